From an optimization exercise on the open Yosys and OpenROAD flow, aimed at small area and a short achievable clock period; shortcuts taken in it are not production practice.
Only simulation tests tie the RTL to the original design; equivalence was not proved.
Order is by start time. A run may have started before the one above it ended, and the first run may already hold edits.
Not every run is shown, and edits may drop behaviour that the tests do not exercise.
Power is estimated from default activity; no workload was simulated.

**design/flow/config.mk**
```make
export PLATFORM = sky130hd
export DESIGN_NAME = tt_fpu
export DESIGN_NICKNAME = tt_fpu
export VERILOG_FILES = /design/flow/design.v
export SDC_FILE = /design/flow/constraint.sdc
export NUM_CORES = 4
export LEC_CHECK = 0
export ABC_CLOCK_PERIOD_IN_PS = 20000
export CAP_MARGIN = 20
export CORE_MARGIN = 2
export CORE_UTILIZATION = 30
export SETUP_SLACK_MARGIN = 1.0
export SLEW_MARGIN = 20
```
**design/flow/constraint.sdc**
```tcl
create_clock -name core_clock -period 25.0 [get_ports {clk}]
set_input_delay 5.0000 -clock core_clock [delete_from_list [all_inputs] [get_ports {clk}]]
set_output_delay 5.0000 -clock core_clock [all_outputs]
set_load 0.01 [all_outputs]
```
**design/flow/design.v**
```verilog
module tt_fpu (
    input             clk,
    input             rst,
    input             in_valid,
    input      [3:0]  in_op,
    input      [2:0]  in_cond,
    input             in_pred,
    input      [31:0] in_a,
    input      [31:0] in_b,
    input      [31:0] in_d,
    output reg        out_valid,
    output reg [31:0] out_result,
    output reg [3:0]  out_flags
);
    localparam [3:0] OP_FADD  = 4'h1;
    localparam [3:0] OP_FSUB  = 4'h2;
    localparam [3:0] OP_FMUL  = 4'h3;
    localparam [3:0] OP_FMA   = 4'h4;
    localparam [3:0] OP_FMS   = 4'h5;
    localparam [3:0] OP_FMIN  = 4'h6;
    localparam [3:0] OP_FMAX  = 4'h7;
    localparam [3:0] OP_FABS  = 4'h8;
    localparam [3:0] OP_FNEG  = 4'h9;
    localparam [3:0] OP_FCVTI = 4'hA;
    localparam [3:0] OP_FCVTF = 4'hB;
    localparam [3:0] OP_FCMP  = 4'hC;
    localparam [3:0] OP_FSEL  = 4'hF;
    localparam [3:0] F_INVALID   = 4'd1;
    localparam [3:0] F_DIVZERO   = 4'd2;
    localparam [3:0] F_OVERFLOW  = 4'd4;
    localparam [3:0] F_UNDERFLOW = 4'd8;
    localparam [31:0] QNAN = 32'h7FC0_0000;
    reg        v0;
    reg [3:0]  op0;
    reg [2:0]  cond0;
    reg        pred0;
    reg [31:0] a0, b0, d0;
    always @(posedge clk) begin
        if (rst)
            v0 <= 1'b0;
        else
            v0 <= in_valid;
        op0   <= in_op;
        cond0 <= in_cond;
        pred0 <= in_pred;
        a0    <= in_a;
        b0    <= in_b;
        d0    <= in_d;
    end
    wire a_zero = (a0[30:23] == 8'h00);
    wire b_zero = (b0[30:23] == 8'h00);
    wire a_nan  = (a0[30:23] == 8'hFF) && (a0[22:0] != 0);
    wire b_nan  = (b0[30:23] == 8'hFF) && (b0[22:0] != 0);
    wire a_snan = a_nan && !a0[22];
    wire b_snan = b_nan && !b0[22];
    wire [31:0] a_fl = a_zero ? {a0[31], 31'd0} : a0;
    wire [31:0] b_fl = b_zero ? {b0[31], 31'd0} : b0;
    wire [31:0] a_key = a_fl[31] ? ~a_fl : (a_fl ^ 32'h8000_0000);
    wire [31:0] b_key = b_fl[31] ? ~b_fl : (b_fl ^ 32'h8000_0000);
    reg [31:0] mm_res;
    reg [3:0]  mm_flags;
    always @* begin
        mm_flags = (a_snan || b_snan) ? F_INVALID : 4'd0;
        if (a_nan && b_nan)
            mm_res = QNAN;
        else if (a_nan)
            mm_res = b_fl;
        else if (b_nan)
            mm_res = a_fl;
        else if (op0 == OP_FMAX)
            mm_res = (a_key >= b_key) ? a_fl : b_fl;
        else
            mm_res = (a_key <= b_key) ? a_fl : b_fl;
    end
    reg [31:0] sgn_res;
    always @* begin
        if (a_nan)
            sgn_res = QNAN;
        else if (op0 == OP_FABS)
            sgn_res = {1'b0, a_fl[30:0]};
        else
            sgn_res = {~a_fl[31], a_fl[30:0]};
    end
    reg        cmp_bit;
    reg [3:0]  cmp_flags;
    wire       cmp_eq = (a_fl[30:0] == 31'd0 && b_fl[30:0] == 31'd0) || (a_fl == b_fl);
    wire       cmp_lt = !cmp_eq && (a_key < b_key);
    always @* begin
        if (a_nan || b_nan) begin
            cmp_bit   = (cond0 == 3'd1) || (cond0 == 3'd4);
            cmp_flags = (a_snan || b_snan || cond0 == 3'd2 || cond0 == 3'd3) ? F_INVALID : 4'd0;
        end else begin
            cmp_flags = 4'd0;
            case (cond0)
                3'd0:    cmp_bit = cmp_eq;
                3'd1:    cmp_bit = !cmp_eq;
                3'd2:    cmp_bit = cmp_lt;
                3'd3:    cmp_bit = !cmp_lt;
                default: cmp_bit = 1'b0;
            endcase
        end
    end
    reg [31:0] ci_mag;
    reg [5:0]  ci_lz;
    reg [31:0] ci_norm;
    reg [24:0] ci_rnd;
    reg [7:0]  ci_exp;
    reg [31:0] ci_res;
    integer    i;
    always @* begin
        ci_mag = a0[31] ? (~a0 + 32'd1) : a0;
        ci_lz = 6'd32;
        for (i = 0; i < 32; i = i + 1)
            if (ci_mag[i])
                ci_lz = 6'd31 - i[5:0];
        ci_norm = ci_mag << ci_lz[4:0];
        ci_rnd = {1'b0, ci_norm[31:8]} +
                 {24'd0, ci_norm[7] & ((|ci_norm[6:0]) | ci_norm[8])};
        ci_exp = 8'd158 - {2'b00, ci_lz};
        if (ci_mag == 32'd0)
            ci_res = 32'd0;
        else if (ci_rnd[24])
            ci_res = {a0[31], ci_exp + 8'd1, 23'd0};
        else
            ci_res = {a0[31], ci_exp, ci_rnd[22:0]};
    end
    reg [31:0] cf_res;
    reg [3:0]  cf_flags;
    reg [55:0] cf_shr;
    reg [32:0] cf_mag;
    reg [7:0]  cf_rsh;
    always @* begin
        cf_shr = 56'd0;
        cf_mag = 33'd0;
        cf_rsh = 8'd150 - a0[30:23];
        if (a0[30:23] >= 8'd150) begin
            cf_mag = {9'd0, 1'b1, a0[22:0]} << (a0[30:23] - 8'd150);
        end else begin
            cf_shr = {1'b1, a0[22:0], 32'd0} >> ((cf_rsh > 8'd56) ? 8'd56 : cf_rsh);
            cf_mag = {9'd0, cf_shr[55:32]} +
                     {32'd0, cf_shr[31] & ((|cf_shr[30:0]) | cf_shr[32])};
        end
        if (a_nan) begin
            cf_res = 32'd0;
            cf_flags = F_INVALID;
        end else if (a_zero) begin
            cf_res = 32'd0;
            cf_flags = 4'd0;
        end else if (a0[30:23] > 8'd158) begin
            cf_res = a0[31] ? 32'h8000_0000 : 32'h7FFF_FFFF;
            cf_flags = F_INVALID;
        end else if (!a0[31] && cf_mag > 33'h0_7FFF_FFFF) begin
            cf_res = 32'h7FFF_FFFF;
            cf_flags = F_INVALID;
        end else if (a0[31] && cf_mag > 33'h0_8000_0000) begin
            cf_res = 32'h8000_0000;
            cf_flags = F_INVALID;
        end else begin
            cf_res = a0[31] ? (~cf_mag[31:0] + 32'd1) : cf_mag[31:0];
            cf_flags = 4'd0;
        end
    end
    reg [31:0] fz, fx, fy;
    reg        fneg;
    always @* begin
        fz = d0;
        fx = a0;
        fy = b0;
        fneg = 1'b0;
        case (op0)
            OP_FADD: begin fz = a0; fx = b0; fy = 32'h3F80_0000; end
            OP_FSUB: begin fz = a0; fx = b0; fy = 32'h3F80_0000; fneg = 1'b1; end
            OP_FMUL: begin fz = 32'h8000_0000; end
            OP_FMS:  begin fneg = 1'b1; end
            default: ;
        endcase
    end
    wire z_zero = (fz[30:23] == 8'h00);
    wire x_zero = (fx[30:23] == 8'h00);
    wire y_zero = (fy[30:23] == 8'h00);
    wire z_inf  = (fz[30:23] == 8'hFF) && (fz[22:0] == 0);
    wire x_inf  = (fx[30:23] == 8'hFF) && (fx[22:0] == 0);
    wire y_inf  = (fy[30:23] == 8'hFF) && (fy[22:0] == 0);
    wire z_nan  = (fz[30:23] == 8'hFF) && (fz[22:0] != 0);
    wire x_nan  = (fx[30:23] == 8'hFF) && (fx[22:0] != 0);
    wire y_nan  = (fy[30:23] == 8'hFF) && (fy[22:0] != 0);
    wire any_snan = (z_nan && !fz[22]) || (x_nan && !fx[22]) || (y_nan && !fy[22]);
    wire zs = fz[31];
    wire ps = fx[31] ^ fy[31] ^ fneg;
    wire p_zero = x_zero || y_zero;
    wire [23:0] mz = z_zero ? 24'd0 : {1'b1, fz[22:0]};
    wire [23:0] mx = x_zero ? 24'd0 : {1'b1, fx[22:0]};
    wire [23:0] my = y_zero ? 24'd0 : {1'b1, fy[22:0]};
    wire [47:0] mp = mx * my;
    wire signed [11:0] ep = $signed({4'd0, fx[30:23]}) + $signed({4'd0, fy[30:23]}) - 12'sd300;
    wire signed [11:0] ez = $signed({4'd0, fz[30:23]}) - 12'sd174;
    reg         z_big;
    reg  [47:0] big_m, small_m;
    reg         big_s, small_s;
    reg  signed [11:0] e_big;
    reg  signed [11:0] diff;
    reg [199:0] small_sh;
    reg  [99:0] big_w, small_w;
    reg         sticky;
    reg [101:0] sum;
    reg         sum_s;
    reg [100:0] sum_mag;
    reg   [6:0] lz;
    reg [100:0] norm;
    reg  [24:0] rnd;
    reg  signed [11:0] e_res;
    reg  [31:0] fma_res;
    reg  [3:0]  fma_flags;
    integer     k;
    always @* begin
        z_big   = p_zero || (!z_zero && (ez >= ep));
        big_m   = z_big ? {mz, 24'd0} : mp;
        small_m = z_big ? mp : {mz, 24'd0};
        big_s   = z_big ? zs : ps;
        small_s = z_big ? ps : zs;
        e_big   = z_big ? ez : ep;
        diff    = z_big ? (ez - ep) : (ep - ez);
        big_w = {big_m, 52'd0};
        if (diff < 0 || diff > 12'sd100) begin
            small_sh = {100'd0, 100'd0};
            small_w  = 100'd0;
            sticky   = (small_m != 48'd0);
        end else begin
            small_sh = {small_m, 52'd0, 100'd0} >> diff[6:0];
            small_w  = small_sh[199:100];
            sticky   = (small_sh[99:0] != 100'd0);
        end
        small_w[0] = small_w[0] | sticky;
        if (big_s == small_s)
            sum = {2'b00, big_w} + {2'b00, small_w};
        else
            sum = {2'b00, big_w} - {2'b00, small_w};
        if (sum[101]) begin
            sum_mag = ~sum[100:0] + 101'd1;
            sum_s   = small_s;
        end else begin
            sum_mag = sum[100:0];
            sum_s   = big_s;
        end
        lz = 7'd0;
        for (k = 0; k <= 100; k = k + 1)
            if (sum_mag[k])
                lz = 7'd100 - k[6:0];
        norm = sum_mag << lz;
        rnd = {1'b0, norm[100:77]} +
              {24'd0, norm[76] & ((|norm[75:0]) | norm[77])};
        e_res = e_big - 12'sd52 + (12'sd100 - $signed({5'd0, lz}));
        if (rnd[24])
            e_res = e_res + 12'sd1;
        if (z_nan || x_nan || y_nan) begin
            fma_res   = QNAN;
            fma_flags = any_snan ? F_INVALID : 4'd0;
        end else if ((x_inf && y_zero) || (y_inf && x_zero)) begin
            fma_res   = QNAN;
            fma_flags = F_INVALID;
        end else if ((x_inf || y_inf) && z_inf && (ps != zs)) begin
            fma_res   = QNAN;
            fma_flags = F_INVALID;
        end else if (x_inf || y_inf) begin
            fma_res   = {ps, 31'h7F80_0000};
            fma_flags = 4'd0;
        end else if (z_inf) begin
            fma_res   = {zs, 31'h7F80_0000};
            fma_flags = 4'd0;
        end else if (sum_mag == 101'd0) begin
            fma_res   = {zs & ps, 31'd0};
            fma_flags = 4'd0;
        end else if (e_res > 12'sd127) begin
            fma_res   = {sum_s, 31'h7F80_0000};
            fma_flags = F_OVERFLOW;
        end else if (e_res < -12'sd126) begin
            fma_res   = {sum_s, 31'd0};
            fma_flags = F_UNDERFLOW;
        end else begin
            fma_res   = {sum_s, e_res[7:0] + 8'd127, rnd[24] ? 23'd0 : rnd[22:0]};
            fma_flags = 4'd0;
        end
    end
    reg [31:0] res;
    reg [3:0]  flags;
    always @* begin
        case (op0)
            OP_FADD, OP_FSUB, OP_FMUL, OP_FMA, OP_FMS: begin res = fma_res; flags = fma_flags; end
            OP_FMIN, OP_FMAX:  begin res = mm_res;  flags = mm_flags; end
            OP_FABS, OP_FNEG:  begin res = sgn_res; flags = 4'd0; end
            OP_FCVTI:          begin res = ci_res;  flags = 4'd0; end
            OP_FCVTF:          begin res = cf_res;  flags = cf_flags; end
            OP_FCMP:           begin res = {31'd0, cmp_bit}; flags = cmp_flags; end
            OP_FSEL:           begin res = pred0 ? a0 : b0; flags = 4'd0; end
            default:           begin res = 32'd0;   flags = 4'd0; end
        endcase
    end
    always @(posedge clk) begin
        if (rst)
            out_valid <= 1'b0;
        else
            out_valid <= v0;
        out_result <= res;
        out_flags  <= flags;
    end
endmodule
```
**design/flow/run.sh**
```bash
#!/bin/bash
# synth_recipe.tcl (not shown) runs the flow's synth.tcl, then flattens the netlist and writes it again
# the make line also repeats each setting of config.mk as NAME=value (left out here)
make -C /OpenROAD-flow-scripts/flow DESIGN_CONFIG=/design/flow/config.mk WORK_HOME=/design/flow/orfs CLKGATE_MAP_FILE= SYNTH_SCRIPT=/design/flow/synth_recipe.tcl finish
```
==> results.py, run 1 <==
metrics = {
    "outcome": {
        "outcome": "timing/DRC/antenna clean",
    },
    "cts": {
        "cts_root_buf": "clkbuf_16",
        "clock_path_buffers": 2,
        "path_clk_slew_ps": 70,
        "cts.sinks": 141,
        "cts_hold_buf": 0,
        "worstSkewPairLatency_ps": 520,
        "cts_tree": "done",
        "htreeDepth": 4,
        "cts_buffers": 17,
    },
    "global_route": {
        "grt_antenna_before_repair": 34,
        "grt_max_degree": 68,
        "overflow": 0,
        "grt_pass1_wl_um": 573000,
        "grt.total_usage": 0.318,
        "grt_pass1_vias": 79165,
    },
    "timing": {
        "max_freq_mhz": 42.4,
        "slew_headroom": 0.142,
        "hold_viol": 0,
        "skew_ps": 20.2,
        "slew_viol_final": 0,
        "timing.final.ws_setup_ps": 1430,
        "finalSetupViolCount": 0,
        "tns_ps": 0,
        "rsz0062_at_grt": "no",
        "finalCritPeriodShare": 0.943,
        "period_needed_ps": 23570,
        "worst_pin_slew_ps": 1270,
    },
    "route": {
        "drtAntennaViolNets": 0,
        "dr.pass1.iters": 10,
        "wl_um": 404000,
        "via_per_inst": 6.42,
        "drc": 0,
        "wl_per_cell_um": 30.3,
        "drtIter0Drc": 13001,
        "num_vias": 85692,
    },
    "synth": {
        "synth_top_area_share": 0.137,
        "ys_types": 136,
        "syn-instance-count": 10294,
        "synthFlopType": "dfxtp_1",
        "ys_seq_area_frac": 0.0396,
        "synthSimpleGateAreaFrac": 0.260,
        "yosys-top-cells-area": "fa_1 (14%), ha_1 (6.6%), nand2_1 (6.2%)",
        "synth-seq-cells": 141,
        "synth_area_um2": 71400,
        "synth_warnings": 1,
        "syn_avg_cell_area_um2": 6.93,
        "synth_edf_count": 0,
        "synth_xor_area_frac": 0.0543,
        "synth_compound_area_frac": 0.292,
        "synth_comb_area_leader": "compound AO/OA/AOI/OAI gates",
        "async_flop_share": 0,
        "synthAdderAreaFrac": 0.203,
        "synthMuxAreaShare": 0.0622,
        "yosys.area.top_type": "fa_1",
    },
    "final_layout": {
        "finalInstanceArea_um2": 78400,
        "mostFrequentLayoutCell": "nand2_1",
        "drive_above_1_share": 0.0874,
        "fin_nets": 11120,
        "layout_common_cells": "nand2_1 (1171), nor2_1 (1097), inv_1 (813)",
        "area_growth_pct": 9.81,
    },
    "die": {
        "die_x_um": 492,
        "num_io_pins": 144,
        "start_util": 0.301,
        "fp.dieArea_um2": 242000,
        "core-area_um2": 237000,
        "num_rows": 179,
        "die_h_um": 492,
    },
    "worst_setup_path": {
        "rr_worst_depth": 65,
        "cp-end-kind": "register",
        "crit_start": "op0[1]",
        "worst_ep_arrival_time_ps": 24010,
        "endpoint": "out_result[14]",
        "critPathKind": "register to register",
        "r2r_slack_ps": 1430,
        "critPathLaunchType": "register",
        "path_max_fanout": 23,
        "crit_top_cell": "fa_1",
        "r2r-end": "out_result[14]",
        "cp.required_ps": 25440,
        "critPathSlowestCell": "a2111oi_0",
        "r2r-start": "op0[1]",
        "cpPeakStageDelay_ps": 970,
    },
    "place": {
        "placed_area_um2": 77100,
        "place_congestion": 1.11,
        "port_buffers": 142,
        "post-place-ws_ps": 662,
        "dp_hpwl_um": 324000,
    },
    "flow_run": {
        "max-cap-violations": 0,
    },
    "worst_hold_path": {
        "hold_class": "register to register",
    },
}
==> final cells by class <==
type	instances	area, um2
Fill cell	25881	159000
Multi-Input combinational cell	8578	62900
Timing Repair Buffer	578	4840
Tap cell	3167	3960
Inverter	831	3160
Sequential cell	141	2830
Clock buffer	18	429
Clock inverter	13	155
Antenna cell	16	40.0
==> per-layer routing <==
layer / vias to the layer above / track usage / wire (um)
met4: 22 / 0.228 / 36700
met1: 41080 / 0.399 / 151000
met5: - / 0 / 147
li1: 36948 / - / -
met2: 6112 / 0.470 / 167000
met3: 1530 / 0.0816 / 49100
==> sequential cells by signal (all words and copies together), names as in the netlist <==
register and cells:
a0 32, cond0 3, op0 4, d0 32
pred0 1, out_flags 3, b0 32, v0 1
out_result 32, out_valid 1
==> cell families (layout without fill, tap and decap cells) <==
group / count (synthesis) / in the layout
compound gates: 2976 / 2977
xor+xnor: 440 / 440
fa+ha+maj: 866 / 866
buf+inv: 1581 / 1440
flops: 141 / 141
mux: 392 / 392
other cells: 2 / 21
simple gates: 3896 / 3898
==> stage by stage <==
| stage | util | std cells | hold WS [ps] |
|---|---|---|---|
| 4_1_cts | 0.328 | 13304 | 452 |
| 6_report | 0.330 | 13342 | 445 |
| 5_1_grt | 0.330 | 13331 | 470 |
| 3_3_place_gp | 0.325 | 13271 | 418 |
| 2_1_floorplan | - | 10297 | 414 |
| 3_5_place_dp | 0.325 | 13272 | 422 |
==> worst max-delay path: cells and delay by family (launching register included) <==
family	cells	cell delay (ps)
compound gates	18	6420
xor+xnor	3	970
fa+ha+maj	9	4330
buf+inv	10	1420
flops	1	530
mux	1	920
simple gates	24	8840
==> timing repair <==
item	4_1_cts	5_1_grt
pin swaps	0	5
cloned	1	2
endpoints found under the setup margin	27	33
setup buffers	0	19
resized for setup	13	69
==> worst min path at each step <==
| stage | slack [ps] | endpoint | start | cells after the start |
|---|---|---|---|---|
| floorplan | 410 | out_valid | v0 | 1 |
| global placement | 420 | out_valid | v0 | 1 |
| detailed placement | 420 | out_valid | v0 | 1 |
| CTS | 450 | out_valid | v0 | 1 |
| global route | 470 | out_valid | v0 | 1 |
| finish | 450 | out_valid | v0 | 1 |
==> synthesized netlist by cell type (all sizes together) (88+ instances only) <==
cell type,n
nand3,319
o22ai,148
o31ai,99
and3,88
mux2i,289
a211oi,120
nor4,102
a31oi,126
ha,379
a21oi,564
xnor2,267
nor2,1107
and2,138
inv,825
o211ai,133
or3,95
a21o,107
nand2,1180
o21ai,593
nand4,159
nor3,284
fa,487
nand2b,106
buf,238
xor2,172
dfxtp,141
clkbuf,512
Power of run 1 is not shown: default switching activity piles up to over one toggle a cycle in this logic, so the estimate is an artifact.
==> run 2: too many edits to list; what changed since run 1 <==
design/flow/design.v: 306 -> 1456 lines; modules unchanged: 0
  tt_fpu: edited, 306 -> 350 lines
  lzc128: new, 52 lines
  eac76: new, 33 lines
  mul24cs: new, 1021 lines, shown in part
==> module tt_fpu as of run 2 <==
module tt_fpu (
    input             clk,
    input             rst,
    input             in_valid,
    input      [3:0]  in_op,
    input      [2:0]  in_cond,
    input             in_pred,
    input      [31:0] in_a,
    input      [31:0] in_b,
    input      [31:0] in_d,
    output reg        out_valid,
    output reg [31:0] out_result,
    output reg [3:0]  out_flags
);
    localparam [3:0] OP_FADD  = 4'h1;
    localparam [3:0] OP_FSUB  = 4'h2;
    localparam [3:0] OP_FMUL  = 4'h3;
    localparam [3:0] OP_FMA   = 4'h4;
    localparam [3:0] OP_FMS   = 4'h5;
    localparam [3:0] OP_FMIN  = 4'h6;
    localparam [3:0] OP_FMAX  = 4'h7;
    localparam [3:0] OP_FABS  = 4'h8;
    localparam [3:0] OP_FNEG  = 4'h9;
    localparam [3:0] OP_FCVTI = 4'hA;
    localparam [3:0] OP_FCVTF = 4'hB;
    localparam [3:0] OP_FCMP  = 4'hC;
    localparam [3:0] OP_FSEL  = 4'hF;
    localparam [3:0] F_INVALID   = 4'd1;
    localparam [3:0] F_OVERFLOW  = 4'd4;
    localparam [3:0] F_UNDERFLOW = 4'd8;
    localparam [31:0] QNAN = 32'h7FC0_0000;
    localparam [1:0] K_ARITH = 2'd0;    
    localparam [1:0] K_CVTF  = 2'd1;    
    localparam [1:0] K_SIMPLE = 2'd2;   
    wire in_addsub = (in_op == OP_FADD) || (in_op == OP_FSUB);
    reg        v0;
    reg [3:0]  op0;
    reg [2:0]  cond0;
    reg        pred0;
    reg [31:0] a0, y0, z0;
    always @(posedge clk) begin
        if (rst)
            v0 <= 1'b0;
        else
            v0 <= in_valid;
        op0   <= in_op;
        cond0 <= in_cond;
        pred0 <= in_pred;
        a0    <= in_a;
        y0    <= in_addsub ? 32'h3F80_0000 : in_b;
        z0    <= in_addsub ? in_b : in_d;
    end
    wire is_fma   = (op0 == OP_FADD) || (op0 == OP_FSUB) || (op0 == OP_FMUL) ||
                    (op0 == OP_FMA) || (op0 == OP_FMS);
    wire is_cvti  = (op0 == OP_FCVTI);
    wire is_cvtf  = (op0 == OP_FCVTF);
    wire is_fmul  = (op0 == OP_FMUL);
    wire [31:0] b0 = y0;
    wire [7:0] ea = a0[30:23];
    wire [7:0] ey = y0[30:23];
    wire [7:0] ez = z0[30:23];
    wire a_zero = (ea == 8'h00);
    wire y_zero = (ey == 8'h00);
    wire a_max  = (ea == 8'hFF);
    wire y_max  = (ey == 8'hFF);
    wire z_max  = (ez == 8'hFF);
    wire a_fz   = (a0[22:0] == 23'd0);
    wire y_fz   = (y0[22:0] == 23'd0);
    wire z_fz   = (z0[22:0] == 23'd0);
    wire a_nan  = a_max && !a_fz;
    wire b_nan  = y_max && !y_fz;
    wire a_snan = a_nan && !a0[22];
    wire b_snan = b_nan && !y0[22];
    wire b_zero = y_zero;
    wire [31:0] a_fl = a_zero ? {a0[31], 31'd0} : a0;
    wire [31:0] b_fl = b_zero ? {b0[31], 31'd0} : b0;
    wire mag_lt = (a_fl[30:0] <  b_fl[30:0]);
    wire mag_eq = (a_fl[30:0] == b_fl[30:0]);
    wire both_zero = a_zero && b_zero;
    wire key_lt = (a_fl[31] != b_fl[31]) ? a_fl[31] :
                  (a_fl[31] ? (!mag_lt && !mag_eq) : mag_lt);
    wire key_eq = (a_fl[31] == b_fl[31]) && mag_eq;
    reg [31:0] sp_res;
    reg [3:0]  sp_flags;
    reg        cmp_bit;
    wire       cmp_eq = both_zero || key_eq;
    wire       cmp_lt = !cmp_eq && key_lt;
    always @* begin
        cmp_bit = 1'b0;
        case (cond0)
            3'd0:    cmp_bit = cmp_eq;
            3'd1:    cmp_bit = !cmp_eq;
            3'd2:    cmp_bit = cmp_lt;
            3'd3:    cmp_bit = !cmp_lt;
            default: cmp_bit = 1'b0;
        endcase
        sp_res   = 32'd0;
        sp_flags = 4'd0;
        case (op0)
            OP_FMIN, OP_FMAX: begin
                sp_flags = (a_snan || b_snan) ? F_INVALID : 4'd0;
                if (a_nan && b_nan)
                    sp_res = QNAN;
                else if (a_nan)
                    sp_res = b_fl;
                else if (b_nan)
                    sp_res = a_fl;
                else if (op0[0])    
                    sp_res = (!key_lt) ? a_fl : b_fl;
                else
                    sp_res = (key_lt || key_eq) ? a_fl : b_fl;
            end
            OP_FABS, OP_FNEG: begin
                if (a_nan)
                    sp_res = QNAN;
                else
                    sp_res = {(op0[0] ? ~a_fl[31] : 1'b0), a_fl[30:0]};
            end
            OP_FCMP: begin
                if (a_nan || b_nan) begin
                    sp_res   = {31'd0, (cond0 == 3'd1) || (cond0 == 3'd4)};
                    sp_flags = (a_snan || b_snan || cond0 == 3'd2 || cond0 == 3'd3) ? F_INVALID : 4'd0;
                end else begin
                    sp_res   = {31'd0, cmp_bit};
                end
            end
            default: begin    
                sp_res = pred0 ? a0 : b0;
            end
        endcase
    end
    wire z_zero = is_fmul || (ez == 8'h00);
    wire z_inf  = !is_fmul && z_max && z_fz;
    wire z_nan  = !is_fmul && z_max && !z_fz;
    wire x_inf  = a_max && a_fz;
    wire y_inf  = y_max && y_fz;
    wire any_nan  = a_nan || b_nan || z_nan;
    wire any_snan = a_snan || b_snan || (z_nan && !z0[22]);
    wire zs = is_fmul || (z0[31] ^ (op0 == OP_FSUB));
    wire ps = a0[31] ^ y0[31] ^ (op0 == OP_FMS);
    wire p_zero = a_zero || y_zero;
    reg [1:0] spec;
    reg       spec_s;
    reg       spec_inv;
    always @* begin
        spec = 2'd0; spec_s = 1'b0; spec_inv = 1'b0;
        if (any_nan) begin
            spec = 2'd1; spec_inv = any_snan;
        end else if ((x_inf && y_zero) || (y_inf && a_zero)) begin
            spec = 2'd1; spec_inv = 1'b1;
        end else if ((x_inf || y_inf) && z_inf && (ps != zs)) begin
            spec = 2'd1; spec_inv = 1'b1;
        end else if (x_inf || y_inf) begin
            spec = 2'd2; spec_s = ps;
        end else if (z_inf) begin
            spec = 2'd2; spec_s = zs;
        end
    end
    wire [47:0] pr_s, pr_c;
    mul24cs u_mul (.x({1'b1, a0[22:0]}), .y({1'b1, y0[22:0]}), .s(pr_s), .c(pr_c));
    wire use_p = is_fma && !p_zero;
    wire cvti_neg = is_cvti && a0[31];
    wire signed [10:0] sh_fma = $signed({3'd0, ea}) + $signed({3'd0, ey}) -
                                $signed({3'd0, ez}) - 11'sd100;
    wire signed [10:0] sh_cvf = 11'sd181 - $signed({3'd0, ea});
    wire clamp = p_zero || (!z_zero && sh_fma[10]);
    wire signed [10:0] sh_sel = is_cvtf ? sh_cvf : (clamp ? 11'sd0 : sh_fma);
    wire [6:0] sh = sh_sel[10] ? 7'd0 : ((sh_sel > 11'sd127) ? 7'd127 : sh_sel[6:0]);
    wire [23:0] mz = is_cvtf ? (a_zero ? 24'd0 : {1'b1, a0[22:0]}) :
                     ((is_fma && !z_zero) ? {1'b1, z0[22:0]} : 24'd0);
    wire [74:0] al_w = {mz, 51'd0} >> sh;
    reg         al_st;
    integer     j;
    always @* begin
        al_st = 1'b0;
        for (j = 0; j < 24; j = j + 1)
            if (mz[j] && ({4'd0, sh} > 11'd51 + j))
                al_st = 1'b1;
    end
    wire [74:0] aw = al_w |
                     {74'd0, al_st} |
                     (is_cvti ? {43'd0, a0} : 75'd0) |
                     ((is_fma || is_cvti || is_cvtf) ? 75'd0 : {39'd0, sp_flags, sp_res});
    wire signed [10:0] ew0 = is_cvti ? 11'sd0 :
                             clamp ? ($signed({3'd0, ez}) - 11'sd201) :
                                     ($signed({3'd0, ea}) + $signed({3'd0, ey}) - 11'sd301);
    wire cf_nan = a_nan;
    wire cf_sat = !a_nan && ((ea > 8'd158) || ((ea == 8'd158) && (!a0[31] || !a_fz)));
    reg        v1;
    reg [1:0]  kind1;
    reg [47:0] ps1r, pc1r;
    reg [74:0] aw1;
    reg        sub1;
    reg        zs1, ps1, zsps1;
    reg signed [10:0] ew1;
    reg [1:0]  spec1;
    reg        spec_s1, spec_inv1;
    reg        cf_s1, cf_nan1, cf_sat1;
    always @(posedge clk) begin
        if (rst)
            v1 <= 1'b0;
        else
            v1 <= v0;
        kind1     <= (is_fma || is_cvti) ? K_ARITH : (is_cvtf ? K_CVTF : K_SIMPLE);
        ps1r      <= use_p ? pr_s : {16'd0, cvti_neg, 31'd0};
        pc1r      <= use_p ? pr_c : 48'd0;
        aw1       <= aw;
        sub1      <= is_fma ? (zs != ps) : cvti_neg;
        zs1       <= is_cvti ? a0[31] : zs;
        ps1       <= is_cvti ? a0[31] : ps;
        zsps1     <= is_cvti ? 1'b0 : (zs && ps);
        ew1       <= ew0;
        spec1     <= is_fma ? spec : 2'd0;
        spec_s1   <= spec_s;
        spec_inv1 <= spec_inv;
        cf_s1     <= a0[31];
        cf_nan1   <= cf_nan;
        cf_sat1   <= cf_sat;
    end
    wire [75:0] r_s = {27'd0, ps1r, 1'b0};
    wire [75:0] r_c = {27'd0, pc1r, 1'b0};
    wire [75:0] r_z = sub1 ? ~{1'b0, aw1} : {1'b0, aw1};
    wire [75:0] cs_s = r_s ^ r_c ^ r_z;
    wire [75:0] cs_c = {(r_s[74:0] & r_c[74:0]) | (r_s[74:0] & r_z[74:0]) | (r_c[74:0] & r_z[74:0]), 1'b0};
    wire [75:0] sum;
    wire        cout;
    eac76 u_add (.a(cs_s), .b(cs_c), .eac(sub1), .s(sum), .cout(cout));
    wire        neg = sub1 && !cout;
    wire [74:0] mag = sum[74:0];
    wire        rs  = neg ? zs1 : ps1;
    reg        v2;
    reg [1:0]  kind2;
    reg [74:0] mag2;
    reg        rs2, zsps2;
    reg signed [10:0] ew2;
    reg [1:0]  spec2;
    reg        spec_s2, spec_inv2;
    reg        cf_s2, cf_nan2, cf_sat2;
    always @(posedge clk) begin
        if (rst)
            v2 <= 1'b0;
        else
            v2 <= v1;
        kind2     <= kind1;
        mag2      <= mag;
        rs2       <= rs;
        zsps2     <= zsps1;
        ew2       <= ew1;
        spec2     <= spec1;
        spec_s2   <= spec_s1;
        spec_inv2 <= spec_inv1;
        cf_s2     <= cf_s1;
        cf_nan2   <= cf_nan1;
        cf_sat2   <= cf_sat1;
    end
    wire [6:0] lz;
    wire       nz;
    lzc128 u_lzc (.x({mag2, 53'd0}), .cnt(lz), .any(nz));
    wire [74:0] norm = mag2 << lz;
    wire [74:0] hi_or;    
    genvar q;
    generate
        for (q = 0; q < 75; q = q + 1) begin : ho
            assign hi_or[q] = |mag2[74:q];
        end
    endgenerate
    wire st3 = |(mag2[49:0] & hi_or[74:25]);
    wire signed [10:0] e_lead = ew2 + 11'sd74 - $signed({4'd0, lz});
    wire [31:0] ci  = mag2[51:20];
    wire        crb = mag2[19];
    wire        cst = |mag2[18:0];
    wire        cr  = crb && (cst || ci[0]);
    wire [31:0] cv  = (cf_s2 ? ~ci : ci) + {31'd0, cf_s2 ? !cr : cr};
    reg  [35:0] cf_x;
    always @* begin
        if (cf_nan2)
            cf_x = {F_INVALID, 32'd0};
        else if (cf_sat2)
            cf_x = {F_INVALID, cf_s2 ? 32'h8000_0000 : 32'h7FFF_FFFF};
        else
            cf_x = {4'd0, cv};
    end
    reg        v3;
    reg        ar3;
    reg [35:0] x3;
    reg        st3r, nz3, rs3, zsps3;
    reg [1:0]  spec3;
    reg        spec_s3, spec_inv3;
    always @(posedge clk) begin
        if (rst)
            v3 <= 1'b0;
        else
            v3 <= v2;
        ar3       <= (kind2 == K_ARITH);
        case (kind2)
            K_ARITH: x3 <= {e_lead, norm[74:50]};
            K_CVTF:  x3 <= cf_x;
            default: x3 <= mag2[35:0];
        endcase
        st3r      <= st3;
        nz3       <= nz;
        rs3       <= rs2;
        zsps3     <= zsps2;
        spec3     <= spec2;
        spec_s3   <= spec_s2;
        spec_inv3 <= spec_inv2;
    end
    wire signed [10:0] e3 = x3[35:25];
    wire [23:0] m24 = x3[24:1];
    wire        rb  = x3[0];
    wire        inc = rb && (st3r || m24[0]);
    wire [24:0] rnd = {1'b0, m24} + {24'd0, inc};
    wire signed [10:0] e_res = e3 + $signed({10'd0, rnd[24]});
    reg [31:0] ar_res;
    reg [3:0]  ar_flags;
    always @* begin
        if (spec3 == 2'd1) begin
            ar_res = QNAN;
            ar_flags = spec_inv3 ? F_INVALID : 4'd0;
        end else if (spec3 == 2'd2) begin
            ar_res = {spec_s3, 31'h7F80_0000};
            ar_flags = 4'd0;
        end else if (!nz3) begin
            ar_res = {zsps3, 31'd0};
            ar_flags = 4'd0;
        end else if (e_res > 11'sd127) begin
            ar_res = {rs3, 31'h7F80_0000};
            ar_flags = F_OVERFLOW;
        end else if (e_res < -11'sd126) begin
            ar_res = {rs3, 31'd0};
            ar_flags = F_UNDERFLOW;
        end else begin
            ar_res = {rs3, e_res[7:0] + 8'd127, rnd[24] ? 23'd0 : rnd[22:0]};
            ar_flags = 4'd0;
        end
    end
    always @(posedge clk) begin
        if (rst)
            out_valid <= 1'b0;
        else
            out_valid <= v3;
        if (ar3) begin
            out_result <= ar_res;
            out_flags  <= ar_flags;
        end else begin
            out_result <= x3[31:0];
            out_flags  <= x3[35:32];
        end
    end
endmodule
==> module lzc128 as of run 2 <==
module lzc128 (
    input  [127:0] x,
    output [6:0]   cnt,
    output         any
);
    wire [63:0] v0;
    wire [63:0] c0;
    genvar i;
    generate
        for (i = 0; i < 64; i = i + 1) begin : l0
            assign v0[i] = x[2*i+1] | x[2*i];
            assign c0[i] = !x[2*i+1];
        end
    endgenerate
    wire [31:0] v1; wire [63:0] c1;
    generate
        for (i = 0; i < 32; i = i + 1) begin : l1
            assign v1[i] = v0[2*i+1] | v0[2*i];
            assign c1[2*i+1:2*i] = v0[2*i+1] ? {1'b0, c0[2*i+1]} : {1'b1, c0[2*i]};
        end
    endgenerate
    wire [15:0] v2; wire [47:0] c2;
    generate
        for (i = 0; i < 16; i = i + 1) begin : l2
            assign v2[i] = v1[2*i+1] | v1[2*i];
            assign c2[3*i+2:3*i] = v1[2*i+1] ? {1'b0, c1[4*i+3:4*i+2]} : {1'b1, c1[4*i+1:4*i]};
        end
    endgenerate
    wire [7:0] v3; wire [31:0] c3;
    generate
        for (i = 0; i < 8; i = i + 1) begin : l3
            assign v3[i] = v2[2*i+1] | v2[2*i];
            assign c3[4*i+3:4*i] = v2[2*i+1] ? {1'b0, c2[6*i+5:6*i+3]} : {1'b1, c2[6*i+2:6*i]};
        end
    endgenerate
    wire [3:0] v4; wire [19:0] c4;
    generate
        for (i = 0; i < 4; i = i + 1) begin : l4
            assign v4[i] = v3[2*i+1] | v3[2*i];
            assign c4[5*i+4:5*i] = v3[2*i+1] ? {1'b0, c3[8*i+7:8*i+4]} : {1'b1, c3[8*i+3:8*i]};
        end
    endgenerate
    wire [1:0] v5; wire [11:0] c5;
    generate
        for (i = 0; i < 2; i = i + 1) begin : l5
            assign v5[i] = v4[2*i+1] | v4[2*i];
            assign c5[6*i+5:6*i] = v4[2*i+1] ? {1'b0, c4[10*i+9:10*i+5]} : {1'b1, c4[10*i+4:10*i]};
        end
    endgenerate
    assign any = v5[1] | v5[0];
    assign cnt = v5[1] ? {1'b0, c5[11:6]} : {1'b1, c5[5:0]};
endmodule
==> module eac76 as of run 2 <==
module eac76 (
    input  [75:0] a,
    input  [75:0] b,
    input         eac,
    output [75:0] s,
    output        cout
);
    wire [75:0] p = a ^ b;
    wire [75:0] g0 = a & b;
    wire [75:0] gg [0:7];
    wire [75:0] pp [0:7];
    assign gg[0] = g0;
    assign pp[0] = p;
    genvar l, i;
    generate
        for (l = 0; l < 7; l = l + 1) begin : lv
            for (i = 0; i < 76; i = i + 1) begin : bt
                if ((i >> l) & 1) begin : m
                    localparam integer J = ((i >> l) << l) - 1;
                    assign gg[l+1][i] = gg[l][i] | (pp[l][i] & gg[l][J]);
                    assign pp[l+1][i] = pp[l][i] & pp[l][J];
                end else begin : k
                    assign gg[l+1][i] = gg[l][i];
                    assign pp[l+1][i] = pp[l][i];
                end
            end
        end
    endgenerate
    assign cout = gg[7][75];
    wire cin = eac & cout;
    wire [75:0] c = {gg[7][74:0] | (pp[7][74:0] & {75{cin}}), cin};
    assign s = (p ^ c) ^ {76{eac & !cout}};
endmodule
==> module mul24cs as of run 2, first 28 of 1021 lines <==
module mul24cs (
    input  [23:0] x,
    input  [23:0] y,
    output [47:0] s,
    output [47:0] c
);
    wire s1 = (x[0] & y[19]) ^ (x[1] & y[18]);
    wire c2 = (x[0] & y[19]) & (x[1] & y[18]);
    wire s3 = (x[0] & y[20]) ^ (x[1] & y[19]) ^ (x[2] & y[18]);
    wire c4 = ((x[0] & y[20]) & (x[1] & y[19])) | ((x[0] & y[20]) & (x[2] & y[18])) | ((x[1] & y[19]) & (x[2] & y[18]));
    wire s5 = (x[3] & y[17]) ^ (x[4] & y[16]);
    wire c6 = (x[3] & y[17]) & (x[4] & y[16]);
    wire s7 = (x[0] & y[21]) ^ (x[1] & y[20]) ^ (x[2] & y[19]);
    wire c8 = ((x[0] & y[21]) & (x[1] & y[20])) | ((x[0] & y[21]) & (x[2] & y[19])) | ((x[1] & y[20]) & (x[2] & y[19]));
    wire s9 = (x[3] & y[18]) ^ (x[4] & y[17]) ^ (x[5] & y[16]);
    wire c10 = ((x[3] & y[18]) & (x[4] & y[17])) | ((x[3] & y[18]) & (x[5] & y[16])) | ((x[4] & y[17]) & (x[5] & y[16]));
    wire s11 = (x[6] & y[15]) ^ (x[7] & y[14]);
    wire c12 = (x[6] & y[15]) & (x[7] & y[14]);
    wire s13 = (x[0] & y[22]) ^ (x[1] & y[21]) ^ (x[2] & y[20]);
    wire c14 = ((x[0] & y[22]) & (x[1] & y[21])) | ((x[0] & y[22]) & (x[2] & y[20])) | ((x[1] & y[21]) & (x[2] & y[20]));
    wire s15 = (x[3] & y[19]) ^ (x[4] & y[18]) ^ (x[5] & y[17]);
    wire c16 = ((x[3] & y[19]) & (x[4] & y[18])) | ((x[3] & y[19]) & (x[5] & y[17])) | ((x[4] & y[18]) & (x[5] & y[17]));
    wire s17 = (x[6] & y[16]) ^ (x[7] & y[15]) ^ (x[8] & y[14]);
    wire c18 = ((x[6] & y[16]) & (x[7] & y[15])) | ((x[6] & y[16]) & (x[8] & y[14])) | ((x[7] & y[15]) & (x[8] & y[14]));
    wire s19 = (x[9] & y[13]) ^ (x[10] & y[12]);
    wire c20 = (x[9] & y[13]) & (x[10] & y[12]);
    wire s21 = (x[0] & y[23]) ^ (x[1] & y[22]) ^ (x[2] & y[21]);
    wire c22 = ((x[0] & y[23]) & (x[1] & y[22])) | ((x[0] & y[23]) & (x[2] & y[21])) | ((x[1] & y[22]) & (x[2] & y[21]));
==> run 2 against run 1 <==
  * Synthesized cell count shrank 42%
  * Largest cell class unchanged
  * Via count fell by 49%
  * Highest routed layer unchanged
  * Still clean on timing, DRC and antenna
  * Critical path depth fell by 43
  * Critical endpoint is now aw1[10]
==> results.py, run 2 <==
metrics = {
    "synth": {
        "synth_area_um2": 49600,
        "synth_compound_area_frac": 0.153,
        "synth_comb_area_leader": "adder cells",
        "synth_top_area_share": 0.215,
        "ys_seq_area_frac": 0.193,
        "synth_warnings": 2,
        "synthMuxAreaShare": 0.0724,
        "ys_types": 104,
        "synthFlopType": "dfxtp_1",
        "yosysMostFrequentCell": "inv_1",
        "synth-seq-cells": 477,
        "async_flop_share": 0,
        "syn_avg_cell_area_um2": 8.34,
        "synthAdderAreaFrac": 0.255,
        "synth_xor_area_frac": 0.0450,
        "yosys.area.top_type": "fa_1",
        "syn-instance-count": 5948,
        "synth_edf_count": 0,
        "synthSimpleGateAreaFrac": 0.181,
        "yosys-top-cells-area": "fa_1 (21%), dfxtp_1 (19%), inv_1 (6.8%)",
        "netlist_top_cells_count": "inv_1 (897), fa_1 (532), dfxtp_1 (477)",
    },
    "timing": {
        "finalSetupViolCount": 0,
        "slew_headroom": 0.187,
        "tns_ps": 0,
        "skew_ps": 50.4,
        "finalCritPeriodShare": 0.300,
        "slew_viol_final": 0,
        "worst_pin_slew_ps": 1210,
        "hold_viol": 0,
        "max_freq_mhz": 133,
        "rsz0062_at_grt": "no",
        "period_needed_ps": 7490,
    },
    "die": {
        "start_util": 0.301,
        "num_io_pins": 144,
        "die_h_um": 411,
        "num_rows": 149,
        "die_x_um": 411,
        "fp.dieArea_um2": 169000,
        "core-area_um2": 165000,
    },
    "cts": {
        "cts_root_buf": "clkbuf_16",
        "htreeDepth": 2,
        "path_clk_slew_ps": 60,
        "cts_hold_buf": 0,
        "cts_tree": "done",
        "post_cts_buffers": 0,
        "cts_resized": 0,
        "cts_buffers": 54,
        "cts.sinks": 477,
        "clock_path_buffers": 3,
        "worstSkewPairLatency_ps": 690,
    },
    "worst_setup_path": {
        "rr_worst_depth": 22,
        "crit_buf_inv": 2,
        "r2r_slack_ps": 17510,
        "critPathSlowestCell": "a2111oi_1",
        "critPathKind": "register to register",
        "cp-end-kind": "register",
        "critPathLaunchType": "register",
        "critical_path.top_delay_family": "compound AO/OA/AOI/OAI gates",
        "r2r-start": "a0[24]",
        "cp_cell_sequence": "ha_1 > a21o_1 > a21oi_1 > o21bai_1 > a21oi_1 > o21bai_1 > a21oi_1 > xnor2_1 > inv_1 > ha_1 > inv_1 > ha_1 > nor3b_1 > a311oi_1 > o311ai_1 > a2111oi_1 > a211o_1 > mux2i_1 > mux2i_1 > o21ai_0 > a21boi_0 > o2111ai_1",
        "worst_ep_arrival_time_ps": 7980,
        "cp.required_ps": 25480,
        "cpPeakStageDelay_ps": 930,
        "path_max_fanout": 19,
        "r2r-end": "aw1[10]",
    },
    "outcome": {
        "outcome": "timing/DRC/antenna clean",
    },
    "final_layout": {
        "drive_above_1_share": 0.0602,
        "mostFrequentLayoutCell": "inv_1",
        "fin_nets": 6648,
        "layout_common_cells": "inv_1 (896), fa_1 (532), dfxtp_1 (465)",
        "area_growth_pct": 10.6,
        "reg.largest.list": "aw1 x75, mag2 x75, ps1r x47",
    },
    "route": {
        "drc": 0,
        "drtIter0Drc": 5145,
        "dr.pass1.iters": 9,
        "wl_um": 191000,
        "via_per_inst": 5.44,
        "drtAntennaViolNets": 0,
        "wl_per_cell_um": 23.7,
        "num_vias": 43992,
    },
    "global_route": {
        "grt_pass1_wl_um": 285000,
        "overflow": 0,
        "grt_antenna_before_repair": 7,
        "grt_pass1_vias": 43639,
        "grt_max_degree": 89,
        "grt.total_usage": 0.222,
    },
    "worst_hold_path": {
        "min_to": "cf_nan2",
        "hold_start": "cf_nan1",
        "hold_class": "register to register",
        "hold_path_depth": 0,
    },
    "place": {
        "dp_hpwl_um": 143000,
        "place_congestion": 0.974,
        "port_buffers": 143,
    },
    "flow_run": {
        "max-cap-violations": 0,
    },
}
==> run 2: worst reg2reg max path, delay by kind of cell, from the launching register on <==
family	cells	cell delay, ps
AOI/OAI and AO/OA	13	4440
adders and majority gates	3	1020
DFF	1	690
muxes	2	670
xor gates and xnor gates	1	190
and+or+nand+nor	1	180
buffers and inverters	2	150
==> run 2: how the worst max path moves through the flow <==
stage / startpoint / end / slack (ps) / depth (start not counted)
4_1_cts: a0[24] / aw1[10] / 17670 / 22
6_report: a0[24] / aw1[10] / 17510 / 22
3_5_place_dp: a0[24] / aw1[10] / 17690 / 22
5_1_grt: a0[24] / aw1[10] / 17040 / 22
2_1_floorplan: in_op[0] / z0[10] / 18660 / 5
3_3_place_gp: a0[24] / aw1[10] / 17800 / 22
==> run 2: logic make-up (layout without fill, tap and decap cells) <==
group           count (synthesis)  after routing
compound gates               1109           1109
xor+xnor                      255            255
fa+ha+maj                     690            690
buf+inv                      1311           1258
flops                         477            477
mux                           340            340
other cells                     0              1
simple gates                 1766           1766
==> run 2: area by class of cell <==
class | instances | area [um2]
Antenna cell | 1 | 2.50
Multi-Input combinational cell | 4160 | 35100
Sequential cell | 477 | 9570
Inverter | 913 | 3430
Clock buffer | 68 | 1470
Tap cell | 2189 | 2740
Fill cell | 17174 | 110000
Timing Repair Buffer | 246 | 2200
Clock inverter | 31 | 372
==> run 2: routing by layer <==
metal | wire length [um] | share of wire | vias to the layer above | global-route usage
met1 | 80000 | 0.42 | 21524 | 0.295
met2 | 83600 | 0.44 | 2409 | 0.347
met5 | 11 | 0.000057 | - | 0
li1 | - | - | 19490 | -
met4 | 10700 | 0.056 | 2 | 0.106
met3 | 17000 | 0.089 | 567 | 0.0415
==> run 2: per-stage QoR <==
stage          std cells  worst slack, ps  area [um2]  utilization  hold WS [ps]
5_1_grt             8084            17040       54800        0.333           332
3_3_place_gp        7985            17800       53000        0.322           312
2_1_floorplan       5948            18660       49600            -           310
3_5_place_dp        7985            17690       53000        0.322           312
4_1_cts             8084            17670       54800        0.333           327
6_report            8085            17510       54800        0.333           326
Power of run 2 is not shown: the default activity estimate is doubtful for this run.
==> run 3, diff against run 2 <==
--- a/design/flow/design.v
+++ b/design/flow/design.v
@@ -160,27 +160,38 @@
     mul24cs u_mul (.x({1'b1, a0[22:0]}), .y({1'b1, y0[22:0]}), .s(pr_s), .c(pr_c));
     wire use_p = is_fma && !p_zero;
     wire cvti_neg = is_cvti && a0[31];
-    wire signed [10:0] sh_fma = $signed({3'd0, ea}) + $signed({3'd0, ey}) -
-                                $signed({3'd0, ez}) - 11'sd100;
-    wire signed [10:0] sh_cvf = 11'sd181 - $signed({3'd0, ea});
-    wire clamp = p_zero || (!z_zero && sh_fma[10]);
-    wire signed [10:0] sh_sel = is_cvtf ? sh_cvf : (clamp ? 11'sd0 : sh_fma);
-    wire [6:0] sh = sh_sel[10] ? 7'd0 : ((sh_sel > 11'sd127) ? 7'd127 : sh_sel[6:0]);
+    wire [10:0] t1 = {3'd0, ea};
+    wire [10:0] t2 = {3'd0, ey};
+    wire [10:0] t3 = ~{3'd0, ez};
+    wire [10:0] t4 = 11'd1949;    
+    wire [10:0] u1 = t1 ^ t2 ^ t3;
+    wire [10:0] u2 = {(t1[9:0] & t2[9:0]) | (t1[9:0] & t3[9:0]) | (t2[9:0] & t3[9:0]), 1'b0};
+    wire [10:0] w1 = u1 ^ u2 ^ t4;
+    wire [10:0] w2 = {(u1[9:0] & u2[9:0]) | (u1[9:0] & t4[9:0]) | (u2[9:0] & t4[9:0]), 1'b0};
+    wire [10:0] sh_fma = w1 + w2;
+    wire [10:0] sh_cvf = 11'd181 - {3'd0, ea};
+    wire [10:0] sh_x = is_cvtf ? sh_cvf : sh_fma;
+    wire sh_neg = sh_x[10];
+    wire sh_big = !sh_x[10] && (sh_x[9:0] >= 10'd75);
+    wire clamp = is_cvtf ? sh_neg : (p_zero || (!z_zero && sh_neg));
     wire [23:0] mz = is_cvtf ? (a_zero ? 24'd0 : {1'b1, a0[22:0]}) :
                      ((is_fma && !z_zero) ? {1'b1, z0[22:0]} : 24'd0);
-    wire [74:0] al_w = {mz, 51'd0} >> sh;
-    reg         al_st;
+    wire [74:0] al_sh = {mz, 51'd0} >> sh_x[6:0];
+    wire [74:0] al_w = clamp ? {mz, 51'd0} : (sh_big ? 75'd0 : al_sh);
+    reg         al_lo;
     integer     j;
     always @* begin
-        al_st = 1'b0;
-        for (j = 0; j < 24; j = j + 1)
-            if (mz[j] && ({4'd0, sh} > 11'd51 + j))
-                al_st = 1'b1;
+        al_lo = 1'b0;
+        for (j = 0; j < 23; j = j + 1)
+            if (mz[j] && (sh_x[6:0] > 7'd51 + j))
+                al_lo = 1'b1;
     end
-    wire [74:0] aw = al_w |
+    wire al_st = !clamp && (sh_big ? (mz != 24'd0) : al_lo);
+    wire [74:0] aw_p = al_w |
                      {74'd0, al_st} |
                      (is_cvti ? {43'd0, a0} : 75'd0) |
                      ((is_fma || is_cvti || is_cvtf) ? 75'd0 : {39'd0, sp_flags, sp_res});
+    wire sub_p = is_fma ? (zs != ps) : cvti_neg;
     wire signed [10:0] ew0 = is_cvti ? 11'sd0 :
                              clamp ? ($signed({3'd0, ez}) - 11'sd201) :
                                      ($signed({3'd0, ea}) + $signed({3'd0, ey}) - 11'sd301);
@@ -189,7 +200,7 @@
     reg        v1;
     reg [1:0]  kind1;
     reg [47:0] ps1r, pc1r;
-    reg [74:0] aw1;
+    reg [74:0] aw1;     
     reg        sub1;
     reg        zs1, ps1, zsps1;
     reg signed [10:0] ew1;
@@ -204,8 +215,8 @@
         kind1     <= (is_fma || is_cvti) ? K_ARITH : (is_cvtf ? K_CVTF : K_SIMPLE);
         ps1r      <= use_p ? pr_s : {16'd0, cvti_neg, 31'd0};
         pc1r      <= use_p ? pr_c : 48'd0;
-        aw1       <= aw;
-        sub1      <= is_fma ? (zs != ps) : cvti_neg;
+        aw1       <= sub_p ? ~aw_p : aw_p;
+        sub1      <= sub_p;
         zs1       <= is_cvti ? a0[31] : zs;
         ps1       <= is_cvti ? a0[31] : ps;
         zsps1     <= is_cvti ? 1'b0 : (zs && ps);
@@ -219,7 +230,7 @@
     end
     wire [75:0] r_s = {27'd0, ps1r, 1'b0};
     wire [75:0] r_c = {27'd0, pc1r, 1'b0};
-    wire [75:0] r_z = sub1 ? ~{1'b0, aw1} : {1'b0, aw1};
+    wire [75:0] r_z = {sub1, aw1};
     wire [75:0] cs_s = r_s ^ r_c ^ r_z;
     wire [75:0] cs_c = {(r_s[74:0] & r_c[74:0]) | (r_s[74:0] & r_z[74:0]) | (r_c[74:0] & r_z[74:0]), 1'b0};
     wire [75:0] sum;
--- a/design/flow/config.mk
+++ b/design/flow/config.mk
@@ -8,6 +8,7 @@
 export ABC_CLOCK_PERIOD_IN_PS = 20000
 export CAP_MARGIN = 20
 export CORE_MARGIN = 2
-export CORE_UTILIZATION = 30
+export CORE_UTILIZATION = 55
+export PLACE_DENSITY = 0.65
 export SETUP_SLACK_MARGIN = 1.0
 export SLEW_MARGIN = 20
==> run 3 against run 2 <==
  * Die area is 47% lower
  * First-iteration DRC count is 8.7% lower
  * Still clean on timing, DRC and antenna
  * Via count is 4.1% lower
  * Setup slack better by 930 ps
  * Fmax is 14% higher
  * Cell area is 4.3% lower
==> results.py, run 3 <==
metrics = {
    "outcome": {
        "outcome": "timing/DRC/antenna clean",
    },
    "worst_setup_path": {
        "crit_buf_inv": 1,
        "critPathLaunchType": "register",
        "critPathSlowestCell": "clkdlybuf4s50_1",
        "worst_ep_arrival_time_ps": 1560,
        "critical_path.top_delay_family": "buffers and inverters",
        "cpPeakStageDelay_ps": 580,
        "path_max_fanout": 1,
        "cp-end-kind": "output port",
        "cp_cell_sequence": "clkdlybuf4s50_1",
        "cp.required_ps": 20000,
        "critPathKind": "register to output port",
    },
    "final_layout": {
        "mostFrequentLayoutCell": "inv_1",
        "drive_above_1_share": 0.0645,
        "num-fill-cells": 7651,
        "area_growth_pct": 9.28,
        "reg.largest.list": "aw1 x75, mag2 x75, ps1r x47",
        "layout_common_cells": "inv_1 (726), fa_1 (540), dfxtp_1 (467)",
        "fin_nets": 6299,
    },
    "place": {
        "dp_hpwl_um": 138000,
        "port_buffers": 143,
        "place_congestion": 1.09,
    },
    "power_and_ir_drop": {
        "pwr-share-comb": 0.643,
        "p_leak_nw": 23.5,
        "p_clk_frac": 0.139,
        "peakVddDrop_v": 0.0000891,
        "intPower_mw": 3.12,
        "power_density_nw_per_um2": 122,
        "pwr-share-seq": 0.218,
        "power.switching_mw": 3.30,
        "switching_share": 0.514,
        "power.total_mw": 6.42,
    },
    "route": {
        "drtIter0Drc": 4697,
        "wl_um": 187000,
        "drtAntennaViolNets": 0,
        "drc": 0,
        "num_vias": 42206,
        "dr.pass1.iters": 9,
        "via_per_inst": 6.31,
        "wl_per_cell_um": 28.0,
    },
    "synth": {
        "yosysMostFrequentCell": "inv_1",
        "ys_types": 102,
        "synth_top_area_share": 0.225,
        "synth_area_um2": 48000,
        "synth_warnings": 2,
        "syn_avg_cell_area_um2": 8.67,
        "ys_seq_area_frac": 0.199,
        "async_flop_share": 0,
        "synth_edf_count": 0,
        "yosys-top-cells-area": "fa_1 (23%), dfxtp_1 (20%), mux2i_1 (6.3%)",
        "synthFlopType": "dfxtp_1",
        "syn-instance-count": 5535,
        "netlist_top_cells_count": "inv_1 (729), fa_1 (540), dfxtp_1 (477)",
        "synth-seq-cells": 477,
        "yosys.area.top_type": "fa_1",
    },
    "cts": {
        "cts.sinks": 477,
        "clock_path_buffers": 3,
        "cts_tree": "done",
        "post_cts_buffers": 0,
        "cts_root_buf": "clkbuf_16",
        "cts_buffers": 54,
        "path_clk_slew_ps": 60,
        "htreeDepth": 2,
        "cts_resized": 0,
        "worstSkewPairLatency_ps": 670,
        "cts_hold_buf": 0,
    },
    "die": {
        "die_h_um": 299,
        "num_rows": 108,
        "fp.dieArea_um2": 89700,
        "num_io_pins": 144,
        "start_util": 0.554,
        "die_x_um": 299,
        "core-area_um2": 86600,
    },
    "global_route": {
        "grt_pass1_vias": 42073,
        "grt.total_usage": 0.420,
        "grt_pass1_wl_um": 278000,
        "grt_max_degree": 65,
        "overflow": 0,
        "grt_antenna_before_repair": 13,
    },
    "timing": {
        "worst_pin_slew_ps": 1340,
        "rsz0062_at_grt": "no",
        "hold_viol": 0,
        "tns_ps": 0,
        "finalSetupViolCount": 0,
        "skew_ps": 74.6,
        "finalCritPeriodShare": 0.263,
        "max_freq_mhz": 152,
        "slew_headroom": 0.105,
        "slew_viol_final": 0,
        "period_needed_ps": 6560,
    },
    "worst_hold_path": {
        "hold_class": "register to register",
    },
    "flow_run": {
        "max-cap-violations": 0,
    },
}
-- run 3: cell families (layout without fill, tap and decap cells) --
kind of cell	after synthesis	in the layout	synth area share
muxes	370	370	0.0802
other	0	2	0
DFF	477	477	0.199
adders and majority gates	702	702	0.267
and+or+nand+nor	1641	1641	0.176
buffers and inverters	1093	1093	0.0883
AOI/OAI and AO/OA	957	957	0.136
xor gates and xnor gates	295	295	0.0538
-- run 3: per-stage QoR --
step           hold slack, ps  setup slack [ps]  cell area, um2  utilization  cells
2_1_floorplan             310             18660           48000            -   5535
3_3_place_gp              311             17910           50300        0.580   6581
3_5_place_dp              312             17920           50300        0.581   6582
4_1_cts                   326             18410           52300        0.604   6683
5_1_grt                   331             18250           52500        0.606   6690
6_report                  325             18440           52500        0.606   6692
-- run 3: worst paths after layout --
path                  startpoint  slack [ps]              to  depth (start not counted)
hold reg to reg         spec2[1]         330        spec3[1]                          0
hold / removal          spec2[1]         330        spec3[1]                          0
setup / recovery  out_result[16]       18440  out_result[16]                          1
setup reg to reg          a0[24]       18440          aw1[5]                         17
-- run 3: final cells by class --
type                       instances  area, um2  share of cell area
multi-input combinational       3965      34400               0.655
sequential                       477       9560               0.182
inverter                         743       2790              0.0532
timing repair buffer             249       2250              0.0430
clock buffer                      69       1500              0.0285
tap                             1155       1450              0.0275
clock inverter                    32        543              0.0104
antenna                            2       5.00           0.0000954
-- run 3: power groups by stage --
stage / clock, mW / combinational (mW) / sequential [mW]
global placement: 0 / 3.89 / 1.39
CTS: 0.905 / 3.93 / 1.37
floorplan: 0 / 2.71 / 1.17
finish: 0.893 / 4.12 / 1.40
global route: 0.937 / 4.45 / 1.41
detailed placement: 0 / 3.92 / 1.39
-- run 3: per-layer routing --
metal | vias up | GRT usage | wire length [um]
li1 | 18259 | - | -
met1 | 20575 | 0.516 | 68800
met2 | 2619 | 0.638 | 81600
met3 | 741 | 0.121 | 20800
met4 | 12 | 0.289 | 16100
met5 | - | 0 | 77
==> run 4, diff against run 3 <==
==> design/flow/flow/run.sh (new file) <==
#!/bin/bash
# Layout flow: the standard layout (standard synthesis, same settings),
# with two changes to how the layout is made:
#  - timing repair aims for a setup slack of SETUP_MARGIN ns at the design's
#    clock period, so the repair steps size up and buffer the critical paths
#    (the clock period and constraints are unchanged);
#  - the port buffers are sky130_fd_sc_hd__buf_2 cells instead of the
#    default choice (a delay buffer).
# Each tool's full output goes to standard.log in the work folder.
set -euo pipefail
SETUP_MARGIN=19.6
bash standard.sh "SETUP_SLACK_MARGIN=${SETUP_MARGIN}" \
    "BUFFER_PORTS_ARGS=-buffer_cell sky130_fd_sc_hd__buf_2" \
    finish > standard.log 2>&1
==> design/flow/standard.sh (new file) <==
#!/bin/bash
# synth_recipe.tcl (not shown) runs the flow's synth.tcl, then flattens the netlist and writes it again
# the make line also repeats each setting of config.mk as NAME=value (left out here)
make -C /OpenROAD-flow-scripts/flow DESIGN_CONFIG=/design/flow/config.mk WORK_HOME=/design/flow/orfs CLKGATE_MAP_FILE= SYNTH_SCRIPT=/design/flow/synth_recipe.tcl "${@:-finish}"
--- a/design/flow/config.mk
+++ b/design/flow/config.mk
@@ -10,5 +10,4 @@
 export CORE_MARGIN = 2
 export CORE_UTILIZATION = 55
 export PLACE_DENSITY = 0.65
-export SETUP_SLACK_MARGIN = 1.0
 export SLEW_MARGIN = 20
removed: design/flow/run.sh
==> run 4 against run 3 <==
  * Clock-buffer cell count increased by 1
  * Wire length fell by 4.1%
  * Register-to-register slack better by 1200 ps
  * Area after synthesis did not move
  * Final cell count grew 0.60%
  * Largest cell class unchanged
  * Highest routed layer unchanged
==> results.py, run 4 <==
metrics = {
    "final_layout": {
        "area_growth_pct": 9.34,
        "fin_nets": 6333,
        "finalInstanceArea_um2": 52500,
        "reg.largest.list": "aw1 x75, mag2 x75, ps1r x47",
        "drive_above_1_share": 0.109,
        "mostFrequentLayoutCell": "inv_1",
        "layout_common_cells": "inv_1 (722), fa_1 (540), and2_1 (446)",
    },
    "power_and_ir_drop": {
        "peakVddDrop_v": 0.000106,
        "pwr-share-seq": 0.223,
        "p_clk_frac": 0.143,
        "pwr-share-comb": 0.634,
        "power.total_mw": 6.27,
        "power_density_nw_per_um2": 119,
        "power.switching_mw": 3.17,
        "p_leak_nw": 23.8,
        "switching_share": 0.505,
        "intPower_mw": 3.10,
    },
    "worst_setup_path": {
        "cpPeakStageDelay_ps": 310,
        "cp-end-kind": "output port",
        "critical_path.top_delay_family": "flip-flops",
        "critPathSlowestCell": "dfxtp_2",
        "cp.required_ps": 20000,
        "r2r_slack_ps": 19620,
        "cp_cell_sequence": "buf_2",
        "critPathLaunchType": "register",
        "crit_buf_inv": 1,
        "worst_ep_arrival_time_ps": 1080,
        "critPathKind": "register to output port",
        "path_max_fanout": 1,
    },
    "place": {
        "port_buffers": 143,
        "placed_area_um2": 49600,
        "dp_hpwl_um": 131000,
        "place_congestion": 1.09,
    },
    "cts": {
        "cts.sinks": 477,
        "cts_buffers": 56,
        "worstSkewPairLatency_ps": 660,
        "clock_path_buffers": 3,
        "path_clk_slew_ps": 60,
        "cts_tree": "done",
        "htreeDepth": 2,
        "cts_root_buf": "clkbuf_16",
        "cts_hold_buf": 0,
    },
    "route": {
        "drtAntennaViolNets": 0,
        "wl_um": 180000,
        "wl_per_cell_um": 26.7,
        "num_vias": 42273,
        "drc": 0,
        "dr.pass1.iters": 9,
        "via_per_inst": 6.28,
        "drtIter0Drc": 4659,
    },
    "synth": {
        "async_flop_share": 0,
        "syn-instance-count": 5535,
        "synth_top_area_share": 0.225,
        "yosys-top-cells-area": "fa_1 (23%), dfxtp_1 (20%), mux2i_1 (6.3%)",
        "synth_edf_count": 0,
        "yosysMostFrequentCell": "inv_1",
        "synthFlopType": "dfxtp_1",
        "syn_avg_cell_area_um2": 8.67,
        "netlist_top_cells_count": "inv_1 (729), fa_1 (540), dfxtp_1 (477)",
        "yosys.area.top_type": "fa_1",
        "ys_seq_area_frac": 0.199,
        "synth_area_um2": 48000,
        "synth-seq-cells": 477,
        "synth_warnings": 2,
        "ys_types": 102,
    },
    "die": {
        "core-area_um2": 86600,
        "fp.dieArea_um2": 89700,
        "num_io_pins": 144,
        "die_x_um": 299,
        "num_rows": 108,
        "die_h_um": 299,
        "start_util": 0.554,
    },
    "global_route": {
        "grt_antenna_before_repair": 10,
        "grt_max_degree": 71,
        "overflow": 0,
        "grt_pass1_vias": 41376,
        "grt_pass1_wl_um": 266000,
        "grt.total_usage": 0.396,
    },
    "flow_run": {
        "max-cap-violations": 0,
    },
    "timing": {
        "slew_viol_final": 0,
        "slew_headroom": 0.266,
        "max_freq_mhz": 165,
        "period_needed_ps": 6080,
        "hold_ws_ps": 322,
        "rsz0062_at_grt": "yes",
        "tns_ps": 0,
        "finalCritPeriodShare": 0.243,
        "skew_ps": 56.3,
        "finalSetupViolCount": 0,
        "worst_pin_slew_ps": 1090,
        "hold_viol": 0,
    },
    "outcome": {
        "outcome": "timing/DRC/antenna clean",
    },
    "worst_hold_path": {
        "hold_class": "register to register",
    },
}
## run 4: cell counts after synthesis
No cell type changed its count.
## run 4: routing by layer
layer | global-route usage | up-vias | wire (um)
met4 | 0.221 | 6 | 13000
li1 | - | 18370 | -
met2 | 0.609 | 2602 | 77700
met5 | 0 | - | 41
met3 | 0.0905 | 668 | 19300
met1 | 0.519 | 20627 | 69400
## run 4: final timing paths
path | from | endpoint | depth (start not counted)
max | out_result[9] | out_result[9] | 1
min | ew1[6] | ew2[6] | 0
max reg2reg | op0[0] | aw1[32] | 12
min reg2reg | ew1[6] | ew2[6] | 0
## run 4: power by group through the flow
stage,Combinational [mW],Sequential (mW),Clock [mW]
after CTS,3.80,1.36,0.907
after floorplan,2.71,1.17,0
after detailed placement,3.77,1.37,0
after global placement,3.72,1.37,0
final,3.98,1.40,0.894
after global routing,4.32,1.40,0.937
## run 4: what timing repair did
action,in CTS,in global routing
setup buffers,4,29
gates resized for setup,56,78
gates cloned,6,2
pin swaps,8,16
setup endpoints to repair,187,166
## run 4: area by class of cell
cell class	instances	area [um2]
clock inverter	35	510
multi-input combinational	3973	34700
inverter	743	2820
tap	1155	1450
timing repair buffer	273	1810
sequential	477	9610
fill	7717	34100
antenna	6	15.0
clock buffer	70	1540
## run 4: kinds of logic (layout without fill, tap and decap cells)
group,after synthesis,count (layout),synth area share
AOI/OAI and AO/OA,957,958,0.136
xor gates and xnor gates,295,295,0.0538
DFF,477,477,0.199
muxes,370,370,0.0802
adders and majority gates,702,702,0.267
and+or+nand+nor,1641,1648,0.176
other,0,6,0
buffers and inverters,1093,1121,0.0883
## run 4: metrics by stage
step / setup WS [ps] / util / std cells
after floorplan: 18900 / - / 5535
after CTS: 18880 / 0.599 / 6695
after global routing: 18870 / 0.606 / 6726
after global placement: 18260 / 0.572 / 6580
after detailed placement: 18280 / 0.572 / 6580
final: 18920 / 0.606 / 6732
==> run 5, diff against run 4 <==
--- a/design/flow/design.v
+++ b/design/flow/design.v
@@ -72,21 +72,21 @@
     wire a_snan = a_nan && !a0[22];
     wire b_snan = b_nan && !y0[22];
     wire b_zero = y_zero;
-    wire [31:0] a_fl = a_zero ? {a0[31], 31'd0} : a0;
-    wire [31:0] b_fl = b_zero ? {b0[31], 31'd0} : b0;
-    wire mag_lt = (a_fl[30:0] <  b_fl[30:0]);
-    wire mag_eq = (a_fl[30:0] == b_fl[30:0]);
+    wire sa = a0[31];
+    wire sb = b0[31];
+    wire is_minmax = (op0 == OP_FMIN) || (op0 == OP_FMAX);
+    wire is_absneg = (op0 == OP_FABS) || (op0 == OP_FNEG);
+    wire is_cmp    = (op0 == OP_FCMP);
+    wire is_sel    = (op0 == OP_FSEL);
     wire both_zero = a_zero && b_zero;
-    wire key_lt = (a_fl[31] != b_fl[31]) ? a_fl[31] :
-                  (a_fl[31] ? (!mag_lt && !mag_eq) : mag_lt);
-    wire key_eq = (a_fl[31] == b_fl[31]) && mag_eq;
-    reg [31:0] sp_res;
-    reg [3:0]  sp_flags;
-    reg        cmp_bit;
-    wire       cmp_eq = both_zero || key_eq;
-    wire       cmp_lt = !cmp_eq && key_lt;
+    wire mag_lt = !both_zero && (a0[30:0] <  b0[30:0]);
+    wire mag_eq =  both_zero || (a0[30:0] == b0[30:0]);
+    wire key_lt = (sa != sb) ? sa : (sa ? (!mag_lt && !mag_eq) : mag_lt);
+    wire key_eq = (sa == sb) && mag_eq;
+    wire cmp_eq = both_zero || key_eq;
+    wire cmp_lt = !cmp_eq && key_lt;
+    reg  cmp_bit;
     always @* begin
-        cmp_bit = 1'b0;
         case (cond0)
             3'd0:    cmp_bit = cmp_eq;
             3'd1:    cmp_bit = !cmp_eq;
@@ -94,41 +94,22 @@
             3'd3:    cmp_bit = !cmp_lt;
             default: cmp_bit = 1'b0;
         endcase
-        sp_res   = 32'd0;
-        sp_flags = 4'd0;
-        case (op0)
-            OP_FMIN, OP_FMAX: begin
-                sp_flags = (a_snan || b_snan) ? F_INVALID : 4'd0;
-                if (a_nan && b_nan)
-                    sp_res = QNAN;
-                else if (a_nan)
-                    sp_res = b_fl;
-                else if (b_nan)
-                    sp_res = a_fl;
-                else if (op0[0])    
-                    sp_res = (!key_lt) ? a_fl : b_fl;
-                else
-                    sp_res = (key_lt || key_eq) ? a_fl : b_fl;
-            end
-            OP_FABS, OP_FNEG: begin
-                if (a_nan)
-                    sp_res = QNAN;
-                else
-                    sp_res = {(op0[0] ? ~a_fl[31] : 1'b0), a_fl[30:0]};
-            end
-            OP_FCMP: begin
-                if (a_nan || b_nan) begin
-                    sp_res   = {31'd0, (cond0 == 3'd1) || (cond0 == 3'd4)};
-                    sp_flags = (a_snan || b_snan || cond0 == 3'd2 || cond0 == 3'd3) ? F_INVALID : 4'd0;
-                end else begin
-                    sp_res   = {31'd0, cmp_bit};
-                end
-            end
-            default: begin    
-                sp_res = pred0 ? a0 : b0;
-            end
-        endcase
     end
+    wire cmp_res = (a_nan || b_nan) ? ((cond0 == 3'd1) || (cond0 == 3'd4)) : cmp_bit;
+    wire cmp_inv = (a_nan || b_nan) && (a_snan || b_snan || cond0 == 3'd2 || cond0 == 3'd3);
+    wire mm_a = b_nan || (!a_nan && (op0[0] ? !key_lt : (key_lt || key_eq)));
+    wire sel_a = (is_minmax && !a_nan && mm_a) || (is_absneg && !a_nan) || (is_sel && pred0);
+    wire sel_b = (is_minmax && !b_nan && !mm_a) || (is_sel && !pred0);
+    wire sel_q = (is_minmax && a_nan && b_nan) || (is_absneg && a_nan);
+    wire keep_a = is_sel || !a_zero;
+    wire keep_b = is_sel || !b_zero;
+    wire sign_a = is_absneg ? (op0[0] && !sa) : sa;
+    wire [31:0] sp_res = {(sel_a && sign_a) || (sel_b && sb),
+                          ((sel_a && keep_a) ? a0[30:0] : 31'd0) |
+                          ((sel_b && keep_b) ? b0[30:0] : 31'd0) |
+                          (sel_q ? QNAN[30:0] : 31'd0) |
+                          {30'd0, is_cmp && cmp_res}};
+    wire [3:0]  sp_flags = ((is_minmax && (a_snan || b_snan)) || (is_cmp && cmp_inv)) ? F_INVALID : 4'd0;
     wire z_zero = is_fmul || (ez == 8'h00);
     wire z_inf  = !is_fmul && z_max && z_fz;
     wire z_nan  = !is_fmul && z_max && !z_fz;
@@ -190,7 +171,7 @@
     wire [74:0] aw_p = al_w |
                      {74'd0, al_st} |
                      (is_cvti ? {43'd0, a0} : 75'd0) |
-                     ((is_fma || is_cvti || is_cvtf) ? 75'd0 : {39'd0, sp_flags, sp_res});
+                     {39'd0, sp_flags, sp_res};
     wire sub_p = is_fma ? (zs != ps) : cvti_neg;
     wire signed [10:0] ew0 = is_cvti ? 11'sd0 :
                              clamp ? ($signed({3'd0, ez}) - 11'sd201) :
@@ -267,7 +248,13 @@
     wire [6:0] lz;
     wire       nz;
     lzc128 u_lzc (.x({mag2, 53'd0}), .cnt(lz), .any(nz));
-    wire [74:0] norm = mag2 << lz;
+    wire [74:0] n6 = lz[6] ? {mag2[10:0], 64'd0} : mag2;
+    wire [74:0] n5 = lz[5] ? {n6[42:0], 32'd0} : n6;
+    wire [74:0] n4 = lz[4] ? {n5[58:0], 16'd0} : n5;
+    wire [74:0] n3 = lz[3] ? {n4[66:0], 8'd0} : n4;
+    wire [74:0] n2 = lz[2] ? {n3[70:0], 4'd0} : n3;
+    wire [74:0] n1 = lz[1] ? {n2[72:0], 2'd0} : n2;
+    wire [74:0] norm = lz[0] ? {n1[73:0], 1'd0} : n1;
     wire [74:0] hi_or;    
     genvar q;
     generate
==> run 5 against run 4 <==
  * Total power is 10% lower
  * Wire length is 2.9% lower
  * Non-clock buffer count is 11 higher
  * Clock skew is 14 ps lower
  * Via count is 4.5% lower
  * First-iteration DRC count is 4.3% higher
  * Utilization is 0.30 points higher
  * Synthesized cell count is 4.2% lower
  * Flip-flop and latch count stayed put
  * Combinational power is 15% lower
  * Sequential share of layout area is 0.91 points higher
  * Clock power is 5.5% lower
  * Critical endpoint is now out_flags[2]
==> results.py, run 5 <==
metrics = {
    "final_layout": {
        "fin_util": 0.609,
        "final-instance-count-excl-fill": 6447,
        "area_growth_pct": 9.82,
        "drive_above_1_share": 0.110,
        "mostFrequentLayoutCell": "inv_1",
        "diodes": 0,
        "fin_nets": 6163,
        "reg.largest.list": "aw1 x75, mag2 x75, ps1r x47",
        "layout_common_cells": "inv_1 (744), fa_1 (539), nor2_1 (466)",
    },
    "route": {
        "wl_um": 174000,
        "drc": 0,
        "via_per_inst": 6.26,
        "drtAntennaViolNets": 0,
        "dr.pass1.iters": 9,
        "wl_per_cell_um": 27.0,
        "num_vias": 40365,
        "drtIter0Drc": 4859,
    },
    "global_route": {
        "overflow": 0,
        "grt_antenna_before_repair": 6,
        "grt_pass1_wl_um": 256000,
        "grt.total_usage": 0.406,
        "grt_pass1_vias": 39619,
        "grt_max_degree": 68,
    },
    "worst_setup_path": {
        "cp_cell_sequence": "buf_6",
        "path_max_fanout": 1,
        "critical_path.top_delay_family": "flip-flops",
        "critPathLaunchType": "register",
        "cp-end-kind": "output port",
        "worst_ep_arrival_time_ps": 1090,
        "cp.required_ps": 20000,
        "cpPeakStageDelay_ps": 330,
        "critPathSlowestCell": "dfxtp_1",
        "crit_buf_inv": 1,
        "critPathKind": "register to output port",
    },
    "die": {
        "start_util": 0.555,
        "num_io_pins": 144,
        "die_x_um": 291,
        "num_rows": 105,
        "die_h_um": 291,
        "core-area_um2": 81800,
        "fp.dieArea_um2": 84800,
    },
    "timing": {
        "tns_ps": 0,
        "slew_headroom": 0.177,
        "skew_ps": 42.0,
        "period_needed_ps": 6090,
        "finalSetupViolCount": 0,
        "hold_viol": 0,
        "finalCritPeriodShare": 0.244,
        "rsz0062_at_grt": "yes",
        "slew_viol_final": 0,
        "worst_pin_slew_ps": 1230,
        "max_freq_mhz": 164,
    },
    "cts": {
        "cts_hold_buf": 0,
        "path_clk_slew_ps": 60,
        "htreeDepth": 2,
        "cts_buffers": 54,
        "clock_path_buffers": 3,
        "cts_root_buf": "clkbuf_16",
        "cts_tree": "done",
        "worstSkewPairLatency_ps": 660,
        "cts.sinks": 477,
    },
    "worst_hold_path": {
        "hold_class": "register to register",
    },
    "power_and_ir_drop": {
        "p_leak_nw": 22.3,
        "power.total_mw": 5.62,
        "peakVddDrop_v": 0.0000779,
        "power_density_nw_per_um2": 113,
    },
    "place": {
        "dp.cells": 6313,
        "dp_hpwl_um": 126000,
        "port_buffers": 143,
        "place_congestion": 1.05,
    },
    "synth": {
        "synth_warnings": 2,
        "synthFlopType": "dfxtp_1",
        "synth_edf_count": 0,
        "ys_types": 91,
        "yosys-top-cells-area": "fa_1 (24%), dfxtp_1 (21%), inv_1 (6.2%)",
        "synth_top_area_share": 0.238,
        "yosysMostFrequentCell": "inv_1",
        "yosys.area.top_type": "fa_1",
        "synth_area_um2": 45400,
        "async_flop_share": 0,
        "syn-instance-count": 5303,
        "ys_seq_area_frac": 0.210,
        "netlist_top_cells_count": "inv_1 (747), fa_1 (540), dfxtp_1 (477)",
        "synth-seq-cells": 477,
        "syn_avg_cell_area_um2": 8.56,
    },
    "outcome": {
        "outcome": "timing/DRC/antenna clean",
    },
    "flow_run": {
        "max-cap-violations": 0,
    },
}
[run 5: cells by family (layout without fill, tap and decap cells)]
family | count (synthesis) | after routing | share of synthesized area
xor gates and xnor gates | 313 | 313 | 0.0604
muxes | 143 | 143 | 0.0349
and+or+nand+nor | 1605 | 1605 | 0.172
adders and majority gates | 723 | 723 | 0.289
AOI/OAI and AO/OA | 971 | 971 | 0.144
DFF | 477 | 477 | 0.210
buffers and inverters | 1071 | 1145 | 0.0901
[run 5: worst paths after layout]
| check | from | to | slack, ps | cells after the start |
|---|---|---|---|---|
| hold reg to reg | ew1[6] | ew2[6] | 310 | 0 |
| setup / recovery | out_flags[2] | out_flags[2] | 18910 | 1 |
| hold / removal | ew1[6] | ew2[6] | 310 | 0 |
| setup reg to reg | y0[18] | aw1[21] | 19640 | 13 |
[run 5: cell type report]
class / count / area (um2)
clock buffer: 71 / 1510
timing repair inverter: 1 / 5.00
inverter: 760 / 2880
timing repair buffer: 284 / 2030
fill: 7330 / 32000
multi-input combinational: 3755 / 32100
sequential: 477 / 9580
clock inverter: 29 / 390
tap: 1070 / 1340
[run 5: routing by layer]
layer / vias up / GRT usage / share of wire
met3: 657 / 0.117 / 0.12
met2: 2657 / 0.600 / 0.42
met1: 19564 / 0.536 / 0.39
met4: 4 / 0.221 / 0.066
li1: 17483 / - / -
met5: - / 0 / 0.00014
[run 5: report_power, final]
group / internal [mW] / total (mW) / switching [mW]
clock network: 0.492 / 0.845 / 0.354
registers: 1.01 / 1.38 / 0.366
logic: 1.33 / 3.40 / 2.07
[run 5: timing repair]
item                                   in CTS  in global routing
setup endpoints to repair                 249                220
cloned                                      7                  1
resized for setup                          63                 63
endpoints found under the hold margin       0                  0
setup buffers                               5                 21
pin swaps                                  20                 11
[run 5: through the flow]
stage	hold WS (ps)	worst slack [ps]	cell area, um2
floorplan	310	18900	45400
global placement	311	18510	47100
detailed placement	312	18510	47100
CTS	294	18870	49400
global route	309	18870	49800
finish	313	18910	49800
==> run 6, diff against run 5 <==
--- a/design/flow/config.mk
+++ b/design/flow/config.mk
@@ -8,6 +8,8 @@
 export ABC_CLOCK_PERIOD_IN_PS = 20000
 export CAP_MARGIN = 20
 export CORE_MARGIN = 2
-export CORE_UTILIZATION = 55
-export PLACE_DENSITY = 0.65
+export CORE_UTILIZATION = 62
+export CTS_CLUSTER_DIAMETER = 100
+export CTS_CLUSTER_SIZE = 32
+export PLACE_DENSITY = 0.7
 export SLEW_MARGIN = 20
==> run 6 against run 5 <==
  * Clock power is 39% lower
  * Critical endpoint is now out_flags[1]
  * Worst hold slack better by 24 ps
  * Sequential share of layout area is 0.47 points higher
  * Area after synthesis stayed put
  * Die area is 11% lower
  * Wire length is 1.2% lower
  * Utilization is 6.2 points higher
  * Clock skew is 9.8 ps higher
  * Total power is 4.9% lower
  * Still clean on timing, DRC and antenna
  * Highest routed layer unchanged
  * Via count is 1.0% higher
==> results.py, run 6 <==
metrics = {
    "outcome": {
        "outcome": "timing/DRC/antenna clean",
    },
    "timing": {
        "hold_ws_ps": 337,
        "slew_viol_final": 0,
        "tns_ps": 0,
        "max_freq_mhz": 164,
        "hold_viol": 0,
        "worst_pin_slew_ps": 1150,
        "slew_headroom": 0.231,
        "period_needed_ps": 6080,
        "timing.final.ws_setup_ps": 18920,
        "rsz0062_at_grt": "yes",
        "finalCritPeriodShare": 0.243,
        "skew_ps": 51.8,
        "finalSetupViolCount": 0,
    },
    "synth": {
        "async_flop_share": 0,
        "ys_types": 91,
        "yosys.area.top_type": "fa_1",
        "synth_warnings": 2,
        "netlist_top_cells_count": "inv_1 (747), fa_1 (540), dfxtp_1 (477)",
        "synth_compound_area_frac": 0.144,
        "synth-seq-cells": 477,
        "synth_area_um2": 45400,
        "synth_edf_count": 0,
        "synthMuxAreaShare": 0.0349,
        "syn-instance-count": 5303,
        "synthAdderAreaFrac": 0.289,
        "synth_xor_area_frac": 0.0604,
        "synth_top_area_share": 0.238,
        "synthFlopType": "dfxtp_1",
        "ys_seq_area_frac": 0.210,
        "yosysMostFrequentCell": "inv_1",
        "yosys-top-cells-area": "fa_1 (24%), dfxtp_1 (21%), inv_1 (6.2%)",
        "synth_comb_area_leader": "adder cells",
        "synthSimpleGateAreaFrac": 0.172,
        "syn_avg_cell_area_um2": 8.56,
    },
    "global_route": {
        "overflow": 0,
        "grt_antenna_before_repair": 6,
        "grt_pass1_vias": 39406,
        "grt_pass1_wl_um": 251000,
        "grt.total_usage": 0.451,
        "grt_max_degree": 49,
    },
    "final_layout": {
        "fin_nets": 6128,
        "final-instance-count-excl-fill": 6278,
        "area_growth_pct": 7.50,
        "reg.largest.list": "aw1 x75, mag2 x75, ps1r x47",
        "layout_common_cells": "inv_1 (739), fa_1 (539), nor2_1 (462)",
        "mostFrequentLayoutCell": "inv_1",
        "drive_above_1_share": 0.104,
        "finalInstanceArea_um2": 48800,
    },
    "cts": {
        "cts_tree": "done",
        "cts_buffers": 25,
        "htreeDepth": 1,
        "worstSkewPairLatency_ps": 650,
        "cts.sinks": 477,
        "cts_hold_buf": 0,
        "path_clk_slew_ps": 110,
        "cts_root_buf": "clkbuf_16",
        "clock_path_buffers": 3,
    },
    "worst_setup_path": {
        "worst_ep_arrival_time_ps": 1080,
        "path_max_fanout": 1,
        "r2r-start": "a0[30]",
        "cp.required_ps": 20000,
        "cp_cell_sequence": "buf_6",
        "r2r_slack_ps": 19660,
        "cpPeakStageDelay_ps": 340,
        "crit_buf_inv": 1,
        "r2r-end": "aw1[30]",
        "cp-end-kind": "output port",
        "critical_path.top_delay_family": "flip-flops",
        "critPathKind": "register to output port",
        "critPathSlowestCell": "dfxtp_2",
        "rr_worst_depth": 13,
        "critPathLaunchType": "register",
    },
    "die": {
        "num_rows": 99,
        "start_util": 0.624,
        "die_x_um": 275,
        "die_h_um": 275,
        "num_io_pins": 144,
        "core-area_um2": 72700,
        "fp.dieArea_um2": 75400,
    },
    "route": {
        "via_per_inst": 6.49,
        "wl_um": 172000,
        "num_vias": 40769,
        "dr.pass1.iters": 9,
        "drc": 0,
        "drtAntennaViolNets": 0,
        "wl_per_cell_um": 27.4,
        "drtIter0Drc": 5346,
    },
    "worst_hold_path": {
        "hold_path_depth": 0,
        "hold_class": "register to register",
        "min_to": "spec_inv3",
        "hold_start": "spec_inv2",
    },
    "place": {
        "dp.cells": 6194,
        "post-place-ws_ps": 18280,
        "port_buffers": 143,
        "place_congestion": 1.05,
        "dp_hpwl_um": 126000,
        "placed_area_um2": 46900,
    },
    "power_and_ir_drop": {
        "power_density_nw_per_um2": 109,
        "p_leak_nw": 21.8,
        "peakVddDrop_v": 0.000109,
    },
    "flow_run": {
        "max-cap-violations": 0,
    },
}
[run 6: cell families (layout without fill, tap and decap cells)]
logic type	count (synthesis)	in the layout
buffers and inverters	1071	1076
and+or+nand+nor	1605	1611
muxes	143	143
AOI/OAI and AO/OA	971	972
DFF	477	477
adders and majority gates	723	723
xor gates and xnor gates	313	313
other	0	4
[run 6: worst max path at each step]
stage,start,end,cells after the start,slack [ps]
5_1_grt,out_result[7],out_result[7],1,18860
6_report,out_flags[1],out_flags[1],1,18920
3_5_place_dp,in_op[0],z0[3],4,18280
3_3_place_gp,in_op[0],z0[8],4,18250
2_1_floorplan,in_op[1],z0[10],5,18900
4_1_cts,out_flags[3],out_flags[3],1,18890
[run 6: area by class of cell]
cell class	instances	area, um2
tap	959	1200
clock inverter	16	295
timing repair buffer	272	1860
multi-input combinational	3762	32300
inverter	760	2900
sequential	477	9600
fill	5918	23900
antenna	4	10.0
clock buffer	28	657
[run 6: per-stage QoR]
step,utilization,power [mW]
2_1_floorplan,-,3.49
3_3_place_gp,0.645,4.54
6_report,0.671,5.34
3_5_place_dp,0.645,4.62
4_1_cts,0.662,5.16
5_1_grt,0.671,5.70
[run 6: what timing repair did]
item,4_1_cts,5_1_grt
pin swaps,8,25
setup endpoints to repair,196,174
resized for setup,44,127
setup buffers,6,23
endpoints found under the hold margin,0,0
cloned,6,1
[run 6: power breakdown]
part / internal (mW) / switching (mW)
logic: 1.34 / 2.06
clock network: 0.219 / 0.300
registers: 1.01 / 0.403
total: 2.57 / 2.76
[run 6: per-layer routing]
metal | share of wire | wire [um] | GRT usage | vias up
met4 | 0.072 | 12300 | 0.263 | 17
met3 | 0.14 | 23900 | 0.152 | 719
met5 | 0.0015 | 256 | 0.00689 | -
li1 | - | - | - | 17415
met1 | 0.37 | 63200 | 0.582 | 19647
met2 | 0.42 | 72600 | 0.658 | 2971
==> run 7, diff against run 6 <==
--- a/design/flow/design.v
+++ b/design/flow/design.v
@@ -173,6 +173,11 @@
                      (is_cvti ? {43'd0, a0} : 75'd0) |
                      {39'd0, sp_flags, sp_res};
     wire sub_p = is_fma ? (zs != ps) : cvti_neg;
+    wire [75:0] r_s = {27'd0, use_p ? pr_s : {16'd0, cvti_neg, 31'd0}, 1'b0};
+    wire [75:0] r_c = {27'd0, use_p ? pr_c : 48'd0, 1'b0};
+    wire [75:0] r_z = {sub_p, sub_p ? ~aw_p : aw_p};
+    wire [75:0] cs_s = r_s ^ r_c ^ r_z;
+    wire [75:0] cs_c = {(r_s[74:0] & r_c[74:0]) | (r_s[74:0] & r_z[74:0]) | (r_c[74:0] & r_z[74:0]), 1'b0};
     wire signed [10:0] ew0 = is_cvti ? 11'sd0 :
                              clamp ? ($signed({3'd0, ez}) - 11'sd201) :
                                      ($signed({3'd0, ea}) + $signed({3'd0, ey}) - 11'sd301);
@@ -180,8 +185,8 @@
     wire cf_sat = !a_nan && ((ea > 8'd158) || ((ea == 8'd158) && (!a0[31] || !a_fz)));
     reg        v1;
     reg [1:0]  kind1;
-    reg [47:0] ps1r, pc1r;
-    reg [74:0] aw1;     
+    reg [75:0] cs1;     
+    reg [49:2] cc1;     
     reg        sub1;
     reg        zs1, ps1, zsps1;
     reg signed [10:0] ew1;
@@ -194,9 +199,8 @@
         else
             v1 <= v0;
         kind1     <= (is_fma || is_cvti) ? K_ARITH : (is_cvtf ? K_CVTF : K_SIMPLE);
-        ps1r      <= use_p ? pr_s : {16'd0, cvti_neg, 31'd0};
-        pc1r      <= use_p ? pr_c : 48'd0;
-        aw1       <= sub_p ? ~aw_p : aw_p;
+        cs1       <= cs_s;
+        cc1       <= cs_c[49:2];
         sub1      <= sub_p;
         zs1       <= is_cvti ? a0[31] : zs;
         ps1       <= is_cvti ? a0[31] : ps;
@@ -209,14 +213,9 @@
         cf_nan1   <= cf_nan;
         cf_sat1   <= cf_sat;
     end
-    wire [75:0] r_s = {27'd0, ps1r, 1'b0};
-    wire [75:0] r_c = {27'd0, pc1r, 1'b0};
-    wire [75:0] r_z = {sub1, aw1};
-    wire [75:0] cs_s = r_s ^ r_c ^ r_z;
-    wire [75:0] cs_c = {(r_s[74:0] & r_c[74:0]) | (r_s[74:0] & r_z[74:0]) | (r_c[74:0] & r_z[74:0]), 1'b0};
     wire [75:0] sum;
     wire        cout;
-    eac76 u_add (.a(cs_s), .b(cs_c), .eac(sub1), .s(sum), .cout(cout));
+    eac76 u_add (.a(cs1), .b({26'd0, cc1, 2'd0}), .eac(sub1), .s(sum), .cout(cout));
     wire        neg = sub1 && !cout;
     wire [74:0] mag = sum[74:0];
     wire        rs  = neg ? zs1 : ps1;
--- a/design/flow/config.mk
+++ b/design/flow/config.mk
@@ -8,8 +8,6 @@
 export ABC_CLOCK_PERIOD_IN_PS = 20000
 export CAP_MARGIN = 20
 export CORE_MARGIN = 2
-export CORE_UTILIZATION = 62
-export CTS_CLUSTER_DIAMETER = 100
-export CTS_CLUSTER_SIZE = 32
-export PLACE_DENSITY = 0.7
+export CORE_UTILIZATION = 55
+export PLACE_DENSITY = 0.65
 export SLEW_MARGIN = 20
==> run 7 against run 6 <==
  * Fmax increased by 0.63%
  * Die area increased by 8.5%
  * Register-to-register slack got worse by 110 ps
  * Sequential power decreased by 12%
  * Clock skew decreased by 11 ps
  * Sequential share of layout area decreased by 2.3 points
  * Utilization decreased by 3.6 points
  * Area after synthesis decreased by 3.7%
  * Final cell count increased by 1.4%
  * Setup slack improved by 38 ps
  * Combinational power increased by 11%
  * Critical path type unchanged
==> results.py, run 7 <==
metrics = {
    "outcome": {
        "outcome": "timing/DRC/antenna clean",
    },
    "synth": {
        "yosys-top-cells-area": "fa_1 (25%), dfxtp_1 (20%), inv_1 (6.5%)",
        "ys_seq_area_frac": 0.197,
        "synthFlopType": "dfxtp_1",
        "ys_types": 94,
        "synth-seq-cells": 431,
        "synth_warnings": 2,
        "async_flop_share": 0,
        "yosys.area.top_type": "fa_1",
        "netlist_top_cells_count": "inv_1 (752), fa_1 (539), nor2_1 (500)",
        "synth_edf_count": 0,
        "syn_avg_cell_area_um2": 8.55,
        "syn-instance-count": 5112,
        "synth_area_um2": 43700,
        "yosysMostFrequentCell": "inv_1",
        "synth_top_area_share": 0.247,
    },
    "worst_setup_path": {
        "path_max_fanout": 1,
        "r2r_slack_ps": 19550,
        "r2r-end": "cs1[15]",
        "cp-end-kind": "output port",
        "critPathSlowestCell": "dfxtp_2",
        "crit_buf_inv": 1,
        "worst_ep_arrival_time_ps": 1040,
        "r2r-start": "y0[23]",
        "rr_worst_depth": 15,
        "critical_path.top_delay_family": "flip-flops",
        "critPathKind": "register to output port",
        "critPathLaunchType": "register",
        "cpPeakStageDelay_ps": 320,
        "cp.required_ps": 20000,
        "cp_cell_sequence": "buf_6",
    },
    "route": {
        "drtAntennaViolNets": 0,
        "drc": 0,
        "drtIter0Drc": 5060,
        "wl_per_cell_um": 28.4,
        "num_vias": 40140,
        "via_per_inst": 6.30,
        "wl_um": 181000,
        "dr.pass1.iters": 9,
    },
    "place": {
        "placed_area_um2": 45600,
        "port_buffers": 143,
        "dp_hpwl_um": 129000,
        "place_congestion": 1.04,
    },
    "global_route": {
        "grt.total_usage": 0.428,
        "grt_use_met3": 0.0952,
        "grtUsageMet2": 0.673,
        "grtUsageMet1": 0.516,
        "grt_antenna_before_repair": 11,
        "grt_pass1_wl_um": 259000,
        "grt_pass1_vias": 39529,
        "grt_max_degree": 91,
        "overflow": 0,
        "top_usage_layer": "met2",
    },
    "power_and_ir_drop": {
        "power.total_mw": 5.81,
        "peakVddDrop_v": 0.000124,
        "p_leak_nw": 22.0,
        "power_density_nw_per_um2": 116,
    },
    "die": {
        "num_rows": 103,
        "die_h_um": 286,
        "die_x_um": 286,
        "start_util": 0.554,
        "num_io_pins": 144,
        "core-area_um2": 78900,
        "fp.dieArea_um2": 81800,
    },
    "final_layout": {
        "layout_common_cells": "inv_1 (723), fa_1 (525), nor2_1 (469)",
        "fin_util": 0.635,
        "reg.largest.list": "cs1 x76, mag2 x75, cc1 x47",
        "regMostFlops": "cs1",
        "num-fill-cells": 6876,
        "fin_nets": 6105,
        "area_growth_pct": 14.5,
        "drive_above_1_share": 0.152,
        "largest_reg_flops": 76,
        "mostFrequentLayoutCell": "inv_1",
        "finalInstanceArea_um2": 50100,
    },
    "cts": {
        "cts_tree": "done",
        "htreeDepth": 2,
        "cts_buffers": 48,
        "worstSkewPairLatency_ps": 640,
        "cts_hold_buf": 0,
        "path_clk_slew_ps": 60,
        "cts_root_buf": "clkbuf_16",
        "cts.sinks": 431,
        "clock_path_buffers": 3,
    },
    "timing": {
        "hold_viol": 0,
        "worst_pin_slew_ps": 1270,
        "period_needed_ps": 6040,
        "skew_ps": 40.8,
        "finalCritPeriodShare": 0.242,
        "max_freq_mhz": 165,
        "tns_ps": 0,
        "slew_viol_final": 0,
        "rsz0062_at_grt": "yes",
        "slew_headroom": 0.146,
        "finalSetupViolCount": 0,
    },
    "worst_hold_path": {
        "hold_path_depth": 0,
        "min_to": "ew2[2]",
        "hold_start": "ew1[2]",
        "hold_class": "register to register",
    },
    "flow_run": {
        "max-cap-violations": 0,
    },
}
[run 7: changes by cell type after synthesis, sizes merged, moves of 23 or more]
cell and delta:
and2 -137, nand2 +52, dfxtp -46, o21ai -41, a21oi -39, nor2 +28
a22oi +25, a31oi -25, a222oi +23, nand3 -23
[run 7: final cells by class]
| cell class | instances | area [um2] | area share |
|---|---|---|---|
| antenna | 5 | 12.5 | 0.000250 |
| tap | 1050 | 1310 | 0.0262 |
| sequential | 431 | 8700 | 0.174 |
| clock inverter | 33 | 492 | 0.00982 |
| timing repair buffer | 403 | 3420 | 0.0683 |
| inverter | 767 | 3040 | 0.0607 |
| timing repair inverter | 4 | 22.5 | 0.000450 |
| clock buffer | 53 | 1260 | 0.0252 |
| multi-input combinational | 3621 | 31800 | 0.635 |
[run 7: worst reg2reg max path: cells and delay by family (launching register included)]
| family | cells | cell delay (ps) |
|---|---|---|
| AOI/OAI and AO/OA | 3 | 1370 |
| xor gates and xnor gates | 1 | 160 |
| adders and majority gates | 3 | 1540 |
| buffers and inverters | 4 | 630 |
| DFF | 1 | 470 |
| muxes | 4 | 1160 |
[run 7: metrics by stage]
stage	setup WS, ps	hold slack [ps]	std cells
after floorplan	18900	310	5112
after global placement	18240	310	6120
after detailed placement	18220	312	6120
after CTS	18930	325	6265
after global routing	18920	328	6366
final	18960	323	6367
[run 7: power breakdown]
group          internal (mW)  switching [mW]  leakage, nW
sequential             0.924           0.313         3.61
clock                  0.464           0.321        0.849
combinational           1.45            2.34         17.6
[run 7: repair_timing]
action                                  CTS  global route
setup buffers                            48            87
pin swaps                                16            54
gates resized for setup                 167           196
endpoints found under the setup margin  234           191
gates cloned                             11            10
[run 7: cell families after synthesis]
kind of cell	share of synthesized area
buffers and inverters	0.0926
XOR/XNOR	0.0627
adder cells (fa/ha/maj)	0.299
flip-flops	0.197
multiplexers	0.0458
AND/OR/NAND/NOR	0.160
AO/OA/AOI/OAI	0.142
[run 7: worst max-delay path by stage]
stage                       from      endpoint  slack [ps]  cells after the start
finish              out_flags[0]  out_flags[0]       18960                      1
detailed placement      in_op[0]        z0[20]       18220                      4
global placement        in_op[0]        z0[20]       18240                      4
CTS                 out_flags[0]  out_flags[0]       18930                      1
floorplan               in_op[1]        z0[10]       18900                      5
global route        out_flags[2]  out_flags[2]       18920                      1
[run 7: per-layer routing]
layer / vias up / part of all wire / routed length, um
met5: - / 0.000055 / 10
li1: 17183 / - / -
met3: 904 / 0.11 / 20100
met1: 19251 / 0.35 / 63300
met2: 2800 / 0.44 / 78800
met4: 2 / 0.10 / 18400
==> run 8, diff against run 7 <==
--- a/design/flow/design.v
+++ b/design/flow/design.v
@@ -33,11 +33,14 @@
     localparam [1:0] K_CVTF  = 2'd1;    
     localparam [1:0] K_SIMPLE = 2'd2;   
     wire in_addsub = (in_op == OP_FADD) || (in_op == OP_FSUB);
+    wire in_fma    = in_addsub || (in_op == OP_FMUL) || (in_op == OP_FMA) || (in_op == OP_FMS);
+    wire in_use_p  = in_fma && (in_a[30:23] != 8'h00) && (in_addsub || (in_b[30:23] != 8'h00));
     reg        v0;
     reg [3:0]  op0;
     reg [2:0]  cond0;
     reg        pred0;
     reg [31:0] a0, y0, z0;
+    reg        up0;
     always @(posedge clk) begin
         if (rst)
             v0 <= 1'b0;
@@ -49,6 +52,7 @@
         a0    <= in_a;
         y0    <= in_addsub ? 32'h3F80_0000 : in_b;
         z0    <= in_addsub ? in_b : in_d;
+        up0   <= in_use_p;
     end
     wire is_fma   = (op0 == OP_FADD) || (op0 == OP_FSUB) || (op0 == OP_FMUL) ||
                     (op0 == OP_FMA) || (op0 == OP_FMS);
@@ -138,8 +142,7 @@
         end
     end
     wire [47:0] pr_s, pr_c;
-    mul24cs u_mul (.x({1'b1, a0[22:0]}), .y({1'b1, y0[22:0]}), .s(pr_s), .c(pr_c));
-    wire use_p = is_fma && !p_zero;
+    mul24cs u_mul (.x({1'b1, a0[22:0]}), .y({up0, y0[22:0] & {23{up0}}}), .s(pr_s), .c(pr_c));
     wire cvti_neg = is_cvti && a0[31];
     wire [10:0] t1 = {3'd0, ea};
     wire [10:0] t2 = {3'd0, ey};
@@ -173,8 +176,8 @@
                      (is_cvti ? {43'd0, a0} : 75'd0) |
                      {39'd0, sp_flags, sp_res};
     wire sub_p = is_fma ? (zs != ps) : cvti_neg;
-    wire [75:0] r_s = {27'd0, use_p ? pr_s : {16'd0, cvti_neg, 31'd0}, 1'b0};
-    wire [75:0] r_c = {27'd0, use_p ? pr_c : 48'd0, 1'b0};
+    wire [75:0] r_s = {27'd0, pr_s | {16'd0, cvti_neg, 31'd0}, 1'b0};
+    wire [75:0] r_c = {27'd0, pr_c, 1'b0};
     wire [75:0] r_z = {sub_p, sub_p ? ~aw_p : aw_p};
     wire [75:0] cs_s = r_s ^ r_c ^ r_z;
     wire [75:0] cs_c = {(r_s[74:0] & r_c[74:0]) | (r_s[74:0] & r_z[74:0]) | (r_c[74:0] & r_z[74:0]), 1'b0};
--- a/design/flow/config.mk
+++ b/design/flow/config.mk
@@ -8,6 +8,8 @@
 export ABC_CLOCK_PERIOD_IN_PS = 20000
 export CAP_MARGIN = 20
 export CORE_MARGIN = 2
-export CORE_UTILIZATION = 55
-export PLACE_DENSITY = 0.65
+export CORE_UTILIZATION = 62
+export CTS_CLUSTER_DIAMETER = 100
+export CTS_CLUSTER_SIZE = 20
+export PLACE_DENSITY = 0.7
 export SLEW_MARGIN = 20
==> run 8 against run 7 <==
  * Setup slack got worse by 36 ps
  * Flip-flop and latch count rose by 1
  * Critical endpoint is now out_result[25]
  * Area after synthesis rose by 0.82%
==> results.py, run 8 <==
metrics = {
    "outcome": {
        "outcome": "timing/DRC/antenna clean",
    },
    "worst_setup_path": {
        "crit_cells": 1,
        "critical_path.top_delay_family": "flip-flops",
        "critPathSlowestCell": "dfxtp_1",
        "r2r_slack_ps": 19430,
        "cp_cell_sequence": "buf_2",
        "cp-end-kind": "output port",
        "path_max_fanout": 1,
        "worst_ep_arrival_time_ps": 1080,
        "cpPeakStageDelay_ps": 320,
        "cp.required_ps": 20000,
        "rr_worst_depth": 17,
        "critPathKind": "register to output port",
        "crit_buf_inv": 1,
        "critPathLaunchType": "register",
    },
    "synth": {
        "syn-instance-count": 5116,
        "ys_types": 106,
        "synth-seq-cells": 432,
        "yosysMostFrequentCell": "inv_1",
        "netlist_top_cells_count": "inv_1 (681), fa_1 (540), nor2_1 (464)",
        "yosys-top-cells-area": "fa_1 (25%), dfxtp_1 (20%), inv_1 (5.8%)",
        "synth_area_um2": 44100,
        "yosys.area.top_type": "fa_1",
        "async_flop_share": 0,
        "synth_warnings": 2,
        "synthFlopType": "dfxtp_1",
        "synth_edf_count": 0,
        "ys_seq_area_frac": 0.196,
        "synth_top_area_share": 0.245,
        "syn_avg_cell_area_um2": 8.62,
    },
    "cts": {
        "path_clk_slew_ps": 80,
        "clock_path_buffers": 3,
        "cts_tree": "done",
        "worstSkewPairLatency_ps": 650,
        "cts_root_buf": "clkbuf_16",
        "cts.sinks": 432,
        "cts_buffers": 30,
        "htreeDepth": 1,
    },
    "die": {
        "core-area_um2": 70300,
        "die_h_um": 271,
        "start_util": 0.627,
        "fp.dieArea_um2": 73300,
        "die_x_um": 271,
        "num_io_pins": 144,
        "num_rows": 97,
    },
    "timing": {
        "period_needed_ps": 6080,
        "max_freq_mhz": 164,
        "rsz0062_at_grt": "yes",
        "timing.final.ws_setup_ps": 18920,
        "hold_viol": 0,
        "hold_ws_ps": 328,
        "finalCritPeriodShare": 0.243,
        "tns_ps": 0,
        "skew_ps": 42.4,
        "worst_pin_slew_ps": 1040,
        "slew_headroom": 0.306,
        "slew_viol_final": 0,
        "finalSetupViolCount": 0,
    },
    "place": {
        "placed_area_um2": 45600,
        "post-place-ws_ps": 17740,
        "place_congestion": 1.10,
        "dp_hpwl_um": 121000,
        "port_buffers": 143,
    },
    "final_layout": {
        "finalInstanceArea_um2": 48800,
        "regMostFlops": "cs1",
        "layout_common_cells": "inv_1 (668), fa_1 (530), nor2_1 (454)",
        "drive_above_1_share": 0.142,
        "reg.largest.list": "cs1 x76, mag2 x75, cc1 x47",
        "area_growth_pct": 10.8,
        "largest_reg_flops": 76,
        "fin_nets": 5992,
        "mostFrequentLayoutCell": "inv_1",
    },
    "route": {
        "drc": 0,
        "num_vias": 41204,
        "wl_per_cell_um": 28.4,
        "via_per_inst": 6.71,
        "dr.pass1.iters": 13,
        "drtIter0Drc": 6553,
        "wl_um": 174000,
        "drtAntennaViolNets": 0,
    },
    "global_route": {
        "grt_max_degree": 89,
        "grt.total_usage": 0.463,
        "grt_pass1_vias": 40570,
        "overflow": 0,
        "grt_pass1_wl_um": 254000,
        "grt_antenna_before_repair": 13,
    },
    "power_and_ir_drop": {
        "power.total_mw": 4.61,
        "power_density_nw_per_um2": 94.3,
        "p_leak_nw": 21.1,
        "peakVddDrop_v": 0.0000928,
    },
    "worst_hold_path": {
        "hold_path_depth": 0,
        "hold_class": "register to register",
    },
    "flow_run": {
        "max-cap-violations": 0,
    },
}
run 8: metal layers:
metal	wire, um	vias up	global-route usage
li1	-	17217	-
met1	62500	19650	0.586
met2	70800	3370	0.666
met3	27300	953	0.185
met4	13400	14	0.276
met5	253	-	0.0112
run 8: path summary, 6_finish.rpt:
kind | to | from
min | spec_s3 | spec_s2
min reg2reg | spec_s3 | spec_s2
max | out_result[25] | out_result[25]
max reg2reg | cs1[12] | y0[7]
run 8: logic make-up after synthesis:
group	Yosys count	synth area share
and+or+nand+nor	1547	0.173
buffers and inverters	1034	0.0911
AOI/OAI and AO/OA	924	0.144
adders and majority gates	700	0.291
DFF	432	0.196
xor gates and xnor gates	311	0.0618
muxes	168	0.0433
run 8: what timing repair did:
item	CTS	global route
pin swaps	21	49
hold buffers	0	0
gates resized for setup	145	171
setup endpoints to repair	229	192
setup buffers	48	54
cloned	13	7
run 8: per-stage QoR:
| step | instances | utilization |
|---|---|---|
| floorplan | 5116 | - |
| global placement | 5970 | 0.648 |
| detailed placement | 5971 | 0.648 |
| CTS | 6073 | 0.677 |
| global route | 6135 | 0.695 |
| finish | 6140 | 0.695 |
run 8: power breakdown:
part	internal, mW	leakage (nW)	switching [mW]
clock network	0.225	0.437	0.267
registers	0.937	3.62	0.306
logic	1.11	17.0	1.76
run 8: cell type report:
type | count | area (um2)
sequential | 432 | 8700
multi-input combinational | 3661 | 32400
tap | 940 | 1180
antenna | 6 | 15.0
clock buffer | 31 | 754
timing repair buffer | 365 | 2950
clock inverter | 10 | 150
inverter | 695 | 2690
fill | 5579 | 21400
==> run 9, diff against run 8 <==
--- a/design/flow/flow/run.sh
+++ b/design/flow/flow/run.sh
@@ -11,4 +11,5 @@
 SETUP_MARGIN=19.6
 bash standard.sh "SETUP_SLACK_MARGIN=${SETUP_MARGIN}" \
     "BUFFER_PORTS_ARGS=-buffer_cell sky130_fd_sc_hd__buf_2" \
+    "REMOVE_ABC_BUFFERS=1" \
     finish > standard.log 2>&1
==> run 9 against run 8 <==
  * Still clean
  * Combinational power barely moved
  * Register-to-register slack better by 90 ps
  * Synthesized cell count is the same
  * Total power down 1.7%
  * Critical path type unchanged
  * Largest cell class unchanged
==> results.py, run 9 <==
metrics = {
    "synth": {
        "ys_types": 106,
        "synthMuxAreaShare": 0.0433,
        "netlist_top_cells_count": "inv_1 (681), fa_1 (540), nor2_1 (464)",
        "synth_comb_area_leader": "adder cells",
        "synth_top_area_share": 0.245,
        "synth_warnings": 2,
        "synth_area_um2": 44100,
        "synth_xor_area_frac": 0.0618,
        "async_flop_share": 0,
        "synth-seq-cells": 432,
        "synth_compound_area_frac": 0.144,
        "ys_seq_area_frac": 0.196,
        "yosys.area.top_type": "fa_1",
        "synthSimpleGateAreaFrac": 0.173,
        "syn-instance-count": 5116,
        "syn_avg_cell_area_um2": 8.62,
        "yosysMostFrequentCell": "inv_1",
        "synthAdderAreaFrac": 0.291,
        "synth_edf_count": 0,
        "yosys-top-cells-area": "fa_1 (25%), dfxtp_1 (20%), inv_1 (5.8%)",
        "synthFlopType": "dfxtp_1",
    },
    "route": {
        "wl_per_cell_um": 28.7,
        "drtAntennaViolNets": 0,
        "drc": 0,
        "wl_um": 177000,
        "via_per_inst": 6.78,
        "drtIter0Drc": 6306,
        "dr.pass1.iters": 11,
        "num_vias": 41694,
    },
    "die": {
        "start_util": 0.627,
        "fp.dieArea_um2": 73300,
        "num_rows": 97,
        "die_x_um": 271,
        "die_h_um": 271,
        "core-area_um2": 70300,
        "num_io_pins": 144,
    },
    "worst_setup_path": {
        "rr_worst_depth": 17,
        "critPathSlowestCell": "dfxtp_1",
        "worst_ep_arrival_time_ps": 1060,
        "cp-end-kind": "output port",
        "critical_path.top_delay_family": "flip-flops",
        "cpPeakStageDelay_ps": 320,
        "r2r-end": "cs1[12]",
        "r2r-start": "y0[22]",
        "cp.required_ps": 20000,
        "crit_buf_inv": 1,
        "cp_cell_sequence": "buf_2",
        "critPathKind": "register to output port",
        "r2r_slack_ps": 19520,
        "critPathLaunchType": "register",
        "path_max_fanout": 1,
    },
    "place": {
        "place_congestion": 1.08,
        "dp.cells": 5978,
        "placed_area_um2": 45600,
        "port_buffers": 143,
        "post-place-ws_ps": 18150,
        "dp_hpwl_um": 122000,
    },
    "global_route": {
        "grt_pass1_vias": 40235,
        "grt_antenna_before_repair": 7,
        "overflow": 0,
        "grt.total_usage": 0.461,
        "grt_pass1_wl_um": 254000,
        "grt_max_degree": 59,
    },
    "timing": {
        "hold_viol": 0,
        "slew_viol_final": 0,
        "period_needed_ps": 6060,
        "tns_ps": 0,
        "finalSetupViolCount": 0,
        "worst_pin_slew_ps": 1230,
        "max_freq_mhz": 165,
        "finalCritPeriodShare": 0.242,
        "slew_headroom": 0.182,
        "skew_ps": 37.2,
        "hold_ws_ps": 330,
        "timing.final.ws_setup_ps": 18940,
        "rsz0062_at_grt": "yes",
    },
    "cts": {
        "cts_root_buf": "clkbuf_16",
        "worstSkewPairLatency_ps": 630,
        "cts_hold_buf": 0,
        "cts.sinks": 432,
        "htreeDepth": 1,
        "clock_path_buffers": 3,
        "cts_tree": "done",
        "path_clk_slew_ps": 90,
        "cts_buffers": 26,
    },
    "worst_hold_path": {
        "min_to": "kind2[1]",
        "hold_start": "kind1[1]",
        "hold_class": "register to register",
        "hold_path_depth": 0,
    },
    "final_layout": {
        "reg.largest.list": "cs1 x76, mag2 x75, cc1 x47",
        "finalInstanceArea_um2": 49200,
        "area_growth_pct": 11.6,
        "layout_common_cells": "inv_1 (648), fa_1 (503), nor2_1 (453)",
        "regMostFlops": "cs1",
        "num-fill-cells": 5487,
        "final-instance-count-excl-fill": 6149,
        "fin_util": 0.700,
        "fin_nets": 5999,
        "mostFrequentLayoutCell": "inv_1",
        "drive_above_1_share": 0.155,
        "largest_reg_flops": 76,
    },
    "power_and_ir_drop": {
        "p_leak_nw": 21.2,
        "power.total_mw": 4.53,
        "power_density_nw_per_um2": 92.1,
        "peakVddDrop_v": 0.0000823,
    },
    "outcome": {
        "outcome": "timing/DRC/antenna clean",
    },
    "flow_run": {
        "max-cap-violations": 0,
    },
}
==> run 9: cell counts after synthesis <==
No cell type changed its count.
==> run 9: worst max-delay path by stage <==
stage | end | slack [ps] | cells past startpoint | startpoint
global route | out_valid | 18910 | 1 | out_valid
finish | out_valid | 18940 | 1 | out_valid
global placement | up0 | 18180 | 5 | in_op[1]
CTS | out_valid | 18920 | 1 | out_valid
detailed placement | up0 | 18150 | 5 | in_op[1]
floorplan | mag2[15] | 16310 | 10 | cs1[41]
==> run 9: power breakdown <==
group          internal, mW  switching (mW)
clock network         0.193           0.248
registers             0.936           0.308
logic                  1.10            1.74
==> run 9: cells by family after synthesis <==
family	count (synthesis)
xor+xnor	311
flops	432
mux	168
fa+ha+maj	700
buf+inv	1034
compound gates	924
simple gates	1547
==> run 9: per-layer routing <==
layer  wire length, um  track usage  vias up
met5               144      0.00461        -
met4             12700        0.257       10
met3             28600        0.179      947
met2             71600        0.658     3638
met1             63500        0.596    19886
li1                  -            -    17213
==> run 9: final cells by class <==
| class | instances | area, um2 | area share |
|---|---|---|---|
| inverter | 695 | 2680 | 0.0545 |
| clock buffer | 29 | 672 | 0.0137 |
| timing repair buffer | 387 | 3560 | 0.0724 |
| clock inverter | 4 | 48.8 | 0.000992 |
| antenna | 12 | 30.0 | 0.000611 |
| tap | 940 | 1180 | 0.0239 |
| sequential | 432 | 8730 | 0.177 |
| multi-input combinational | 3650 | 32300 | 0.656 |
==> run 9: repair_timing <==
action	in CTS	in global routing
resized for setup	134	263
cloned	11	16
setup endpoints to repair	226	204
pin swaps	14	98
setup buffers	41	58
hold endpoints to repair	0	0
==> run 10, diff against run 9 <==
--- a/design/flow/flow/run.sh
+++ b/design/flow/flow/run.sh
@@ -8,8 +8,7 @@
 #    default choice (a delay buffer).
 # Each tool's full output goes to standard.log in the work folder.
 set -euo pipefail
-SETUP_MARGIN=19.6
+SETUP_MARGIN=19.0
 bash standard.sh "SETUP_SLACK_MARGIN=${SETUP_MARGIN}" \
     "BUFFER_PORTS_ARGS=-buffer_cell sky130_fd_sc_hd__buf_2" \
-    "REMOVE_ABC_BUFFERS=1" \
     finish > standard.log 2>&1
==> run 10 against run 9 <==
  * Final cell count decreased by 1.7%
  * Still clean on timing, DRC and antenna
  * Flip-flop and latch count did not move
  * Utilization shrank 3.2 points
  * Worst hold slack got worse by 2.6 ps
  * Sequential power hardly changed
  * Register-to-register slack worse by 500 ps
  * Total power decreased by 1.8%
  * Via count fell by 3.4%
  * Highest routed layer unchanged
  * Combinational power fell by 4%
  * Die area is the same
  * Cell area decreased by 4.5%
  * Non-clock buffer count down 111
==> results.py, run 10 <==
metrics = {
    "outcome": {
        "outcome": "timing/DRC/antenna clean",
    },
    "power_and_ir_drop": {
        "peakVddDrop_v": 0.0000826,
        "power.total_mw": 4.45,
        "power_density_nw_per_um2": 94.7,
        "p_leak_nw": 20.2,
    },
    "final_layout": {
        "area_growth_pct": 6.48,
        "fin_nets": 5891,
        "reg.largest.list": "cs1 x76, mag2 x75, cc1 x47",
        "num-fill-cells": 5741,
        "regMostFlops": "cs1",
        "largest_reg_flops": 76,
        "drive_above_1_share": 0.104,
        "mostFrequentLayoutCell": "inv_1",
        "layout_common_cells": "inv_1 (677), fa_1 (539), nor2_1 (462)",
        "finalInstanceArea_um2": 46900,
    },
    "synth": {
        "synth_compound_area_frac": 0.144,
        "ys_types": 106,
        "yosys-top-cells-area": "fa_1 (25%), dfxtp_1 (20%), inv_1 (5.8%)",
        "async_flop_share": 0,
        "netlist_top_cells_count": "inv_1 (681), fa_1 (540), nor2_1 (464)",
        "synth_edf_count": 0,
        "synth_top_area_share": 0.245,
        "synthMuxAreaShare": 0.0433,
        "synth_warnings": 2,
        "syn-instance-count": 5116,
        "yosys.area.top_type": "fa_1",
        "synth_area_um2": 44100,
        "synth_xor_area_frac": 0.0618,
        "ys_seq_area_frac": 0.196,
        "synthFlopType": "dfxtp_1",
        "synthAdderAreaFrac": 0.291,
        "syn_avg_cell_area_um2": 8.62,
        "synth-seq-cells": 432,
        "yosysMostFrequentCell": "inv_1",
        "synthSimpleGateAreaFrac": 0.173,
        "synth_comb_area_leader": "adder cells",
    },
    "timing": {
        "worst_pin_slew_ps": 1140,
        "slew_viol_final": 0,
        "hold_ws_ps": 327,
        "finalCritPeriodShare": 0.243,
        "max_freq_mhz": 165,
        "rsz0062_at_grt": "yes",
        "period_needed_ps": 6070,
        "tns_ps": 0,
        "slew_headroom": 0.243,
        "skew_ps": 27.5,
        "hold_viol": 0,
        "finalSetupViolCount": 0,
    },
    "global_route": {
        "grt_pass1_wl_um": 252000,
        "grt_antenna_before_repair": 8,
        "grt.total_usage": 0.455,
        "grt_max_degree": 78,
        "overflow": 0,
        "grt_pass1_vias": 40153,
    },
    "cts": {
        "cts_tree": "done",
        "cts_buffers": 29,
        "htreeDepth": 1,
        "path_clk_slew_ps": 80,
        "clock_path_buffers": 3,
        "cts.sinks": 432,
        "worstSkewPairLatency_ps": 630,
        "cts_root_buf": "clkbuf_16",
    },
    "worst_setup_path": {
        "crit_buf_inv": 1,
        "critPathSlowestCell": "dfxtp_2",
        "cpPeakStageDelay_ps": 330,
        "cp.required_ps": 20000,
        "worst_ep_arrival_time_ps": 1070,
        "critPathKind": "register to output port",
        "cp-end-kind": "output port",
        "critical_path.top_delay_family": "flip-flops",
        "path_max_fanout": 1,
        "critPathLaunchType": "register",
        "cp_cell_sequence": "buf_6",
    },
    "die": {
        "num_io_pins": 144,
        "num_rows": 97,
        "start_util": 0.627,
        "core-area_um2": 70300,
        "fp.dieArea_um2": 73300,
        "die_h_um": 271,
        "die_x_um": 271,
    },
    "flow_run": {
        "max-cap-violations": 0,
    },
    "place": {
        "place_congestion": 1.09,
        "dp_hpwl_um": 123000,
        "port_buffers": 143,
        "placed_area_um2": 45600,
    },
    "route": {
        "drc": 0,
        "dr.pass1.iters": 9,
        "drtAntennaViolNets": 0,
        "via_per_inst": 6.67,
        "wl_per_cell_um": 27.7,
        "wl_um": 167000,
        "num_vias": 40273,
        "drtIter0Drc": 5653,
    },
    "worst_hold_path": {
        "hold_class": "register to register",
    },
}
-- run 10: routing by layer --
layer | routed length [um] | vias up | track usage
met2 | 67900 | 3193 | 0.652
met3 | 25100 | 761 | 0.170
met5 | 72 | - | 0
met1 | 62200 | 19341 | 0.590
li1 | - | 16968 | -
met4 | 12000 | 10 | 0.256
-- run 10: worst paths after layout --
| kind | start | end | slack (ps) | cells after the start |
|---|---|---|---|---|
| hold reg to reg | zsps2 | zsps3 | 330 | 0 |
| setup / recovery | out_result[19] | out_result[19] | 18930 | 1 |
| setup reg to reg | z0[23] | cs1[7] | 19020 | 13 |
| hold / removal | zsps2 | zsps3 | 330 | 0 |
-- run 10: logic make-up (layout without fill, tap and decap cells) --
logic type	count (synthesis)	in the layout
xor+xnor	311	311
buf+inv	1034	1010
fa+ha+maj	700	700
flops	432	432
mux	168	168
other cells	0	10
compound gates	924	924
simple gates	1547	1547
-- run 10: power by group --
part	switching [mW]	internal, mW
Combinational	1.71	1.03
Sequential	0.296	0.936
Clock	0.263	0.217
Total	2.27	2.18
-- run 10: what timing repair did --
item                       in CTS  in global routing
setup buffers                   8                 10
gates resized for setup        37                 58
hold buffers                    0                  0
pin swaps                       1                  4
setup endpoints to repair     167                126
-- run 10: final cells by class --
type / instances / area [um2] / area share
inverters: 695 / 2640 / 0.0562
diodes: 10 / 25.0 / 0.000533
repair buffers: 276 / 1890 / 0.0403
clock buffers: 31 / 733 / 0.0156
clock inverters: 8 / 116 / 0.00248
flip-flops and latches: 432 / 8680 / 0.185
multi-input cells: 3650 / 31700 / 0.675
well taps: 940 / 1180 / 0.0251
-- run 10: stage by stage --
| stage | utilization | cells | setup slack (ps) |
|---|---|---|---|
| 4_1_cts | 0.663 | 6022 | 18890 |
| 3_5_place_dp | 0.648 | 5975 | 17750 |
| 5_1_grt | 0.668 | 6035 | 18880 |
| 2_1_floorplan | - | 5116 | 18860 |
| 6_report | 0.668 | 6042 | 18930 |
| 3_3_place_gp | 0.648 | 5974 | 17900 |
==> run 11, diff against run 10 <==
--- a/design/flow/flow/run.sh
+++ b/design/flow/flow/run.sh
@@ -5,10 +5,13 @@
 #    clock period, so the repair steps size up and buffer the critical paths
 #    (the clock period and constraints are unchanged);
 #  - the port buffers are sky130_fd_sc_hd__buf_2 cells instead of the
-#    default choice (a delay buffer).
+#    default choice (a delay buffer);
+#  - the buffers that synthesis (ABC) inserted are removed at floorplan, and
+#    the resizer buffers the nets that need it.
 # Each tool's full output goes to standard.log in the work folder.
 set -euo pipefail
 SETUP_MARGIN=19.0
 bash standard.sh "SETUP_SLACK_MARGIN=${SETUP_MARGIN}" \
     "BUFFER_PORTS_ARGS=-buffer_cell sky130_fd_sc_hd__buf_2" \
+    "REMOVE_ABC_BUFFERS=1" \
     finish > standard.log 2>&1
==> run 11 against run 10 <==
  * Sequential power is essentially flat
  * Sequential share of layout area grew 0.094 points
  * Final cell count is essentially flat
  * Utilization shrank 0.34 points
  * Wire length shrank 0.32%
  * Clock skew grew 5.2 ps
  * Critical path type unchanged
  * Critical endpoint is now out_valid
==> results.py, run 11 <==
metrics = {
    "outcome": {
        "outcome": "timing/DRC/antenna clean",
    },
    "route": {
        "drtAntennaViolNets": 0,
        "drtIter0Drc": 6093,
        "num_vias": 40133,
        "drc": 0,
        "via_per_inst": 6.65,
        "wl_per_cell_um": 27.6,
        "dr.pass1.iters": 10,
        "wl_um": 167000,
    },
    "timing": {
        "hold_viol": 0,
        "skew_ps": 32.7,
        "max_freq_mhz": 165,
        "slew_headroom": 0.165,
        "finalSetupViolCount": 0,
        "worst_pin_slew_ps": 1250,
        "finalCritPeriodShare": 0.242,
        "period_needed_ps": 6060,
        "tns_ps": 0,
        "rsz0062_at_grt": "yes",
        "slew_viol_final": 0,
    },
    "final_layout": {
        "mostFrequentLayoutCell": "inv_1",
        "num-fill-cells": 5839,
        "finalInstanceArea_um2": 46700,
        "area_growth_pct": 5.95,
        "fin_nets": 5887,
        "drive_above_1_share": 0.0995,
        "reg.largest.list": "cs1 x76, mag2 x75, cc1 x47",
        "layout_common_cells": "inv_1 (678), fa_1 (539), nor2_1 (463)",
        "largest_reg_flops": 76,
        "fin_util": 0.665,
        "regMostFlops": "cs1",
    },
    "power_and_ir_drop": {
        "power_density_nw_per_um2": 93.8,
        "p_leak_nw": 20.1,
        "peakVddDrop_v": 0.0000817,
    },
    "die": {
        "fp.dieArea_um2": 73300,
        "start_util": 0.627,
        "core-area_um2": 70300,
        "num_io_pins": 144,
        "num_rows": 97,
        "die_x_um": 271,
        "die_h_um": 271,
    },
    "synth": {
        "synth_edf_count": 0,
        "yosysMostFrequentCell": "inv_1",
        "async_flop_share": 0,
        "synth_top_area_share": 0.245,
        "synth_warnings": 2,
        "yosys.area.top_type": "fa_1",
        "yosys-top-cells-area": "fa_1 (25%), dfxtp_1 (20%), inv_1 (5.8%)",
        "synthFlopType": "dfxtp_1",
        "syn_avg_cell_area_um2": 8.62,
        "ys_types": 106,
        "ys_seq_area_frac": 0.196,
        "syn-instance-count": 5116,
        "synth-seq-cells": 432,
        "netlist_top_cells_count": "inv_1 (681), fa_1 (540), nor2_1 (464)",
        "synth_area_um2": 44100,
    },
    "cts": {
        "path_clk_slew_ps": 80,
        "cts.sinks": 432,
        "worstSkewPairLatency_ps": 630,
        "cts_buffers": 26,
        "cts_tree": "done",
        "cts_root_buf": "clkbuf_16",
        "clock_path_buffers": 3,
        "htreeDepth": 1,
    },
    "worst_setup_path": {
        "rr_worst_depth": 18,
        "cpPeakStageDelay_ps": 310,
        "cp.required_ps": 20000,
        "critical_path.top_delay_family": "flip-flops",
        "critPathSlowestCell": "dfxtp_1",
        "critPathKind": "register to output port",
        "worst_ep_arrival_time_ps": 1060,
        "critPathLaunchType": "register",
        "cp-end-kind": "output port",
        "cp_cell_sequence": "buf_2",
        "crit_buf_inv": 1,
        "path_max_fanout": 1,
        "crit_cells": 1,
    },
    "worst_hold_path": {
        "hold_path_depth": 0,
        "hold_class": "register to register",
    },
    "flow_run": {
        "max-cap-violations": 0,
    },
    "place": {
        "placed_area_um2": 45600,
        "place_congestion": 1.08,
        "dp_hpwl_um": 122000,
        "port_buffers": 143,
    },
    "global_route": {
        "grt.total_usage": 0.451,
        "grt_antenna_before_repair": 9,
        "grt_pass1_wl_um": 249000,
        "grt_max_degree": 82,
        "grt_pass1_vias": 39532,
        "overflow": 0,
    },
}
run 11: cells by family (layout without fill, tap and decap cells):
logic type               count (synthesis)  count (layout)  share of synthesized area
AO/OA/AOI/OAI                          924             924                      0.144
buffers and inverters                 1034            1003                     0.0911
XOR/XNOR                               311             311                     0.0618
flip-flops                             432             432                      0.196
multiplexers                           168             168                     0.0433
AND/OR/NAND/NOR                       1547            1547                      0.173
adder cells (fa/ha/maj)                700             700                      0.291
other                                    0              12                          0
run 11: path summary, 6_finish.rpt:
check / startpoint / to / slack [ps]
hold reg to reg: kind1[1] / kind2[1] / 330
setup reg to reg: y0[24] / cs1[7] / 19020
hold / removal: kind1[1] / kind2[1] / 330
setup / recovery: out_valid / out_valid / 18940
run 11: power breakdown:
group          total [mW]  switching (mW)  leakage [nW]  internal, mW
clock               0.441           0.248         0.351         0.193
sequential           1.24           0.302          3.62         0.936
combinational        2.70            1.68          16.2          1.03
run 11: metrics by stage:
stage	cells	total power, mW	hold slack [ps]	setup WS, ps
6_report	6037	4.38	329	18940
5_1_grt	6026	4.63	330	18910
4_1_cts	6018	4.26	330	18920
3_5_place_dp	5978	3.80	312	18150
3_3_place_gp	5978	3.76	310	18180
2_1_floorplan	4777	2.88	310	16310
run 11: per-layer routing:
layer	part of all wire	track usage	vias up
li1	-	-	16985
met1	0.37	0.592	19218
met2	0.41	0.644	3176
met3	0.15	0.168	752
met4	0.071	0.245	2
met5	0.000060	0	-
run 11: cell type report:
cell class	count	area, um2	share of cell area
diodes	12	30.0	0.000643
inverters	695	2630	0.0563
flip-flops and latches	432	8680	0.186
clock buffers	29	672	0.0144
multi-input cells	3650	31600	0.677
repair buffers	275	1860	0.0399
well taps	940	1180	0.0252
clock inverters	4	48.8	0.00104
run 11: timing repair:
action                     4_1_cts  5_1_grt
gates resized for setup         40       33
setup endpoints to repair      147      118
setup buffers                    7        6
hold buffers                     0        0
cloned                           0        1
pin swaps                        0        2

-- static timing again, ports no longer ideal --
No port has a modelled driver above. Below, the same layouts with a new extraction and two added sets of constraints.
Step 1 (the two cells are an assumption about what drives the block):
set clk [get_ports {clk}]
set_driving_cell -lib_cell sky130_fd_sc_hd__clkbuf_16 $clk
set_driving_cell -lib_cell sky130_fd_sc_hd__buf_2 [delete_from_list [all_inputs] $clk]
Step 2 times the ports against the registers' clock, not the clock port: input delays grow and output delays shrink by t, the midpoint of the rising clock arrivals with the driver on.
Three values: ideal ports, drivers, drivers and shift; two values: the first two.
run	t, ns	setup WS [ns]	latest minus earliest clock arrival (ns)
run 1	0.583	1.428 / 1.428 / 1.428	0.021 / 0.021
run 2	0.742	17.508 / 17.508 / 17.508	0.053 / 0.053
run 3	0.700	18.437 / 18.367 / 18.224	0.075 / 0.074
run 4	0.701	18.924 / 18.858 / 18.776	0.057 / 0.057
run 5	0.716	18.908 / 18.833 / 18.541	0.043 / 0.043
run 6	0.704	18.918 / 18.842 / 18.553	0.052 / 0.052
run 7	0.680	18.955 / 18.889 / 18.723	0.047 / 0.047
run 8	0.695	18.920 / 18.852 / 18.689	0.044 / 0.044
run 9	0.675	18.939 / 18.877 / 18.558	0.038 / 0.039
run 10	0.690	18.934 / 18.859 / 18.576	0.027 / 0.027
run 11	0.676	18.938 / 18.877 / 18.494	0.034 / 0.034
After both steps every run listed still meets setup and hold. For run 11, which loses most, drivers alone change the setup slack by -0.061 ns; drivers and shift together by -0.444 ns.
